Background: an optimization exercise with open tools, aiming at small area and a short achievable clock period. Do not read the settings as production practice.
Only simulation tests tie the RTL to the original design; equivalence was not proved.
The runs stand in the order in which they began. Some may have run side by side, so a run need not build on the results above it, and the first need not be the original design.
Not every run is shown, and edits may drop behaviour that the tests do not exercise.
No activity file was given, so power comes from the tool's default toggle rates.

===== flow/run.sh =====
#!/bin/bash
# synth_recipe.tcl (not shown) runs the flow's synth.tcl, then flattens the netlist and writes it again
# the make line also repeats each setting of config.mk as NAME=value (left out here)
make -C /OpenROAD-flow-scripts/flow DESIGN_CONFIG=/design/flow/config.mk WORK_HOME=/design/flow/orfs CLKGATE_MAP_FILE= SYNTH_SCRIPT=/design/flow/synth_recipe.tcl finish

===== flow/config.mk =====
export PLATFORM = sky130hd
export DESIGN_NAME = i_alu
export DESIGN_NICKNAME = i_alu
export VERILOG_FILES = /design/flow/design.v
export SDC_FILE = /design/flow/constraint.sdc
export NUM_CORES = 4
export LEC_CHECK = 0
export CAP_MARGIN = 20
export CORE_MARGIN = 2
export CORE_UTILIZATION = 30
export PLACE_DENSITY = 0.4
export SLEW_MARGIN = 20

===== flow/constraint.sdc =====
create_clock -name core_clock -period 10.0 [get_ports {clk}]
set_input_delay 2.0000 -clock core_clock [delete_from_list [all_inputs] [get_ports {clk}]]
set_output_delay 2.0000 -clock core_clock [all_outputs]
set_load 0.01 [all_outputs]

===== flow/design.v =====
module i_alu (
    input  wire        clk,
    input  wire        rst,         
    input  wire        valid,
    input  wire [5:0]  opc,
    input  wire [63:0] a,
    input  wire [63:0] b,
    input  wire [1:0]  fn,
    output reg         res_valid,
    output reg  [63:0] res,
    output reg         cf,
    output reg         vf
);
    localparam [5:0]
        OP_NOP   = 6'h00, OP_ADD   = 6'h01, OP_SUB   = 6'h02, OP_ADDC  = 6'h03,
        OP_SUBC  = 6'h04, OP_AND   = 6'h05, OP_OR    = 6'h06, OP_XOR   = 6'h07,
        OP_ANDN  = 6'h08, OP_ORN   = 6'h09, OP_SHL   = 6'h0A, OP_SHR   = 6'h0B,
        OP_SAR   = 6'h0C, OP_ROL   = 6'h0D, OP_CMPEQ = 6'h0E, OP_CMPNE = 6'h0F,
        OP_CMPLT = 6'h10, OP_CMPLTU= 6'h11, OP_CMPLE = 6'h12, OP_CMPLEU= 6'h13,
        OP_MIN   = 6'h14, OP_MAX   = 6'h15, OP_MINU  = 6'h16, OP_MAXU  = 6'h17,
        OP_CLZ   = 6'h18, OP_CTZ   = 6'h19, OP_POPC  = 6'h1A, OP_BSWAP = 6'h1B,
        OP_SEXT  = 6'h1C, OP_ZEXT  = 6'h1D,
        OP_ADDI  = 6'h20, OP_ANDI  = 6'h21, OP_ORI   = 6'h22, OP_XORI  = 6'h23,
        OP_SHLI  = 6'h24, OP_SHRI  = 6'h25, OP_SARI  = 6'h26, OP_ROLI  = 6'h27,
        OP_CMPEQI= 6'h28, OP_CMPNEI= 6'h29, OP_CMPLTI= 6'h2A, OP_CMPLTUI=6'h2B,
        OP_MOVI  = 6'h2C, OP_MOVHI = 6'h2D, OP_ADDPC = 6'h2E;
    wire [5:0] sh = b[5:0];
    wire [64:0] add_r  = {1'b0, a} + {1'b0, b};
    wire [64:0] addc_r = {1'b0, a} + {1'b0, b} + {64'd0, cf};
    wire [64:0] sub_r  = {1'b0, a} - {1'b0, b};
    wire [64:0] subc_r = {1'b0, a} - {1'b0, b} - {64'd0, cf};
    wire add_v  = (a[63] == b[63]) && (add_r[63]  != a[63]);
    wire addc_v = (a[63] == b[63]) && (addc_r[63] != a[63]);
    wire sub_v  = (a[63] != b[63]) && (sub_r[63]  != a[63]);
    wire subc_v = (a[63] != b[63]) && (subc_r[63] != a[63]);
    wire eq  = (a == b);
    wire lt  = ($signed(a) <  $signed(b));
    wire le  = ($signed(a) <= $signed(b));
    wire ltu = (a <  b);
    wire leu = (a <= b);
    wire [63:0] shl_r = a << sh;
    wire [63:0] shr_r = a >> sh;
    wire [63:0] sar_r = $signed(a) >>> sh;
    wire [63:0] rol_r = (a << sh) | ((sh == 6'd0) ? 64'd0 : (a >> (7'd64 - {1'b0, sh})));
    reg [6:0] clz_r, ctz_r, popc_r;
    integer i;
    always @* begin
        clz_r = 7'd64;
        for (i = 0; i < 64; i = i + 1)
            if (a[i]) clz_r = 7'd63 - i[6:0];
        ctz_r = 7'd64;
        for (i = 63; i >= 0; i = i - 1)
            if (a[i]) ctz_r = i[6:0];
        popc_r = 7'd0;
        for (i = 0; i < 64; i = i + 1)
            popc_r = popc_r + {6'd0, a[i]};
    end
    wire [63:0] bswap_r = {a[7:0], a[15:8], a[23:16], a[31:24],
                           a[39:32], a[47:40], a[55:48], a[63:56]};
    reg [63:0] sext_r, zext_r;
    always @* begin
        case (fn)
            2'd0:    begin sext_r = {{56{a[7]}},  a[7:0]};  zext_r = {56'd0, a[7:0]};  end
            2'd1:    begin sext_r = {{48{a[15]}}, a[15:0]}; zext_r = {48'd0, a[15:0]}; end
            default: begin sext_r = {{32{a[31]}}, a[31:0]}; zext_r = {32'd0, a[31:0]}; end
        endcase
    end
    wire [63:0] movhi_r = fn[0] ? {b[31:0], a[31:0]} : {b[15:0], a[47:0]};
    reg [63:0] r;
    reg        wr;               
    reg        wf;               
    reg        ncf, nvf;
    always @* begin
        r   = 64'd0;
        wr  = 1'b1;
        wf  = 1'b0;
        ncf = cf;
        nvf = vf;
        case (opc)
            OP_ADD, OP_ADDI: begin r = add_r[63:0];  wf = 1'b1; ncf = add_r[64];  nvf = add_v;  end
            OP_ADDC:         begin r = addc_r[63:0]; wf = 1'b1; ncf = addc_r[64]; nvf = addc_v; end
            OP_SUB:          begin r = sub_r[63:0];  wf = 1'b1; ncf = sub_r[64];  nvf = sub_v;  end
            OP_SUBC:         begin r = subc_r[63:0]; wf = 1'b1; ncf = subc_r[64]; nvf = subc_v; end
            OP_AND, OP_ANDI: r = a & b;
            OP_OR,  OP_ORI:  r = a | b;
            OP_XOR, OP_XORI: r = a ^ b;
            OP_ANDN:         r = a & ~b;
            OP_ORN:          r = a | ~b;
            OP_SHL, OP_SHLI: r = shl_r;
            OP_SHR, OP_SHRI: r = shr_r;
            OP_SAR, OP_SARI: r = sar_r;
            OP_ROL, OP_ROLI: r = rol_r;
            OP_CMPEQ, OP_CMPEQI:   r = {63'd0, eq};
            OP_CMPNE, OP_CMPNEI:   r = {63'd0, !eq};
            OP_CMPLT, OP_CMPLTI:   r = {63'd0, lt};
            OP_CMPLTU, OP_CMPLTUI: r = {63'd0, ltu};
            OP_CMPLE:        r = {63'd0, le};
            OP_CMPLEU:       r = {63'd0, leu};
            OP_MIN:          r = le  ? a : b;
            OP_MAX:          r = !lt ? a : b;
            OP_MINU:         r = leu ? a : b;
            OP_MAXU:         r = !ltu ? a : b;
            OP_CLZ:          r = {57'd0, clz_r};
            OP_CTZ:          r = {57'd0, ctz_r};
            OP_POPC:         r = {57'd0, popc_r};
            OP_BSWAP:        r = bswap_r;
            OP_SEXT:         begin r = sext_r; wr = (fn != 2'd3); end
            OP_ZEXT:         begin r = zext_r; wr = (fn != 2'd3); end
            OP_MOVI:         r = b;
            OP_MOVHI:        r = movhi_r;
            OP_ADDPC:        r = add_r[63:0];
            default:         wr = 1'b0;         
        endcase
    end
    always @(posedge clk) begin
        if (rst) begin
            res_valid <= 1'b0;
            res       <= 64'd0;
            cf        <= 1'b0;
            vf        <= 1'b0;
        end else begin
            res_valid <= valid && wr;
            if (valid && wr)
                res <= r;
            if (valid && wf) begin
                cf <= ncf;
                vf <= nvf;
            end
        end
    end
endmodule

==> results by group, run 1 <==
CTS
  – TritonCTS clock tree: done
  – Clock transition at path regs: 0.08 ns
  – Largest buffer count on any clock path: 2
  – Number of levels in the clock H-tree: 3
  – Root buffer selected by CTS: sky130_fd_sc_hd__clkbuf_16
  – CTS Buf Count: 9
  – Number of setup buffers added after CTS: 0
  – Cts-stage hold buffer count: 0
  – Insertion delay to the later sink of the worst-skew pair: 0.46 ns
  – Post-CTS sizing: 0
  – Clock Sink Count: 67

Global route
  – Total global routing track utilization: 0.499
  – Number of antenna violations at the first check in global routing: 49
  – Number of global-route vias before repair: 46700
  – Residual overflow from global routing: 0
  – Global-route wire length before repair: 428000 microns
  – Largest net degree at the start of global routing: 123

Pwr
  – Leak: 15.3 nW
  – Total power per unit cell area: 134 nW/um^2
  – Switching share of power: 0.594
  – Cell internal power dissipation: 2.29 mW
  – Peak ir drop on the vdd network: 0.584 mV
  – Design Power: 5.64 mW
  – Share of power burned in the clock network: 0.071
  – Combinational share of power: 0.874
  – Flop pwr share: 0.055
  – Net switching power of the design: 3.35 mW

Final layout
  – Fill cell count: 13400
  – Final nets: 5881
  – Most frequent cells in the layout: sky130_fd_sc_hd__nor2_1 (670), sky130_fd_sc_hd__nand2_1 (608), sky130_fd_sc_hd__a21oi_1 (449), sky130_fd_sc_hd__o21ai_0 (388), sky130_fd_sc_hd__buf_4 (330)
  – Number of standard cells in the final layout excluding fillers: 7177
  – Most common cell after layout, fill and taps aside: sky130_fd_sc_hd__nor2_1
  – Share of post-route cells with drive strength above 1: 0.127
  – Layout-stage area growth over the synthesis result: 15.0%

Floorplanning
  – Die extent in y: 353 microns
  – Die width: 353 microns
  – Boundary pin count: 206
  – Initial standard-cell utilization of the core: 0.303
  – Die area: 124000 sq um
  – Row cnt: 127
  – Total core area: 120000 sq um

Drt
  – Via-to-Cell Ratio: 7.16
  – First-pass iteration count of the detailed router: 8
  – DR WL/cell: 45.2 microns
  – Remaining antenna violation count: 0
  – DRC viols: 0
  – Count of routing violations after the opening detailed-route iteration: 8947
  – Number of vias in the routed layout: 51400
  – Wirelength, routed: 324000 microns

Placement
  – Weighted congestion reported at the end of routability-driven placement: 1.11
  – Estimated wirelength of the detail-placed design: 254000 microns
  – Count of buffers inserted at the top-level ports: 205
  – Count of placed standard cells including taps: 7136

Synthesis
  – Average size of a mapped cell: 6.67 sq um
  – Post-Syn Instances: 5473
  – Dominant cells by area after synthesis: sky130_fd_sc_hd__mux4_2 (9.1%), sky130_fd_sc_hd__nor2_1 (6.9%), sky130_fd_sc_hd__nand2_1 (6.3%), sky130_fd_sc_hd__a21oi_1 (6.2%), sky130_fd_sc_hd__o21ai_0 (5.4%)
  – Most used flip-flop cell after synthesis: sky130_fd_sc_hd__dfxtp_1
  – Number of enable-type register cells in the synthesized netlist: 0
  – Yosys warning total: 1
  – Portion of the post-synthesis area used by sequential elements: 0.0368
  – Top-area cell type share of the netlist area: 0.0913
  – Number of flip-flops and latches in the synthesized netlist: 67
  – Cell variety after synth: 110
  – Syn nets: 5819
  – FFs w/ async S/R, synth: 0
  – Leading area contributor after synthesis: sky130_fd_sc_hd__mux4_2
  – Cell Area, Synth: 36500 sq um

Min path
  – Class of the most critical hold timing path: register to register
  – Hold path startpoint: res[47]

Critical path
  – Worst r2r src: cf
  – Setup Crit Path Kind: input pin to register
  – Critical path endpoint category: register
  – Critical path data required time: 10.32 ns
  – Type of element launching the critical path: input pin
  – Worst-path maximum fanout: 2
  – CP Launch Point: a[61]
  – Worst path arrival time: 9.80 ns

Run status
  – Status: no timing/DRC/antenna violations

Timing
  – Max Transition Viols Final: 0
  – Worst slew slack as a fraction of its limit: 0.0431
  – Crit path time final: 9.48 ns
  – Least-Margin Pin Slew: 1.44 ns
  – Number of setup violations in the final report: 0
  – Max frequency: 105 MHz
  – Setup repair after global routing missed its margin: no
  – Total Neg Setup Slack: 0 ns
  – Final Hold Violating Endpoints: 0
  – Post-route clock skew: 0.0142 ns
  – Tcrit/Tclk final: 0.948

Flow run
  – # Max-Cap Violations: 0
## metrics by stage
stage | hold slack, ns | util | worst slack, ns | area (sq um)
after floorplan | 0.511 | - | 0.998 | 36500
after global placement | 0.480 | 0.345 | 0.225 | 41500
after detailed placement | 0.478 | 0.345 | 0.209 | 41600
after CTS | 0.495 | 0.348 | 0.660 | 41900
after global routing | 0.507 | 0.348 | 0.144 | 41900
final | 0.493 | 0.349 | 0.521 | 42000
## final cells by class
class	instances	area, sq um	area share
Multi-Input combinational cell	4660	32600	0.777
Timing Repair Buffer	541	4680	0.112
Tap cell	1612	2020	0.0481
Sequential cell	67	1340	0.0320
Inverter	256	966	0.0230
Clock buffer	9	225	0.00537
Clock inverter	7	76.3	0.00182
Antenna cell	25	62.6	0.00149
## layer usage
metal,up-vias,share of wire,track usage
met4,26,0.085,0.354
met3,975,0.14,0.185
met2,4382,0.39,0.684
met1,25300,0.39,0.638
li1,20700,-,-
met5,-,0.00056,0
## worst max-delay path, cell delays in order
cell and delay, ns:
sky130_fd_sc_hd__clkdlybuf4s50_1 0.52, sky130_fd_sc_hd__inv_1 0.09, sky130_fd_sc_hd__fa_1 0.48, sky130_fd_sc_hd__fa_1 0.75
sky130_fd_sc_hd__inv_1 0.10, sky130_fd_sc_hd__fa_1 0.56, sky130_fd_sc_hd__inv_1 0.07, sky130_fd_sc_hd__fa_1 0.51
sky130_fd_sc_hd__inv_1 0.05, sky130_fd_sc_hd__fa_1 0.49, sky130_fd_sc_hd__inv_1 0.06, sky130_fd_sc_hd__fa_1 0.52
sky130_fd_sc_hd__fa_1 0.44, sky130_fd_sc_hd__fa_1 0.49, sky130_fd_sc_hd__inv_1 0.04, sky130_fd_sc_hd__ha_1 0.22
sky130_fd_sc_hd__fa_1 0.45, sky130_fd_sc_hd__buf_4 0.15, sky130_fd_sc_hd__xor2_1 0.13, sky130_fd_sc_hd__a222oi_1 0.31
sky130_fd_sc_hd__o211ai_1 0.18, sky130_fd_sc_hd__a221oi_1 0.27, sky130_fd_sc_hd__nand4_1 0.15, sky130_fd_sc_hd__a221oi_1 0.25
sky130_fd_sc_hd__o21ai_0 0.18, sky130_fd_sc_hd__a31oi_1 0.20, sky130_fd_sc_hd__a311oi_1 0.11
## final timing paths
| kind | to | slack (ns) | cells after the start |
|---|---|---|---|
| setup / recovery | res[2] | 0.52 | 27 |
| hold / removal | res[47] | 0.49 | 2 |
| setup reg to reg | res[63] | 5.17 | 15 |
| hold reg to reg | res[47] | 0.49 | 2 |
## cells by family (layout without fill, tap and decap cells)
logic type | count (synthesis) | after routing | synth area share
fa+ha+maj | 207 | 207 | 0.0825
simple gates | 2010 | 2010 | 0.256
mux | 362 | 362 | 0.152
flops | 67 | 67 | 0.0368
buf+inv | 746 | 813 | 0.0790
xor+xnor | 213 | 213 | 0.0517
compound gates | 1868 | 1868 | 0.342
other cells | 0 | 25 | 0
## power by group through the flow
stage,clock [mW],combinational (mW),sequential [mW]
after global placement,0,4.73,0.316
after CTS,0.413,4.73,0.311
final,0.401,4.93,0.311
after detailed placement,0,4.69,0.316
after global routing,0.410,5.16,0.314
after floorplan,0,2.90,0.323
## synth_stat cells, types with 37 or more instances
| cell type | number |
|---|---|
| sky130_fd_sc_hd__and2_1 | 37 |
| sky130_fd_sc_hd__nand2_1 | 609 |
| sky130_fd_sc_hd__mux2_2 | 43 |
| sky130_fd_sc_hd__nor3_1 | 147 |
| sky130_fd_sc_hd__fa_1 | 56 |
| sky130_fd_sc_hd__ha_1 | 151 |
| sky130_fd_sc_hd__o22ai_1 | 93 |
| sky130_fd_sc_hd__o31ai_1 | 47 |
| sky130_fd_sc_hd__nor2_1 | 675 |
| sky130_fd_sc_hd__nand4_1 | 63 |
| sky130_fd_sc_hd__o221ai_1 | 63 |
| sky130_fd_sc_hd__xor2_1 | 56 |
| sky130_fd_sc_hd__a22oi_1 | 46 |
| sky130_fd_sc_hd__a21oi_1 | 452 |
| sky130_fd_sc_hd__mux4_2 | 148 |
| sky130_fd_sc_hd__o211ai_1 | 79 |
| sky130_fd_sc_hd__a221oi_1 | 88 |
| sky130_fd_sc_hd__nand2b_1 | 39 |
| sky130_fd_sc_hd__mux2i_1 | 171 |
| sky130_fd_sc_hd__o21ai_0 | 397 |
| sky130_fd_sc_hd__nand3_1 | 126 |
| sky130_fd_sc_hd__nor4_1 | 73 |
| sky130_fd_sc_hd__dfxtp_1 | 67 |
| sky130_fd_sc_hd__o21bai_1 | 37 |
| sky130_fd_sc_hd__a31oi_1 | 48 |
| sky130_fd_sc_hd__a211oi_1 | 111 |
| sky130_fd_sc_hd__clkbuf_1 | 368 |
| sky130_fd_sc_hd__buf_2 | 54 |
| sky130_fd_sc_hd__a21o_1 | 46 |
| sky130_fd_sc_hd__nor2b_1 | 42 |
| sky130_fd_sc_hd__xnor2_1 | 155 |
| sky130_fd_sc_hd__buf_1 | 66 |
| sky130_fd_sc_hd__o2111ai_1 | 50 |
| sky130_fd_sc_hd__inv_1 | 244 |
## sequential cells by signal (all words and copies together) (netlist names)
| name | cells |
|---|---|
| res_valid | 1 |
| cf | 1 |
| vf | 1 |
| res | 64 |
==> run 2, diff against run 1 <==
==> flow/design.v (replaced) <==
module i_alu (
    input  wire        clk,
    input  wire        rst,         
    input  wire        valid,
    input  wire [5:0]  opc,
    input  wire [63:0] a,
    input  wire [63:0] b,
    input  wire [1:0]  fn,
    output reg         res_valid,
    output reg  [63:0] res,
    output reg         cf,
    output reg         vf
);
    wire op_add = (opc == 6'h01) | (opc == 6'h20);
    wire op_sub = (opc == 6'h02);
    wire op_addc = (opc == 6'h03);
    wire op_subc = (opc == 6'h04);
    wire op_and = (opc == 6'h05) | (opc == 6'h21);
    wire op_or = (opc == 6'h06) | (opc == 6'h22);
    wire op_xor = (opc == 6'h07) | (opc == 6'h23);
    wire op_andn = (opc == 6'h08);
    wire op_orn = (opc == 6'h09);
    wire op_shl = (opc == 6'h0A) | (opc == 6'h24);
    wire op_shr = (opc == 6'h0B) | (opc == 6'h25);
    wire op_sar = (opc == 6'h0C) | (opc == 6'h26);
    wire op_rol = (opc == 6'h0D) | (opc == 6'h27);
    wire op_cmpeq = (opc == 6'h0E) | (opc == 6'h28);
    wire op_cmpne = (opc == 6'h0F) | (opc == 6'h29);
    wire op_cmplt = (opc == 6'h10) | (opc == 6'h2A);
    wire op_cmpltu = (opc == 6'h11) | (opc == 6'h2B);
    wire op_cmple = (opc == 6'h12);
    wire op_cmpleu = (opc == 6'h13);
    wire op_min = (opc == 6'h14);
    wire op_max = (opc == 6'h15);
    wire op_minu = (opc == 6'h16);
    wire op_maxu = (opc == 6'h17);
    wire op_clz = (opc == 6'h18);
    wire op_ctz = (opc == 6'h19);
    wire op_popc = (opc == 6'h1A);
    wire op_bswap = (opc == 6'h1B);
    wire op_sext = (opc == 6'h1C);
    wire op_zext = (opc == 6'h1D);
    wire op_movi = (opc == 6'h2C);
    wire op_movhi = (opc == 6'h2D);
    wire op_addpc = (opc == 6'h2E);
    wire go = valid & ~rst;                  
    wire fn3 = (fn == 2'd3);
    wire op_ext = op_sext | op_zext;
    wire wr = op_add | op_sub | op_addc | op_subc | op_and | op_or | op_xor | op_andn | op_orn |
              op_shl | op_shr | op_sar | op_rol | op_cmpeq | op_cmpne | op_cmplt | op_cmpltu |
              op_cmple | op_cmpleu | op_min | op_max | op_minu | op_maxu | op_clz | op_ctz |
              op_popc | op_bswap | (op_ext & ~fn3) | op_movi | op_movhi | op_addpc;
    wire wf = op_add | op_sub | op_addc | op_subc;
    wire op_cmp = op_cmpeq | op_cmpne | op_cmplt | op_cmpltu | op_cmple | op_cmpleu;
    wire op_mm  = op_min | op_max | op_minu | op_maxu;
    wire inv = op_sub | op_subc | op_cmp | op_mm;
    wire cin = op_addc ? cf : op_subc ? ~cf : inv;
    wire [63:0] y = b ^ {64{inv}};
    wire [63:0] p = a ^ y;
    wire [63:0] g = a & y;
    wire g0c = g[0] | (p[0] & cin);
    wire cg1 = g[1] | (p[1] & g0c);
    wire cp2 = p[1] & p[0];
    wire cg3 = g[3] | (p[3] & g[2]);
    wire cp4 = p[3] & p[2];
    wire cg5 = g[5] | (p[5] & g[4]);
    wire cp6 = p[5] & p[4];
    wire cg7 = g[7] | (p[7] & g[6]);
    wire cp8 = p[7] & p[6];
    wire cg9 = g[9] | (p[9] & g[8]);
    wire cp10 = p[9] & p[8];
    wire cg11 = g[11] | (p[11] & g[10]);
    wire cp12 = p[11] & p[10];
    wire cg13 = g[13] | (p[13] & g[12]);
    wire cp14 = p[13] & p[12];
    wire cg15 = g[15] | (p[15] & g[14]);
    wire cp16 = p[15] & p[14];
    wire cg17 = g[17] | (p[17] & g[16]);
    wire cp18 = p[17] & p[16];
    wire cg19 = g[19] | (p[19] & g[18]);
    wire cp20 = p[19] & p[18];
    wire cg21 = g[21] | (p[21] & g[20]);
    wire cp22 = p[21] & p[20];
    wire cg23 = g[23] | (p[23] & g[22]);
    wire cp24 = p[23] & p[22];
    wire cg25 = g[25] | (p[25] & g[24]);
    wire cp26 = p[25] & p[24];
    wire cg27 = g[27] | (p[27] & g[26]);
    wire cp28 = p[27] & p[26];
    wire cg29 = g[29] | (p[29] & g[28]);
    wire cp30 = p[29] & p[28];
    wire cg31 = g[31] | (p[31] & g[30]);
    wire cp32 = p[31] & p[30];
    wire cg33 = g[33] | (p[33] & g[32]);
    wire cp34 = p[33] & p[32];
    wire cg35 = g[35] | (p[35] & g[34]);
    wire cp36 = p[35] & p[34];
    wire cg37 = g[37] | (p[37] & g[36]);
    wire cp38 = p[37] & p[36];
    wire cg39 = g[39] | (p[39] & g[38]);
    wire cp40 = p[39] & p[38];
    wire cg41 = g[41] | (p[41] & g[40]);
    wire cp42 = p[41] & p[40];
    wire cg43 = g[43] | (p[43] & g[42]);
    wire cp44 = p[43] & p[42];
    wire cg45 = g[45] | (p[45] & g[44]);
    wire cp46 = p[45] & p[44];
    wire cg47 = g[47] | (p[47] & g[46]);
    wire cp48 = p[47] & p[46];
    wire cg49 = g[49] | (p[49] & g[48]);
    wire cp50 = p[49] & p[48];
    wire cg51 = g[51] | (p[51] & g[50]);
    wire cp52 = p[51] & p[50];
    wire cg53 = g[53] | (p[53] & g[52]);
    wire cp54 = p[53] & p[52];
    wire cg55 = g[55] | (p[55] & g[54]);
    wire cp56 = p[55] & p[54];
    wire cg57 = g[57] | (p[57] & g[56]);
    wire cp58 = p[57] & p[56];
    wire cg59 = g[59] | (p[59] & g[58]);
    wire cp60 = p[59] & p[58];
    wire cg61 = g[61] | (p[61] & g[60]);
    wire cp62 = p[61] & p[60];
    wire cg63 = g[63] | (p[63] & g[62]);
    wire cp64 = p[63] & p[62];
    wire cg65 = cg3 | (cp4 & cg1);
    wire cp66 = cp4 & cp2;
    wire cg67 = cg7 | (cp8 & cg5);
    wire cp68 = cp8 & cp6;
    wire cg69 = cg11 | (cp12 & cg9);
    wire cp70 = cp12 & cp10;
    wire cg71 = cg15 | (cp16 & cg13);
    wire cp72 = cp16 & cp14;
    wire cg73 = cg19 | (cp20 & cg17);
    wire cp74 = cp20 & cp18;
    wire cg75 = cg23 | (cp24 & cg21);
    wire cp76 = cp24 & cp22;
    wire cg77 = cg27 | (cp28 & cg25);
    wire cp78 = cp28 & cp26;
    wire cg79 = cg31 | (cp32 & cg29);
    wire cp80 = cp32 & cp30;
    wire cg81 = cg35 | (cp36 & cg33);
    wire cp82 = cp36 & cp34;
    wire cg83 = cg39 | (cp40 & cg37);
    wire cp84 = cp40 & cp38;
    wire cg85 = cg43 | (cp44 & cg41);
    wire cp86 = cp44 & cp42;
    wire cg87 = cg47 | (cp48 & cg45);
    wire cp88 = cp48 & cp46;
    wire cg89 = cg51 | (cp52 & cg49);
    wire cp90 = cp52 & cp50;
    wire cg91 = cg55 | (cp56 & cg53);
    wire cp92 = cp56 & cp54;
    wire cg93 = cg59 | (cp60 & cg57);
    wire cp94 = cp60 & cp58;
    wire cg95 = cg63 | (cp64 & cg61);
    wire cp96 = cp64 & cp62;
    wire cg97 = cg67 | (cp68 & cg65);
    wire cp98 = cp68 & cp66;
    wire cg99 = cg71 | (cp72 & cg69);
    wire cp100 = cp72 & cp70;
    wire cg101 = cg75 | (cp76 & cg73);
    wire cp102 = cp76 & cp74;
    wire cg103 = cg79 | (cp80 & cg77);
    wire cp104 = cp80 & cp78;
    wire cg105 = cg83 | (cp84 & cg81);
    wire cp106 = cp84 & cp82;
    wire cg107 = cg87 | (cp88 & cg85);
    wire cp108 = cp88 & cp86;
    wire cg109 = cg91 | (cp92 & cg89);
    wire cp110 = cp92 & cp90;
    wire cg111 = cg95 | (cp96 & cg93);
    wire cp112 = cp96 & cp94;
    wire cg113 = cg99 | (cp100 & cg97);
    wire cp114 = cp100 & cp98;
    wire cg115 = cg103 | (cp104 & cg101);
    wire cp116 = cp104 & cp102;
    wire cg117 = cg107 | (cp108 & cg105);
    wire cp118 = cp108 & cp106;
    wire cg119 = cg111 | (cp112 & cg109);
    wire cp120 = cp112 & cp110;
    wire cg121 = cg115 | (cp116 & cg113);
    wire cp122 = cp116 & cp114;
    wire cg123 = cg119 | (cp120 & cg117);
    wire cp124 = cp120 & cp118;
    wire cg125 = cg123 | (cp124 & cg121);
    wire cp126 = cp124 & cp122;
    wire cg127 = cg117 | (cp118 & cg121);
    wire cp128 = cp118 & cp122;
    wire cg129 = cg101 | (cp102 & cg113);
    wire cp130 = cp102 & cp114;
    wire cg131 = cg105 | (cp106 & cg121);
    wire cp132 = cp106 & cp122;
    wire cg133 = cg109 | (cp110 & cg127);
    wire cp134 = cp110 & cp128;
    wire cg135 = cg69 | (cp70 & cg97);
    wire cp136 = cp70 & cp98;
    wire cg137 = cg73 | (cp74 & cg113);
    wire cp138 = cp74 & cp114;
    wire cg139 = cg77 | (cp78 & cg129);
    wire cp140 = cp78 & cp130;
    wire cg141 = cg81 | (cp82 & cg121);
    wire cp142 = cp82 & cp122;
    wire cg143 = cg85 | (cp86 & cg131);
    wire cp144 = cp86 & cp132;
    wire cg145 = cg89 | (cp90 & cg127);
    wire cp146 = cp90 & cp128;
    wire cg147 = cg93 | (cp94 & cg133);
    wire cp148 = cp94 & cp134;
    wire cg149 = cg5 | (cp6 & cg65);
    wire cp150 = cp6 & cp66;
    wire cg151 = cg9 | (cp10 & cg97);
    wire cp152 = cp10 & cp98;
    wire cg153 = cg13 | (cp14 & cg135);
    wire cp154 = cp14 & cp136;
    wire cg155 = cg17 | (cp18 & cg113);
    wire cp156 = cp18 & cp114;
    wire cg157 = cg21 | (cp22 & cg137);
    wire cp158 = cp22 & cp138;
    wire cg159 = cg25 | (cp26 & cg129);
    wire cp160 = cp26 & cp130;
    wire cg161 = cg29 | (cp30 & cg139);
    wire cp162 = cp30 & cp140;
    wire cg163 = cg33 | (cp34 & cg121);
    wire cp164 = cp34 & cp122;
    wire cg165 = cg37 | (cp38 & cg141);
    wire cp166 = cp38 & cp142;
    wire cg167 = cg41 | (cp42 & cg131);
    wire cp168 = cp42 & cp132;
    wire cg169 = cg45 | (cp46 & cg143);
    wire cp170 = cp46 & cp144;
    wire cg171 = cg49 | (cp50 & cg127);
    wire cp172 = cp50 & cp128;
    wire cg173 = cg53 | (cp54 & cg145);
    wire cp174 = cp54 & cp146;
    wire cg175 = cg57 | (cp58 & cg133);
    wire cp176 = cp58 & cp134;
    wire cg177 = cg61 | (cp62 & cg147);
    wire cp178 = cp62 & cp148;
    wire cg179 = g[2] | (p[2] & cg1);
    wire cp180 = p[2] & cp2;
    wire cg181 = g[4] | (p[4] & cg65);
    wire cp182 = p[4] & cp66;
    wire cg183 = g[6] | (p[6] & cg149);
    wire cp184 = p[6] & cp150;
    wire cg185 = g[8] | (p[8] & cg97);
    wire cp186 = p[8] & cp98;
    wire cg187 = g[10] | (p[10] & cg151);
    wire cp188 = p[10] & cp152;
    wire cg189 = g[12] | (p[12] & cg135);
    wire cp190 = p[12] & cp136;
    wire cg191 = g[14] | (p[14] & cg153);
    wire cp192 = p[14] & cp154;
    wire cg193 = g[16] | (p[16] & cg113);
    wire cp194 = p[16] & cp114;
    wire cg195 = g[18] | (p[18] & cg155);
    wire cp196 = p[18] & cp156;
    wire cg197 = g[20] | (p[20] & cg137);
    wire cp198 = p[20] & cp138;
    wire cg199 = g[22] | (p[22] & cg157);
    wire cp200 = p[22] & cp158;
    wire cg201 = g[24] | (p[24] & cg129);
    wire cp202 = p[24] & cp130;
    wire cg203 = g[26] | (p[26] & cg159);
    wire cp204 = p[26] & cp160;
    wire cg205 = g[28] | (p[28] & cg139);
    wire cp206 = p[28] & cp140;
    wire cg207 = g[30] | (p[30] & cg161);
    wire cp208 = p[30] & cp162;
    wire cg209 = g[32] | (p[32] & cg121);
    wire cp210 = p[32] & cp122;
    wire cg211 = g[34] | (p[34] & cg163);
    wire cp212 = p[34] & cp164;
    wire cg213 = g[36] | (p[36] & cg141);
    wire cp214 = p[36] & cp142;
    wire cg215 = g[38] | (p[38] & cg165);
    wire cp216 = p[38] & cp166;
    wire cg217 = g[40] | (p[40] & cg131);
    wire cp218 = p[40] & cp132;
    wire cg219 = g[42] | (p[42] & cg167);
    wire cp220 = p[42] & cp168;
    wire cg221 = g[44] | (p[44] & cg143);
    wire cp222 = p[44] & cp144;
    wire cg223 = g[46] | (p[46] & cg169);
    wire cp224 = p[46] & cp170;
    wire cg225 = g[48] | (p[48] & cg127);
    wire cp226 = p[48] & cp128;
    wire cg227 = g[50] | (p[50] & cg171);
    wire cp228 = p[50] & cp172;
    wire cg229 = g[52] | (p[52] & cg145);
    wire cp230 = p[52] & cp146;
    wire cg231 = g[54] | (p[54] & cg173);
    wire cp232 = p[54] & cp174;
    wire cg233 = g[56] | (p[56] & cg133);
    wire cp234 = p[56] & cp134;
    wire cg235 = g[58] | (p[58] & cg175);
    wire cp236 = p[58] & cp176;
    wire cg237 = g[60] | (p[60] & cg147);
    wire cp238 = p[60] & cp148;
    wire cg239 = g[62] | (p[62] & cg177);
    wire cp240 = p[62] & cp178;
    wire [64:0] c;
    assign c[0] = cin;
    assign c[1] = g0c;
    assign c[2] = cg1;
    assign c[3] = cg179;
    assign c[4] = cg65;
    assign c[5] = cg181;
    assign c[6] = cg149;
    assign c[7] = cg183;
    assign c[8] = cg97;
    assign c[9] = cg185;
    assign c[10] = cg151;
    assign c[11] = cg187;
    assign c[12] = cg135;
    assign c[13] = cg189;
    assign c[14] = cg153;
    assign c[15] = cg191;
    assign c[16] = cg113;
    assign c[17] = cg193;
    assign c[18] = cg155;
    assign c[19] = cg195;
    assign c[20] = cg137;
    assign c[21] = cg197;
    assign c[22] = cg157;
    assign c[23] = cg199;
    assign c[24] = cg129;
    assign c[25] = cg201;
    assign c[26] = cg159;
    assign c[27] = cg203;
    assign c[28] = cg139;
    assign c[29] = cg205;
    assign c[30] = cg161;
    assign c[31] = cg207;
    assign c[32] = cg121;
    assign c[33] = cg209;
    assign c[34] = cg163;
    assign c[35] = cg211;
    assign c[36] = cg141;
    assign c[37] = cg213;
    assign c[38] = cg165;
    assign c[39] = cg215;
    assign c[40] = cg131;
    assign c[41] = cg217;
    assign c[42] = cg167;
    assign c[43] = cg219;
    assign c[44] = cg143;
    assign c[45] = cg221;
    assign c[46] = cg169;
    assign c[47] = cg223;
    assign c[48] = cg127;
    assign c[49] = cg225;
    assign c[50] = cg171;
    assign c[51] = cg227;
    assign c[52] = cg145;
    assign c[53] = cg229;
    assign c[54] = cg173;
    assign c[55] = cg231;
    assign c[56] = cg133;
    assign c[57] = cg233;
    assign c[58] = cg175;
    assign c[59] = cg235;
    assign c[60] = cg147;
    assign c[61] = cg237;
    assign c[62] = cg177;
    assign c[63] = cg239;
    assign c[64] = cg125;
    wire [63:0] sum = p ^ c[63:0];
    wire cout = c[64];
    wire ovf = (a[63] ~^ y[63]) & (sum[63] ^ a[63]);
    wire ncf = (op_sub | op_subc) ? ~cout : cout;
    wire eq  = &p;
    wire lt  = (a[63] ^ b[63]) ? a[63] : ~c[63];
    wire ltu = (a[63] ^ b[63]) ? b[63] : ~c[63];
    wire cmp_r = (op_cmpeq & eq) | (op_cmpne & ~eq) | (op_cmplt & lt) | (op_cmpltu & ltu) |
                 (op_cmple & (lt | eq)) | (op_cmpleu & (ltu | eq));
    wire sa = (op_min & lt) | (op_max & ~lt) | (op_minu & ltu) | (op_maxu & ~ltu);
    wire left = op_shl | op_rol;
    wire [5:0] n = b[5:0];
    wire [5:0] k = left ? (6'd0 - n) : n;
    wire [63:0] r0 = a;
    wire [63:0] r1 = k[0] ? {r0[0:0], r0[63:1]} : r0;
    wire [63:0] r2 = k[1] ? {r1[1:0], r1[63:2]} : r1;
    wire [63:0] r3 = k[2] ? {r2[3:0], r2[63:4]} : r2;
    wire [63:0] r4 = k[3] ? {r3[7:0], r3[63:8]} : r3;
    wire [63:0] r5 = k[4] ? {r4[15:0], r4[63:16]} : r4;
    wire [63:0] r6 = k[5] ? {r5[31:0], r5[63:32]} : r5;
    wire shr_any = op_shr | op_sar;
    wire [2:0] nh = n[5:3], nl = n[2:0];
    wire [7:0] mh_gt, mh_eq, ml_gt;
    genvar gi;
    generate for (gi = 0; gi < 8; gi = gi + 1) begin : g_msk
        assign mh_gt[gi] = (op_shl & (nh > gi)) | (shr_any & (nh > (3'd7 - gi)));
        assign mh_eq[gi] = (op_shl & (nh == gi)) | (shr_any & (nh == (3'd7 - gi)));
        assign ml_gt[gi] = op_shl ? (nl > gi) : (nl > (3'd7 - gi));
    end endgenerate
    wire [63:0] mk;
    generate for (gi = 0; gi < 64; gi = gi + 1) begin : g_mk
        assign mk[gi] = mh_gt[gi/8] | (mh_eq[gi/8] & ml_gt[gi%8]);
    end endgenerate
    wire fill = op_sar & a[63];
    wire op_sh = op_shl | op_shr | op_sar | op_rol;
    wire [63:0] shv = (r6 & ~mk) | (mk & {64{fill}});
    wire clz_rv241 = a[63] | a[62];
    wire [0:0] clz_rc242 = ~a[63];
    wire clz_rv243 = a[61] | a[60];
    wire [0:0] clz_rc244 = ~a[61];
    wire clz_rv245 = a[59] | a[58];
    wire [0:0] clz_rc246 = ~a[59];
    wire clz_rv247 = a[57] | a[56];
    wire [0:0] clz_rc248 = ~a[57];
    wire clz_rv249 = a[55] | a[54];
    wire [0:0] clz_rc250 = ~a[55];
    wire clz_rv251 = a[53] | a[52];
    wire [0:0] clz_rc252 = ~a[53];
    wire clz_rv253 = a[51] | a[50];
    wire [0:0] clz_rc254 = ~a[51];
    wire clz_rv255 = a[49] | a[48];
    wire [0:0] clz_rc256 = ~a[49];
    wire clz_rv257 = a[47] | a[46];
    wire [0:0] clz_rc258 = ~a[47];
    wire clz_rv259 = a[45] | a[44];
    wire [0:0] clz_rc260 = ~a[45];
    wire clz_rv261 = a[43] | a[42];
    wire [0:0] clz_rc262 = ~a[43];
    wire clz_rv263 = a[41] | a[40];
    wire [0:0] clz_rc264 = ~a[41];
    wire clz_rv265 = a[39] | a[38];
    wire [0:0] clz_rc266 = ~a[39];
    wire clz_rv267 = a[37] | a[36];
    wire [0:0] clz_rc268 = ~a[37];
    wire clz_rv269 = a[35] | a[34];
    wire [0:0] clz_rc270 = ~a[35];
    wire clz_rv271 = a[33] | a[32];
    wire [0:0] clz_rc272 = ~a[33];
    wire clz_rv273 = a[31] | a[30];
    wire [0:0] clz_rc274 = ~a[31];
    wire clz_rv275 = a[29] | a[28];
    wire [0:0] clz_rc276 = ~a[29];
    wire clz_rv277 = a[27] | a[26];
    wire [0:0] clz_rc278 = ~a[27];
    wire clz_rv279 = a[25] | a[24];
    wire [0:0] clz_rc280 = ~a[25];
    wire clz_rv281 = a[23] | a[22];
    wire [0:0] clz_rc282 = ~a[23];
    wire clz_rv283 = a[21] | a[20];
    wire [0:0] clz_rc284 = ~a[21];
    wire clz_rv285 = a[19] | a[18];
    wire [0:0] clz_rc286 = ~a[19];
    wire clz_rv287 = a[17] | a[16];
    wire [0:0] clz_rc288 = ~a[17];
    wire clz_rv289 = a[15] | a[14];
    wire [0:0] clz_rc290 = ~a[15];
    wire clz_rv291 = a[13] | a[12];
    wire [0:0] clz_rc292 = ~a[13];
    wire clz_rv293 = a[11] | a[10];
    wire [0:0] clz_rc294 = ~a[11];
    wire clz_rv295 = a[9] | a[8];
    wire [0:0] clz_rc296 = ~a[9];
    wire clz_rv297 = a[7] | a[6];
    wire [0:0] clz_rc298 = ~a[7];
    wire clz_rv299 = a[5] | a[4];
    wire [0:0] clz_rc300 = ~a[5];
    wire clz_rv301 = a[3] | a[2];
    wire [0:0] clz_rc302 = ~a[3];
    wire clz_rv303 = a[1] | a[0];
    wire [0:0] clz_rc304 = ~a[1];
    wire clz_rv305 = clz_rv241 | clz_rv243;
    wire [1:0] clz_rc306 = clz_rv241 ? {1'b0, clz_rc242} : {1'b1, clz_rc244};
    wire clz_rv307 = clz_rv245 | clz_rv247;
    wire [1:0] clz_rc308 = clz_rv245 ? {1'b0, clz_rc246} : {1'b1, clz_rc248};
    wire clz_rv309 = clz_rv249 | clz_rv251;
    wire [1:0] clz_rc310 = clz_rv249 ? {1'b0, clz_rc250} : {1'b1, clz_rc252};
    wire clz_rv311 = clz_rv253 | clz_rv255;
    wire [1:0] clz_rc312 = clz_rv253 ? {1'b0, clz_rc254} : {1'b1, clz_rc256};
    wire clz_rv313 = clz_rv257 | clz_rv259;
    wire [1:0] clz_rc314 = clz_rv257 ? {1'b0, clz_rc258} : {1'b1, clz_rc260};
    wire clz_rv315 = clz_rv261 | clz_rv263;
    wire [1:0] clz_rc316 = clz_rv261 ? {1'b0, clz_rc262} : {1'b1, clz_rc264};
    wire clz_rv317 = clz_rv265 | clz_rv267;
    wire [1:0] clz_rc318 = clz_rv265 ? {1'b0, clz_rc266} : {1'b1, clz_rc268};
    wire clz_rv319 = clz_rv269 | clz_rv271;
    wire [1:0] clz_rc320 = clz_rv269 ? {1'b0, clz_rc270} : {1'b1, clz_rc272};
    wire clz_rv321 = clz_rv273 | clz_rv275;
    wire [1:0] clz_rc322 = clz_rv273 ? {1'b0, clz_rc274} : {1'b1, clz_rc276};
    wire clz_rv323 = clz_rv277 | clz_rv279;
    wire [1:0] clz_rc324 = clz_rv277 ? {1'b0, clz_rc278} : {1'b1, clz_rc280};
    wire clz_rv325 = clz_rv281 | clz_rv283;
    wire [1:0] clz_rc326 = clz_rv281 ? {1'b0, clz_rc282} : {1'b1, clz_rc284};
    wire clz_rv327 = clz_rv285 | clz_rv287;
    wire [1:0] clz_rc328 = clz_rv285 ? {1'b0, clz_rc286} : {1'b1, clz_rc288};
    wire clz_rv329 = clz_rv289 | clz_rv291;
    wire [1:0] clz_rc330 = clz_rv289 ? {1'b0, clz_rc290} : {1'b1, clz_rc292};
    wire clz_rv331 = clz_rv293 | clz_rv295;
    wire [1:0] clz_rc332 = clz_rv293 ? {1'b0, clz_rc294} : {1'b1, clz_rc296};
    wire clz_rv333 = clz_rv297 | clz_rv299;
    wire [1:0] clz_rc334 = clz_rv297 ? {1'b0, clz_rc298} : {1'b1, clz_rc300};
    wire clz_rv335 = clz_rv301 | clz_rv303;
    wire [1:0] clz_rc336 = clz_rv301 ? {1'b0, clz_rc302} : {1'b1, clz_rc304};
    wire clz_rv337 = clz_rv305 | clz_rv307;
    wire [2:0] clz_rc338 = clz_rv305 ? {1'b0, clz_rc306} : {1'b1, clz_rc308};
    wire clz_rv339 = clz_rv309 | clz_rv311;
    wire [2:0] clz_rc340 = clz_rv309 ? {1'b0, clz_rc310} : {1'b1, clz_rc312};
    wire clz_rv341 = clz_rv313 | clz_rv315;
    wire [2:0] clz_rc342 = clz_rv313 ? {1'b0, clz_rc314} : {1'b1, clz_rc316};
    wire clz_rv343 = clz_rv317 | clz_rv319;
    wire [2:0] clz_rc344 = clz_rv317 ? {1'b0, clz_rc318} : {1'b1, clz_rc320};
    wire clz_rv345 = clz_rv321 | clz_rv323;
    wire [2:0] clz_rc346 = clz_rv321 ? {1'b0, clz_rc322} : {1'b1, clz_rc324};
    wire clz_rv347 = clz_rv325 | clz_rv327;
    wire [2:0] clz_rc348 = clz_rv325 ? {1'b0, clz_rc326} : {1'b1, clz_rc328};
    wire clz_rv349 = clz_rv329 | clz_rv331;
    wire [2:0] clz_rc350 = clz_rv329 ? {1'b0, clz_rc330} : {1'b1, clz_rc332};
    wire clz_rv351 = clz_rv333 | clz_rv335;
    wire [2:0] clz_rc352 = clz_rv333 ? {1'b0, clz_rc334} : {1'b1, clz_rc336};
    wire clz_rv353 = clz_rv337 | clz_rv339;
    wire [3:0] clz_rc354 = clz_rv337 ? {1'b0, clz_rc338} : {1'b1, clz_rc340};
    wire clz_rv355 = clz_rv341 | clz_rv343;
    wire [3:0] clz_rc356 = clz_rv341 ? {1'b0, clz_rc342} : {1'b1, clz_rc344};
    wire clz_rv357 = clz_rv345 | clz_rv347;
    wire [3:0] clz_rc358 = clz_rv345 ? {1'b0, clz_rc346} : {1'b1, clz_rc348};
    wire clz_rv359 = clz_rv349 | clz_rv351;
    wire [3:0] clz_rc360 = clz_rv349 ? {1'b0, clz_rc350} : {1'b1, clz_rc352};
    wire clz_rv361 = clz_rv353 | clz_rv355;
    wire [4:0] clz_rc362 = clz_rv353 ? {1'b0, clz_rc354} : {1'b1, clz_rc356};
    wire clz_rv363 = clz_rv357 | clz_rv359;
    wire [4:0] clz_rc364 = clz_rv357 ? {1'b0, clz_rc358} : {1'b1, clz_rc360};
    wire clz_rv365 = clz_rv361 | clz_rv363;
    wire [5:0] clz_rc366 = clz_rv361 ? {1'b0, clz_rc362} : {1'b1, clz_rc364};
    wire [6:0] clz_r = clz_rv365 ? {1'b0, clz_rc366} : 7'd64;
    wire ctz_rv367 = a[0] | a[1];
    wire [0:0] ctz_rc368 = ~a[0];
    wire ctz_rv369 = a[2] | a[3];
    wire [0:0] ctz_rc370 = ~a[2];
    wire ctz_rv371 = a[4] | a[5];
    wire [0:0] ctz_rc372 = ~a[4];
    wire ctz_rv373 = a[6] | a[7];
    wire [0:0] ctz_rc374 = ~a[6];
    wire ctz_rv375 = a[8] | a[9];
    wire [0:0] ctz_rc376 = ~a[8];
    wire ctz_rv377 = a[10] | a[11];
    wire [0:0] ctz_rc378 = ~a[10];
    wire ctz_rv379 = a[12] | a[13];
    wire [0:0] ctz_rc380 = ~a[12];
    wire ctz_rv381 = a[14] | a[15];
    wire [0:0] ctz_rc382 = ~a[14];
    wire ctz_rv383 = a[16] | a[17];
    wire [0:0] ctz_rc384 = ~a[16];
    wire ctz_rv385 = a[18] | a[19];
    wire [0:0] ctz_rc386 = ~a[18];
    wire ctz_rv387 = a[20] | a[21];
    wire [0:0] ctz_rc388 = ~a[20];
    wire ctz_rv389 = a[22] | a[23];
    wire [0:0] ctz_rc390 = ~a[22];
    wire ctz_rv391 = a[24] | a[25];
    wire [0:0] ctz_rc392 = ~a[24];
    wire ctz_rv393 = a[26] | a[27];
    wire [0:0] ctz_rc394 = ~a[26];
    wire ctz_rv395 = a[28] | a[29];
    wire [0:0] ctz_rc396 = ~a[28];
    wire ctz_rv397 = a[30] | a[31];
    wire [0:0] ctz_rc398 = ~a[30];
    wire ctz_rv399 = a[32] | a[33];
    wire [0:0] ctz_rc400 = ~a[32];
    wire ctz_rv401 = a[34] | a[35];
    wire [0:0] ctz_rc402 = ~a[34];
    wire ctz_rv403 = a[36] | a[37];
    wire [0:0] ctz_rc404 = ~a[36];
    wire ctz_rv405 = a[38] | a[39];
    wire [0:0] ctz_rc406 = ~a[38];
    wire ctz_rv407 = a[40] | a[41];
    wire [0:0] ctz_rc408 = ~a[40];
    wire ctz_rv409 = a[42] | a[43];
    wire [0:0] ctz_rc410 = ~a[42];
    wire ctz_rv411 = a[44] | a[45];
    wire [0:0] ctz_rc412 = ~a[44];
    wire ctz_rv413 = a[46] | a[47];
    wire [0:0] ctz_rc414 = ~a[46];
    wire ctz_rv415 = a[48] | a[49];
    wire [0:0] ctz_rc416 = ~a[48];
    wire ctz_rv417 = a[50] | a[51];
    wire [0:0] ctz_rc418 = ~a[50];
    wire ctz_rv419 = a[52] | a[53];
    wire [0:0] ctz_rc420 = ~a[52];
    wire ctz_rv421 = a[54] | a[55];
    wire [0:0] ctz_rc422 = ~a[54];
    wire ctz_rv423 = a[56] | a[57];
    wire [0:0] ctz_rc424 = ~a[56];
    wire ctz_rv425 = a[58] | a[59];
    wire [0:0] ctz_rc426 = ~a[58];
    wire ctz_rv427 = a[60] | a[61];
    wire [0:0] ctz_rc428 = ~a[60];
    wire ctz_rv429 = a[62] | a[63];
    wire [0:0] ctz_rc430 = ~a[62];
    wire ctz_rv431 = ctz_rv367 | ctz_rv369;
    wire [1:0] ctz_rc432 = ctz_rv367 ? {1'b0, ctz_rc368} : {1'b1, ctz_rc370};
    wire ctz_rv433 = ctz_rv371 | ctz_rv373;
    wire [1:0] ctz_rc434 = ctz_rv371 ? {1'b0, ctz_rc372} : {1'b1, ctz_rc374};
    wire ctz_rv435 = ctz_rv375 | ctz_rv377;
    wire [1:0] ctz_rc436 = ctz_rv375 ? {1'b0, ctz_rc376} : {1'b1, ctz_rc378};
    wire ctz_rv437 = ctz_rv379 | ctz_rv381;
    wire [1:0] ctz_rc438 = ctz_rv379 ? {1'b0, ctz_rc380} : {1'b1, ctz_rc382};
    wire ctz_rv439 = ctz_rv383 | ctz_rv385;
    wire [1:0] ctz_rc440 = ctz_rv383 ? {1'b0, ctz_rc384} : {1'b1, ctz_rc386};
    wire ctz_rv441 = ctz_rv387 | ctz_rv389;
    wire [1:0] ctz_rc442 = ctz_rv387 ? {1'b0, ctz_rc388} : {1'b1, ctz_rc390};
    wire ctz_rv443 = ctz_rv391 | ctz_rv393;
    wire [1:0] ctz_rc444 = ctz_rv391 ? {1'b0, ctz_rc392} : {1'b1, ctz_rc394};
    wire ctz_rv445 = ctz_rv395 | ctz_rv397;
    wire [1:0] ctz_rc446 = ctz_rv395 ? {1'b0, ctz_rc396} : {1'b1, ctz_rc398};
    wire ctz_rv447 = ctz_rv399 | ctz_rv401;
    wire [1:0] ctz_rc448 = ctz_rv399 ? {1'b0, ctz_rc400} : {1'b1, ctz_rc402};
    wire ctz_rv449 = ctz_rv403 | ctz_rv405;
    wire [1:0] ctz_rc450 = ctz_rv403 ? {1'b0, ctz_rc404} : {1'b1, ctz_rc406};
    wire ctz_rv451 = ctz_rv407 | ctz_rv409;
    wire [1:0] ctz_rc452 = ctz_rv407 ? {1'b0, ctz_rc408} : {1'b1, ctz_rc410};
    wire ctz_rv453 = ctz_rv411 | ctz_rv413;
    wire [1:0] ctz_rc454 = ctz_rv411 ? {1'b0, ctz_rc412} : {1'b1, ctz_rc414};
    wire ctz_rv455 = ctz_rv415 | ctz_rv417;
    wire [1:0] ctz_rc456 = ctz_rv415 ? {1'b0, ctz_rc416} : {1'b1, ctz_rc418};
    wire ctz_rv457 = ctz_rv419 | ctz_rv421;
    wire [1:0] ctz_rc458 = ctz_rv419 ? {1'b0, ctz_rc420} : {1'b1, ctz_rc422};
    wire ctz_rv459 = ctz_rv423 | ctz_rv425;
    wire [1:0] ctz_rc460 = ctz_rv423 ? {1'b0, ctz_rc424} : {1'b1, ctz_rc426};
    wire ctz_rv461 = ctz_rv427 | ctz_rv429;
    wire [1:0] ctz_rc462 = ctz_rv427 ? {1'b0, ctz_rc428} : {1'b1, ctz_rc430};
    wire ctz_rv463 = ctz_rv431 | ctz_rv433;
    wire [2:0] ctz_rc464 = ctz_rv431 ? {1'b0, ctz_rc432} : {1'b1, ctz_rc434};
    wire ctz_rv465 = ctz_rv435 | ctz_rv437;
    wire [2:0] ctz_rc466 = ctz_rv435 ? {1'b0, ctz_rc436} : {1'b1, ctz_rc438};
    wire ctz_rv467 = ctz_rv439 | ctz_rv441;
    wire [2:0] ctz_rc468 = ctz_rv439 ? {1'b0, ctz_rc440} : {1'b1, ctz_rc442};
    wire ctz_rv469 = ctz_rv443 | ctz_rv445;
    wire [2:0] ctz_rc470 = ctz_rv443 ? {1'b0, ctz_rc444} : {1'b1, ctz_rc446};
    wire ctz_rv471 = ctz_rv447 | ctz_rv449;
    wire [2:0] ctz_rc472 = ctz_rv447 ? {1'b0, ctz_rc448} : {1'b1, ctz_rc450};
    wire ctz_rv473 = ctz_rv451 | ctz_rv453;
    wire [2:0] ctz_rc474 = ctz_rv451 ? {1'b0, ctz_rc452} : {1'b1, ctz_rc454};
    wire ctz_rv475 = ctz_rv455 | ctz_rv457;
    wire [2:0] ctz_rc476 = ctz_rv455 ? {1'b0, ctz_rc456} : {1'b1, ctz_rc458};
    wire ctz_rv477 = ctz_rv459 | ctz_rv461;
    wire [2:0] ctz_rc478 = ctz_rv459 ? {1'b0, ctz_rc460} : {1'b1, ctz_rc462};
    wire ctz_rv479 = ctz_rv463 | ctz_rv465;
    wire [3:0] ctz_rc480 = ctz_rv463 ? {1'b0, ctz_rc464} : {1'b1, ctz_rc466};
    wire ctz_rv481 = ctz_rv467 | ctz_rv469;
    wire [3:0] ctz_rc482 = ctz_rv467 ? {1'b0, ctz_rc468} : {1'b1, ctz_rc470};
    wire ctz_rv483 = ctz_rv471 | ctz_rv473;
    wire [3:0] ctz_rc484 = ctz_rv471 ? {1'b0, ctz_rc472} : {1'b1, ctz_rc474};
    wire ctz_rv485 = ctz_rv475 | ctz_rv477;
    wire [3:0] ctz_rc486 = ctz_rv475 ? {1'b0, ctz_rc476} : {1'b1, ctz_rc478};
    wire ctz_rv487 = ctz_rv479 | ctz_rv481;
    wire [4:0] ctz_rc488 = ctz_rv479 ? {1'b0, ctz_rc480} : {1'b1, ctz_rc482};
    wire ctz_rv489 = ctz_rv483 | ctz_rv485;
    wire [4:0] ctz_rc490 = ctz_rv483 ? {1'b0, ctz_rc484} : {1'b1, ctz_rc486};
    wire ctz_rv491 = ctz_rv487 | ctz_rv489;
    wire [5:0] ctz_rc492 = ctz_rv487 ? {1'b0, ctz_rc488} : {1'b1, ctz_rc490};
    wire [6:0] ctz_r = ctz_rv491 ? {1'b0, ctz_rc492} : 7'd64;
    wire ps493 = a[0] ^ a[1] ^ a[2];
    wire pc494 = (a[0] & a[1]) | (a[0] & a[2]) | (a[1] & a[2]);
    wire ps495 = a[3] ^ a[4] ^ a[5];
    wire pc496 = (a[3] & a[4]) | (a[3] & a[5]) | (a[4] & a[5]);
    wire ps497 = a[6] ^ a[7] ^ a[8];
    wire pc498 = (a[6] & a[7]) | (a[6] & a[8]) | (a[7] & a[8]);
    wire ps499 = a[9] ^ a[10] ^ a[11];
    wire pc500 = (a[9] & a[10]) | (a[9] & a[11]) | (a[10] & a[11]);
    wire ps501 = a[12] ^ a[13] ^ a[14];
    wire pc502 = (a[12] & a[13]) | (a[12] & a[14]) | (a[13] & a[14]);
    wire ps503 = a[15] ^ a[16] ^ a[17];
    wire pc504 = (a[15] & a[16]) | (a[15] & a[17]) | (a[16] & a[17]);
    wire ps505 = a[18] ^ a[19] ^ a[20];
    wire pc506 = (a[18] & a[19]) | (a[18] & a[20]) | (a[19] & a[20]);
    wire ps507 = a[21] ^ a[22] ^ a[23];
    wire pc508 = (a[21] & a[22]) | (a[21] & a[23]) | (a[22] & a[23]);
    wire ps509 = a[24] ^ a[25] ^ a[26];
    wire pc510 = (a[24] & a[25]) | (a[24] & a[26]) | (a[25] & a[26]);
    wire ps511 = a[27] ^ a[28] ^ a[29];
    wire pc512 = (a[27] & a[28]) | (a[27] & a[29]) | (a[28] & a[29]);
    wire ps513 = a[30] ^ a[31] ^ a[32];
    wire pc514 = (a[30] & a[31]) | (a[30] & a[32]) | (a[31] & a[32]);
    wire ps515 = a[33] ^ a[34] ^ a[35];
    wire pc516 = (a[33] & a[34]) | (a[33] & a[35]) | (a[34] & a[35]);
    wire ps517 = a[36] ^ a[37] ^ a[38];
    wire pc518 = (a[36] & a[37]) | (a[36] & a[38]) | (a[37] & a[38]);
    wire ps519 = a[39] ^ a[40] ^ a[41];
    wire pc520 = (a[39] & a[40]) | (a[39] & a[41]) | (a[40] & a[41]);
    wire ps521 = a[42] ^ a[43] ^ a[44];
    wire pc522 = (a[42] & a[43]) | (a[42] & a[44]) | (a[43] & a[44]);
    wire ps523 = a[45] ^ a[46] ^ a[47];
    wire pc524 = (a[45] & a[46]) | (a[45] & a[47]) | (a[46] & a[47]);
    wire ps525 = a[48] ^ a[49] ^ a[50];
    wire pc526 = (a[48] & a[49]) | (a[48] & a[50]) | (a[49] & a[50]);
    wire ps527 = a[51] ^ a[52] ^ a[53];
    wire pc528 = (a[51] & a[52]) | (a[51] & a[53]) | (a[52] & a[53]);
    wire ps529 = a[54] ^ a[55] ^ a[56];
    wire pc530 = (a[54] & a[55]) | (a[54] & a[56]) | (a[55] & a[56]);
    wire ps531 = a[57] ^ a[58] ^ a[59];
    wire pc532 = (a[57] & a[58]) | (a[57] & a[59]) | (a[58] & a[59]);
    wire ps533 = a[60] ^ a[61] ^ a[62];
    wire pc534 = (a[60] & a[61]) | (a[60] & a[62]) | (a[61] & a[62]);
    wire ps535 = ps493 ^ ps495 ^ ps497;
    wire pc536 = (ps493 & ps495) | (ps493 & ps497) | (ps495 & ps497);
    wire ps537 = ps499 ^ ps501 ^ ps503;
    wire pc538 = (ps499 & ps501) | (ps499 & ps503) | (ps501 & ps503);
    wire ps539 = ps505 ^ ps507 ^ ps509;
    wire pc540 = (ps505 & ps507) | (ps505 & ps509) | (ps507 & ps509);
    wire ps541 = ps511 ^ ps513 ^ ps515;
    wire pc542 = (ps511 & ps513) | (ps511 & ps515) | (ps513 & ps515);
    wire ps543 = ps517 ^ ps519 ^ ps521;
    wire pc544 = (ps517 & ps519) | (ps517 & ps521) | (ps519 & ps521);
    wire ps545 = ps523 ^ ps525 ^ ps527;
    wire pc546 = (ps523 & ps525) | (ps523 & ps527) | (ps525 & ps527);
    wire ps547 = ps529 ^ ps531 ^ ps533;
    wire pc548 = (ps529 & ps531) | (ps529 & ps533) | (ps531 & ps533);
    wire ps549 = pc494 ^ pc496 ^ pc498;
    wire pc550 = (pc494 & pc496) | (pc494 & pc498) | (pc496 & pc498);
    wire ps551 = pc500 ^ pc502 ^ pc504;
    wire pc552 = (pc500 & pc502) | (pc500 & pc504) | (pc502 & pc504);
    wire ps553 = pc506 ^ pc508 ^ pc510;
    wire pc554 = (pc506 & pc508) | (pc506 & pc510) | (pc508 & pc510);
    wire ps555 = pc512 ^ pc514 ^ pc516;
    wire pc556 = (pc512 & pc514) | (pc512 & pc516) | (pc514 & pc516);
    wire ps557 = pc518 ^ pc520 ^ pc522;
    wire pc558 = (pc518 & pc520) | (pc518 & pc522) | (pc520 & pc522);
    wire ps559 = pc524 ^ pc526 ^ pc528;
    wire pc560 = (pc524 & pc526) | (pc524 & pc528) | (pc526 & pc528);
    wire ps561 = pc530 ^ pc532 ^ pc534;
    wire pc562 = (pc530 & pc532) | (pc530 & pc534) | (pc532 & pc534);
    wire ps563 = ps535 ^ ps537 ^ ps539;
    wire pc564 = (ps535 & ps537) | (ps535 & ps539) | (ps537 & ps539);
    wire ps565 = ps541 ^ ps543 ^ ps545;
    wire pc566 = (ps541 & ps543) | (ps541 & ps545) | (ps543 & ps545);
    wire ps567 = ps547 ^ a[63];
    wire pc568 = ps547 & a[63];
    wire ps569 = pc536 ^ pc538 ^ pc540;
    wire pc570 = (pc536 & pc538) | (pc536 & pc540) | (pc538 & pc540);
    wire ps571 = pc542 ^ pc544 ^ pc546;
    wire pc572 = (pc542 & pc544) | (pc542 & pc546) | (pc544 & pc546);
    wire ps573 = pc548 ^ ps549 ^ ps551;
    wire pc574 = (pc548 & ps549) | (pc548 & ps551) | (ps549 & ps551);
    wire ps575 = ps553 ^ ps555 ^ ps557;
    wire pc576 = (ps553 & ps555) | (ps553 & ps557) | (ps555 & ps557);
    wire ps577 = ps559 ^ ps561;
    wire pc578 = ps559 & ps561;
    wire ps579 = pc550 ^ pc552 ^ pc554;
    wire pc580 = (pc550 & pc552) | (pc550 & pc554) | (pc552 & pc554);
    wire ps581 = pc556 ^ pc558 ^ pc560;
    wire pc582 = (pc556 & pc558) | (pc556 & pc560) | (pc558 & pc560);
    wire ps583 = ps563 ^ ps565 ^ ps567;
    wire pc584 = (ps563 & ps565) | (ps563 & ps567) | (ps565 & ps567);
    wire ps585 = pc564 ^ pc566 ^ pc568;
    wire pc586 = (pc564 & pc566) | (pc564 & pc568) | (pc566 & pc568);
    wire ps587 = ps569 ^ ps571 ^ ps573;
    wire pc588 = (ps569 & ps571) | (ps569 & ps573) | (ps571 & ps573);
    wire ps589 = ps575 ^ ps577;
    wire pc590 = ps575 & ps577;
    wire ps591 = pc570 ^ pc572 ^ pc574;
    wire pc592 = (pc570 & pc572) | (pc570 & pc574) | (pc572 & pc574);
    wire ps593 = pc576 ^ pc578 ^ ps579;
    wire pc594 = (pc576 & pc578) | (pc576 & ps579) | (pc578 & ps579);
    wire ps595 = ps581 ^ pc562;
    wire pc596 = ps581 & pc562;
    wire ps597 = pc584 ^ ps585 ^ ps587;
    wire pc598 = (pc584 & ps585) | (pc584 & ps587) | (ps585 & ps587);
    wire ps599 = pc586 ^ pc588 ^ pc590;
    wire pc600 = (pc586 & pc588) | (pc586 & pc590) | (pc588 & pc590);
    wire ps601 = ps591 ^ ps593 ^ ps595;
    wire pc602 = (ps591 & ps593) | (ps591 & ps595) | (ps593 & ps595);
    wire ps603 = pc592 ^ pc594 ^ pc596;
    wire pc604 = (pc592 & pc594) | (pc592 & pc596) | (pc594 & pc596);
    wire ps605 = pc580 ^ pc582;
    wire pc606 = pc580 & pc582;
    wire ps607 = pc598 ^ ps599 ^ ps601;
    wire pc608 = (pc598 & ps599) | (pc598 & ps601) | (ps599 & ps601);
    wire ps609 = pc600 ^ pc602 ^ ps603;
    wire pc610 = (pc600 & pc602) | (pc600 & ps603) | (pc602 & ps603);
    wire ps611 = pc608 ^ ps609 ^ ps605;
    wire pc612 = (pc608 & ps609) | (pc608 & ps605) | (ps609 & ps605);
    wire ps613 = pc610 ^ pc604 ^ pc606;
    wire pc614 = (pc610 & pc604) | (pc610 & pc606) | (pc604 & pc606);
    wire [6:0] popc_r = {1'b0 , pc614 , pc612 , ps611 , ps607 , ps597 , ps583} + {1'b0 , 1'b0 , ps613 , 1'b0 , 1'b0 , ps589 , 1'b0};
    wire [6:0] cnt = ({7{op_clz}} & clz_r) | ({7{op_ctz}} & ctz_r) | ({7{op_popc}} & popc_r);
    wire [3:0] tt_com = ({4{op_and}}  & 4'b1000) | ({4{op_or}}  & 4'b1110) | ({4{op_xor}} & 4'b0110) |
                        ({4{op_andn}} & 4'b0100) | ({4{op_orn}} & 4'b1101) | ({4{op_movi}} & 4'b1010) |
                        ({4{op_mm}} & {1'b1, sa, ~sa, 1'b0});
    wire [3:0] PA = 4'b1100;
    wire sx = op_sext & (fn == 2'd0 ? a[7] : fn == 2'd1 ? a[15] : a[31]);
    wire [3:0] FX = {4{sx}};
    wire [3:0] tt0 = tt_com | {4{op_cmp & cmp_r}} | ({4{op_ext | op_movhi}} & PA);
    wire [3:0] tt1 = tt_com | ({4{op_ext | op_movhi}} & PA);    
    wire [3:0] tt3 = tt_com | ({4{op_ext}} & (fn == 2'd0 ? FX : PA)) | ({4{op_movhi}} & PA);    
    wire [3:0] tt4 = tt_com | ({4{op_ext}} & (fn == 2'd2 ? PA : FX)) | ({4{op_movhi}} & PA);    
    wire [3:0] tt5 = tt_com | ({4{op_ext}} & FX) | ({4{op_movhi & ~fn[0]}} & PA);            
    wire [3:0] tt6 = tt_com | ({4{op_ext}} & FX);                                             
    wire [3:0] ttg0 = tt0 & {4{go}}, ttg1 = tt1 & {4{go}}, ttg3 = tt3 & {4{go}},
               ttg4 = tt4 & {4{go}}, ttg5 = tt5 & {4{go}}, ttg6 = tt6 & {4{go}};
    wire [63:0] lg;
    generate for (gi = 0; gi < 64; gi = gi + 1) begin : g_lg
        wire [3:0] t = (gi == 0) ? ttg0 : (gi < 8) ? ttg1 : (gi < 16) ? ttg3 :
                       (gi < 32) ? ttg4 : (gi < 48) ? ttg5 : ttg6;
        assign lg[gi] = t[{a[gi], b[gi]}];
    end endgenerate
    wire s_sum  = go & (op_add | op_sub | op_addc | op_subc | op_addpc);
    wire s_sh   = go & op_sh;
    wire s_bsw  = go & op_bswap;
    wire s_mh1  = go & op_movhi & fn[0];
    wire s_mh0  = go & op_movhi & ~fn[0];
    wire s_cnt  = go & (op_clz | op_ctz | op_popc);
    wire s_hold = ~rst & ~(valid & wr);
    wire s_fill = go & fill;
    wire [63:0] bsw = {a[7:0], a[15:8], a[23:16], a[31:24], a[39:32], a[47:40], a[55:48], a[63:56]};
    wire [63:0] mhv = ({64{s_mh1}} & {b[31:0], 32'd0}) | ({64{s_mh0}} & {b[15:0], 48'd0});
    wire [63:0] nres = lg | ({64{s_sum}} & sum) | ({64{s_sh}} & r6 & ~mk) | ({64{s_fill}} & mk) |
                       ({64{s_bsw}} & bsw) | mhv | ({64{s_cnt}} & {57'd0, cnt}) | ({64{s_hold}} & res);
    always @(posedge clk) begin
        res       <= nres;
        res_valid <= go & wr;
        if (rst) begin
            cf <= 1'b0;
            vf <= 1'b0;
        end else if (valid & wf) begin
            cf <= ncf;
            vf <= ovf;
        end
    end
endmodule
--- a/flow/config.mk
+++ b/flow/config.mk
@@ -6,4 +6,5 @@
 export NUM_CORES = 4
 export LEC_CHECK = 0
+export ABC_AREA = 1
 export CAP_MARGIN = 20
 export CORE_MARGIN = 2
==> run 2 against run 1 <==
Against the previous run:
- sequential power increased by 16%
- register-to-register slack worse by 1.3 ns
- via count down 49%
- cell area decreased by 48%
- critical path depth rose by 15
- sequential share of layout area increased by 2.9 points
- global-route usage is 8.9 points lower
- clock skew shrank 0.0031 ns
- total power down 48%
- wire length down 58%
- maximum frequency increased by 5.3%
- critical endpoint is now res[43]
==> results by group, run 2 <==
Run status
  – Status: no timing/DRC/antenna violations

Synthesis
  – Portion of the post-synthesis area used by sequential elements: 0.0710
  – Yosys warning total: 1
  – Dominant cells by area after synthesis: sky130_fd_sc_hd__nand3_1 (23%), sky130_fd_sc_hd__nand2_1 (11%), sky130_fd_sc_hd__fa_1 (9.4%), sky130_fd_sc_hd__dfxtp_1 (7.1%), sky130_fd_sc_hd__inv_1 (6.9%)
  – Commonest cells in the synthesized netlist: sky130_fd_sc_hd__nand3_1 (859), sky130_fd_sc_hd__nand2_1 (537), sky130_fd_sc_hd__inv_1 (348)
  – Cell variety after synth: 51
  – Leading area contributor after synthesis: sky130_fd_sc_hd__nand3_1
  – Average size of a mapped cell: 5.76 sq um
  – Number of enable-type register cells in the synthesized netlist: 0
  – Post-Syn Instances: 3279
  – Most instantiated library cell after synthesis: sky130_fd_sc_hd__nand3_1
  – Most used flip-flop cell after synthesis: sky130_fd_sc_hd__dfxtp_1
  – Cell Area, Synth: 18900 sq um
  – Top-area cell type share of the netlist area: 0.228
  – FFs w/ async S/R, synth: 0
  – Syn nets: 3595
  – Number of flip-flops and latches in the synthesized netlist: 67

Final layout
  – Final nets: 3697
  – Share of post-route cells with drive strength above 1: 0.0375
  – Largest register by flop count: res
  – Layout-stage area growth over the synthesis result: 16.4%
  – Fill cell count: 7004
  – Flip-flop count of the largest register after layout: 64
  – Most common cell after layout, fill and taps aside: sky130_fd_sc_hd__nand3_1
  – Most frequent cells in the layout: sky130_fd_sc_hd__nand3_1 (859), sky130_fd_sc_hd__nand2_1 (534), sky130_fd_sc_hd__inv_1 (348), sky130_fd_sc_hd__nor2_1 (280), sky130_fd_sc_hd__o21ai_0 (232)

Min path
  – Hold path startpoint: res[54]
  – Class of the most critical hold timing path: register to register
  – Hold Path Cell Cnt: 4
  – Endpoint of the worst hold path: res[54]

Drt
  – Number of vias in the routed layout: 26100
  – DR WL/cell: 32.1 microns
  – Wirelength, routed: 136000 microns
  – Via-to-Cell Ratio: 6.18
  – First-pass iteration count of the detailed router: 8
  – Count of routing violations after the opening detailed-route iteration: 3801
  – DRC viols: 0
  – Remaining antenna violation count: 0

Pwr
  – Peak ir drop on the vdd network: 0.331 mV
  – Leak: 10.5 nW
  – Total power per unit cell area: 133 nW/um^2

Global route
  – Number of antenna violations at the first check in global routing: 5
  – Global-route wire length before repair: 186000 microns
  – Largest net degree at the start of global routing: 96
  – Total global routing track utilization: 0.410
  – Residual overflow from global routing: 0
  – Number of global-route vias before repair: 24200

CTS
  – Clock Sink Count: 67
  – Largest buffer count on any clock path: 2
  – Insertion delay to the later sink of the worst-skew pair: 0.40 ns
  – CTS Buf Count: 9
  – Cts-stage hold buffer count: 0
  – Number of setup buffers added after CTS: 0
  – Number of levels in the clock H-tree: 3
  – TritonCTS clock tree: done
  – Root buffer selected by CTS: sky130_fd_sc_hd__clkbuf_16
  – Post-CTS sizing: 0
  – Clock transition at path regs: 0.07 ns

Timing
  – Crit path time final: 9.00 ns
  – Max Transition Viols Final: 0
  – Post-route worst hold slack: 0.540 ns
  – Worst slew slack as a fraction of its limit: 0.165
  – Post-route clock skew: 0.0111 ns
  – Number of setup violations in the final report: 0
  – Setup repair after global routing missed its margin: no
  – Total Neg Setup Slack: 0 ns
  – Tcrit/Tclk final: 0.900
  – Final Hold Violating Endpoints: 0
  – Least-Margin Pin Slew: 1.24 ns
  – Max frequency: 111 MHz

Floorplanning
  – Boundary pin count: 206
  – Die area: 65000 sq um
  – Total core area: 61900 sq um
  – Initial standard-cell utilization of the core: 0.305
  – Die extent in y: 255 microns
  – Row cnt: 91
  – Die width: 255 microns

Critical path
  – Terminus of the critical flop-to-flop path: res[43]
  – Critical path data required time: 10.28 ns
  – Slowest cell on crit path: sky130_fd_sc_hd__clkdlybuf4s50_1
  – Cell occurring most often along the worst timing path: sky130_fd_sc_hd__nand2_1
  – Type of element launching the critical path: input pin
  – Stage delay of the slowest cell on the critical path: 0.60 ns
  – Depth of the most critical reg-to-reg path: 35
  – Critical path endpoint category: register
  – Worst-path maximum fanout: 19
  – Worst r2r src: cf
  – Worst reg2reg setup slack: 3.92 ns
  – Setup Crit Path Kind: input pin to register
  – Worst path arrival time: 9.28 ns

Placement
  – Count of buffers inserted at the top-level ports: 205
  – Weighted congestion reported at the end of routability-driven placement: 1.04
  – Estimated wirelength of the detail-placed design: 111000 microns

Flow run
  – # Max-Cap Violations: 0
==> run 2: cell count changes after synthesis, moves of 148 or more <==
| cell | previous run | this run |
|---|---|---|
| sky130_fd_sc_hd__nand3_1 | 126 | 859 |
| sky130_fd_sc_hd__a21oi_1 | 452 | 225 |
| sky130_fd_sc_hd__nor2_1 | 675 | 281 |
| sky130_fd_sc_hd__o21ai_0 | 397 | 236 |
| sky130_fd_sc_hd__mux4_2 | 148 | 0 |
| sky130_fd_sc_hd__mux2i_1 | 171 | 0 |
| sky130_fd_sc_hd__clkbuf_1 | 368 | 62 |
==> run 2: how the worst max path moves through the flow <==
stage | from | to
4_1_cts | opc[4] | res[43]
5_1_grt | opc[4] | res[47]
2_1_floorplan | opc[5] | res[33]
3_5_place_dp | opc[4] | res[36]
6_report | opc[4] | res[43]
3_3_place_gp | opc[4] | res[44]
==> run 2: layout make-up <==
cell class	count	area, sq um	share of cell area
inverters	364	1370	0.0623
clock inverters	7	108	0.00490
flip-flops and latches	67	1340	0.0610
clock buffers	9	225	0.0102
multi-input cells	2688	15500	0.704
well taps	837	1050	0.0477
diodes	2	5.00	0.000228
repair buffers	251	2410	0.110
==> run 2: cells by family (layout without fill, tap and decap cells) <==
group                      after synthesis  in the layout  share of synthesized area
AOI/OAI and AO/OA                      683            683                      0.208
xor gates and xnor gates                97             97                     0.0454
adders and majority gates              177            177                      0.153
buffers and inverters                  524            631                      0.114
DFF                                     67             67                     0.0710
other                                    0              2                          0
and+or+nand+nor                       1731           1731                      0.409
==> run 2: metrics by stage <==
step	cell area (sq um)	setup slack, ns	total power, mW	utilization	instances
6_report	22000	0.998	2.93	0.355	4225
5_1_grt	22000	0.184	3.14	0.355	4223
4_1_cts	22000	1.07	2.89	0.355	4223
3_5_place_dp	21600	0.655	2.48	0.349	4207
3_3_place_gp	21600	0.694	2.46	0.349	4207
2_1_floorplan	18900	2.79	1.64	-	3279
==> run 2: layer usage <==
metal	track usage	wire, microns	up-vias
met5	0	37	-
met4	0.214	8300	6
met3	0.0880	14600	303
met2	0.605	56600	1712
met1	0.556	56200	12700
li1	-	-	11400
==> run 2: power by group <==
group	internal (mW)	total (mW)	switching, mW	leakage (nW)
logic	0.759	2.16	1.40	9.74
registers	0.313	0.362	0.0491	0.562
clock network	0.224	0.411	0.187	0.160
total	1.30	2.93	1.64	10.5
==> run 2: worst max-delay path, delay by kind of cell <==
kind / cells / cell delay (ns)
and+or+nand+nor: 27 / 3.63
buffers and inverters: 5 / 1.29
adders and majority gates: 3 / 1.21
AOI/OAI and AO/OA: 7 / 1.13

-- separate check: timing with driven ports --
Ports are ideal in the flow. The routed layouts listed here were re-timed in OpenROAD.
Step 1 (the two cells are an assumption about what drives the block):
set clk [get_ports {clk}]
set_driving_cell -lib_cell sky130_fd_sc_hd__clkbuf_16 $clk
set_driving_cell -lib_cell sky130_fd_sc_hd__buf_2 [delete_from_list [all_inputs] $clk]
Step 2, shift: input delay + t, output delay - t, t = (earliest + latest rising clock arrival at the registers) / 2. This alone moves slack from input paths to output paths.
Three values: ideal ports, drivers, drivers and shift; two values: the first two.
run | t, ns | setup WS [ns] | worst slew at a driven data input, ns
run 1 | 0.542 | 0.521 / 0.568 / 0.026 | 0.14
run 2 | 0.462 | 0.998 / 1.035 / 0.574 | 0.08
After both steps setup and hold are still met in every run listed. The setup slack of run 1, which loses most, moves by +0.047 ns with the drivers and by -0.495 ns with both steps.
